This is an optimization exercise on Yosys and OpenROAD, whose aim is small area, a short achievable clock period and few clock cycles per item, not a production implementation.
Function was checked by simulation only, so behaviour that the tests miss may differ from the original.
The runs stand in the order in which they began. Some may have run side by side, so a run need not build on the results above it, and the first need not be the original design.
Some runs may be left out. An edit can pass the tests and still lose a function that they never use.

`design/flow/config.mk`:
```
export PLATFORM = sky130hd
export DESIGN_NAME = ufe_corr
export DESIGN_NICKNAME = ufe_corr
export VERILOG_FILES = /design/flow/design.v
export SDC_FILE = /design/flow/constraint.sdc
export NUM_CORES = 4
export LEC_CHECK = 0
export CAP_MARGIN = 20
export CORE_MARGIN = 8
export CORE_UTILIZATION = 40
export PLACE_DENSITY = 0.6
export SETUP_SLACK_MARGIN = 0.4
export SLEW_MARGIN = 20
```
`design/flow/constraint.sdc`:
```
create_clock -name core_clock -period 15.0 [get_ports {clk}]
set_input_delay 3.0000 -clock core_clock [delete_from_list [all_inputs] [get_ports {clk}]]
set_output_delay 3.0000 -clock core_clock [all_outputs]
set_load 0.01 [all_outputs]
```
`design/flow/design.v`:
```
module ufe_corr (
    input  wire               clk,
    input  wire               rst,           
    input  wire               in_valid,
    output wire               in_ready,
    input  wire signed [11:0] in_dn,
    input  wire signed [11:0] in_up,
    input  wire        [4:0]  cfg_lag_max,   
    input  wire        [14:0] cfg_peak_min,  
    output reg                done,
    output reg         [1:0]  pair_code,     
    output reg  signed [31:0] dt,
    output reg         [14:0] peak
);
    localparam N = 64;
    localparam CODE_OK      = 2'd0;
    localparam CODE_LOWCORR = 2'd2;
    localparam CODE_EDGE    = 2'd3;
    localparam S_LOAD   = 4'd0;
    localparam S_MAC    = 4'd1;
    localparam S_PREP   = 4'd2;
    localparam S_SQ     = 4'd3;
    localparam S_PDIV   = 4'd4;
    localparam S_SQRT   = 4'd5;
    localparam S_CODE   = 4'd6;
    localparam S_DTPREP = 4'd7;
    localparam S_DTDIV  = 4'd8;
    localparam S_DONE   = 4'd9;
    reg [3:0] state;
    reg signed [11:0] xd [0:N-1];
    reg signed [11:0] xu [0:N-1];
    reg [5:0] k;                         
    reg [4:0]  lag;                      
    reg [14:0] pmin;
    wire [4:0] lag_clamped = (cfg_lag_max == 5'd0) ? 5'd1 :
                             (cfg_lag_max > 5'd16) ? 5'd16 : cfg_lag_max;
    assign in_ready = (state == S_LOAD);
    reg [5:0]         job;
    reg signed [31:0] acc;
    reg        [28:0] e_dn, e_up;
    reg signed [31:0] c_mem [0:32];      
    reg signed [31:0] best_c;
    reg signed [5:0]  best_d;
    wire signed [5:0] cur_d = $signed({1'b0, job}) - 6'sd2 - $signed({1'b0, lag});
    wire signed [7:0] up_idx = $signed({2'b00, k}) + cur_d;
    wire              up_in  = (up_idx >= 0) && (up_idx < N);
    reg signed [11:0] op_a, op_b;
    always @(*) begin
        if (job == 6'd0) begin
            op_a = xd[k];
            op_b = xd[k];
        end else if (job == 6'd1) begin
            op_a = xu[k];
            op_b = xu[k];
        end else begin
            op_a = xd[k];
            op_b = up_in ? xu[up_idx[5:0]] : 12'sd0;
        end
    end
    wire signed [23:0] prod    = op_a * op_b;
    wire signed [31:0] acc_nxt = acc + prod;
    wire        [5:0]  last_job = {lag, 1'b0} + 6'd2;    
    wire [5:0] abs_cur  = cur_d[5]  ? -cur_d  : cur_d;
    wire [5:0] abs_best = best_d[5] ? -best_d : best_d;
    wire       take_best = (job == 6'd2) || (acc_nxt > best_c) ||
                           ((acc_nxt == best_c) && (abs_cur < abs_best));
    reg signed [31:0] c_minus, c_plus;
    reg               edge_hit;
    reg               peak_zero;
    wire       [56:0] cm_sq  = best_c[28:0] * best_c[28:0];    
    wire       [56:0] e_prod = e_dn * e_up;
    wire       [5:0]  c_idx  = cur_d + 6'd16;
    wire       [5:0]  m_idx  = best_d + 6'd15;
    wire       [5:0]  p_idx  = best_d + 6'd17;
    wire       [4:0]  abs_best5 = best_d[5] ? -best_d[4:0] : best_d[4:0];
    wire              at_edge = (abs_best5 == lag);
    reg  [86:0] dv_q;                    
    reg  [57:0] dv_r;
    reg  [56:0] dv_d;
    reg  [6:0]  dv_n;
    wire [57:0] dv_rs  = {dv_r[56:0], dv_q[86]};
    wire        dv_ge  = (dv_rs >= {1'b0, dv_d});
    reg  [31:0] sq_op;
    reg  [31:0] sq_res;
    reg  [31:0] sq_one;
    wire [31:0] sq_try = sq_res + sq_one;
    reg         dt_neg;
    reg  [32:0] dt_den;                  
    wire signed [63:0] s_val = $signed(best_d) * $signed({31'd0, dt_den})
                               + ($signed(c_plus) - $signed(c_minus));
    wire        [63:0] t_abs = s_val[63] ? -(s_val <<< 16) : (s_val <<< 16);
    always @(posedge clk) begin
        if (rst) begin
            state     <= S_LOAD;
            k         <= 6'd0;
            done      <= 1'b0;
            pair_code <= 2'd0;
            dt        <= 32'sd0;
            peak      <= 15'd0;
        end else begin
            done <= 1'b0;
            case (state)
            S_LOAD: begin
                if (in_valid) begin
                    xd[k] <= in_dn;
                    xu[k] <= in_up;
                    if (k == 6'd0) begin
                        lag  <= lag_clamped;
                        pmin <= cfg_peak_min;
                    end
                    k <= k + 6'd1;
                    if (k == N - 1) begin
                        state <= S_MAC;
                        job   <= 6'd0;
                        acc   <= 32'sd0;
                    end
                end
            end
            S_MAC: begin
                k <= k + 6'd1;
                if (k == N - 1) begin
                    acc <= 32'sd0;
                    if (job == 6'd0)
                        e_dn <= acc_nxt[28:0];
                    else if (job == 6'd1)
                        e_up <= acc_nxt[28:0];
                    else begin
                        c_mem[c_idx] <= acc_nxt;
                        if (take_best) begin
                            best_c <= acc_nxt;
                            best_d <= cur_d;
                        end
                    end
                    if (job == last_job)
                        state <= S_PREP;
                    job <= job + 6'd1;
                end else begin
                    acc <= acc_nxt;
                end
            end
            S_PREP: begin
                c_minus   <= at_edge ? 32'sd0 : c_mem[m_idx];
                c_plus    <= at_edge ? 32'sd0 : c_mem[p_idx];
                edge_hit  <= at_edge;
                peak_zero <= (best_c <= 0) || (e_dn == 29'd0) || (e_up == 29'd0);
                state     <= S_SQ;
            end
            S_SQ: begin
                state  <= S_PDIV;
                dv_n   <= 7'd0;
                dv_r   <= 58'd0;
                dv_q   <= {cm_sq, 30'd0};
                dv_d   <= e_prod;
                if (peak_zero) begin
                    peak  <= 15'd0;
                    state <= S_CODE;
                end
            end
            S_PDIV: begin
                dv_r  <= dv_ge ? dv_rs - {1'b0, dv_d} : dv_rs;
                dv_q  <= {dv_q[85:0], dv_ge};
                dv_n  <= dv_n + 7'd1;
                if (dv_n == 7'd86) begin
                    state  <= S_SQRT;
                    sq_res <= 32'd0;
                    sq_one <= 32'h4000_0000;
                end
            end
            S_SQRT: begin
                if (dv_n == 7'd87) begin
                    sq_op <= dv_q[31:0];
                    dv_n  <= 7'd0;
                end else begin
                    if (sq_op >= sq_try) begin
                        sq_op  <= sq_op - sq_try;
                        sq_res <= (sq_res >> 1) + sq_one;
                    end else begin
                        sq_res <= sq_res >> 1;
                    end
                    sq_one <= sq_one >> 2;
                    if (sq_one == 32'd1)
                        state <= S_CODE;
                end
            end
            S_CODE: begin
                if (!peak_zero)
                    peak <= (sq_res > 32'd32767) ? 15'd32767 : sq_res[14:0];
                state <= S_DTPREP;
            end
            S_DTPREP: begin
                dt_den <= {(best_c <<< 1) - c_minus - c_plus, 1'b0};
                if (edge_hit) begin
                    pair_code <= CODE_EDGE;
                    dt        <= 32'sd0;
                    state     <= S_DONE;
                end else if (peak < pmin) begin
                    pair_code <= CODE_LOWCORR;
                    dt        <= 32'sd0;
                    state     <= S_DONE;
                end else begin
                    pair_code <= CODE_OK;
                    state     <= S_DTDIV;
                    dv_n      <= 7'd0;
                end
            end
            S_DTDIV: begin
                if (dv_n == 7'd0) begin
                    if (dt_den == 33'd0) begin
                        dt    <= $signed({{10{best_d[5]}}, best_d, 16'd0});
                        state <= S_DONE;
                    end else begin
                        dt_neg <= s_val[63];
                        dv_r   <= 58'd0;
                        dv_q   <= {33'd0, t_abs[52:0], 1'b0} + {54'd0, dt_den};
                        dv_d   <= {23'd0, dt_den, 1'b0};
                        dv_n   <= 7'd1;
                    end
                end else begin
                    dv_r <= dv_ge ? dv_rs - {1'b0, dv_d} : dv_rs;
                    dv_q <= {dv_q[85:0], dv_ge};
                    dv_n <= dv_n + 7'd1;
                    if (dv_n == 7'd87)
                        state <= S_DONE;
                end
            end
            S_DONE: begin
                if (pair_code == CODE_OK && dt_den != 33'd0)
                    dt <= dt_neg ? -$signed(dv_q[31:0]) : $signed(dv_q[31:0]);
                done  <= 1'b1;
                k     <= 6'd0;
                state <= S_LOAD;
            end
            default: state <= S_LOAD;
            endcase
        end
    end
endmodule
```
`design/flow/run.sh`:
```
#!/bin/bash
# synth_recipe.tcl (not shown) runs the flow's synth.tcl, then flattens the netlist and writes it again
# the make line also repeats each setting of config.mk as NAME=value (left out here)
make -C /OpenROAD-flow-scripts/flow DESIGN_CONFIG=/design/flow/config.mk WORK_HOME=/design/flow/orfs CLKGATE_MAP_FILE= SYNTH_SCRIPT=/design/flow/synth_recipe.tcl finish
```
==> results of run 1 <==
repair_timing:
item	4_1_cts	5_1_grt
resized for setup	3	13
pin swaps	1	1
endpoints found under the setup margin	32	44
endpoints found under the hold margin	0	0
setup buffers	1	3
state kept, by name, indices dropped and copies added, names as in the netlist, 57 cells and up, named ones only:
| register | count |
|---|---|
| dv_d | 57 |
| dv_q | 87 |
| dv_r | 57 |
| xd | 768 |
| c_mem | 1056 |
| xu | 768 |
layer usage:
layer,vias to the layer above,global-route usage,wire length (µm)
met3,1178,0.04097,56990
met5,-,0,35
met1,69990,0.3030,254500
met4,6,0.08329,27570
li1,55980,-,-
met2,6447,0.3551,291200
per-stage QoR:
step | std cells | setup slack [ns] | hold WS (ns)
2_1_floorplan | 15630 | 0.6336 | 0.4761
3_3_place_gp | 22550 | 0.5439 | 0.4479
3_5_place_dp | 22550 | 0.3043 | 0.4498
4_1_cts | 23190 | 0.5866 | 0.4575
5_1_grt | 23190 | 0.3593 | 0.4744
6_report | 23200 | 1.046 | 0.4545
worst paths after layout:
kind,endpoint,startpoint
hold reg to reg,dt[11]$_SDFFE_PP0P_,dt[11]$_SDFFE_PP0P_
setup reg to reg,best_c[25]$_DFFE_PP_,job[1]$_SDFFCE_PN0P_
hold / removal,dt[11]$_SDFFE_PP0P_,dt[11]$_SDFFE_PP0P_
setup / recovery,best_c[25]$_DFFE_PP_,job[1]$_SDFFCE_PN0P_
area by class of cell:
type,count,area share
inverter,2133,0.03362
sequential,3199,0.4007
tap,7181,0.03773
clock buffer,418,0.03833
timing repair buffer,529,0.01897
multi-input combinational,9516,0.4624
antenna,10,0.0001051
clock inverter,215,0.008145
layout by cell type, fill, tap and decap left out, drive strengths merged, types with 49 or more instances in the layout:
cell type         n
nor3             79
mux2i           138
nand2b           80
ha              948
a21o            186
clkdlybuf4s50    72
clkinv          172
and3             59
o21bai           69
nand2          1429
buf             457
xnor2           299
o21ai           331
a211oi          121
nor4             54
nor2b            56
inv            2142
a31oi            49
nand3           107
xor2            199
a21oi           430
and2            304
nand4            66
edfxtp         3133
mux4           1384
dfxtp            66
clkbuf          418
or3              63
fa             1765
nor2            840
tightest hold or removal path, cell delays in order (launching register included):
cell     delay, ns
dfxtp_1       0.31
nand2_1       0.05
a21oi_1       0.05
logic make-up (layout without fill, tap and decap cells):
family	count (synthesis)	after routing
and+or+nand+nor	3238	3238
DFF	3199	3199
buffers and inverters	2916	3295
adders and majority gates	2713	2713
AOI/OAI and AO/OA	1538	1538
muxes	1529	1529
xor gates and xnor gates	498	498
other	0	10
==> impl_results.md, run 1 <==
- Total GRT Usage: 0.2220
- EDFF count, synth: 3133
- Unrepaired setup endpoints after global routing: false
- Vias in the first global route: 137700
- FP Rows: 269
- Fill count: 47670
- Hold path depth: 2
- First-pass DRT Iterations: 7
- Syn_area_per_cell: 13.76 µm²
- Worst path max stage delay: 0.97 ns
- Core box area: 536200 µm²
- Flop2flop setup slack: 1.05 ns
- Async set-or-reset flop fraction in the synthesized netlist: 0
- XOR/XNOR Fraction of Synth Area: 0.02028
- CTS clk-pin slew, worst paths: 0.07 ns
- Final Util: 0.4441
- Post-Synthesis Net Count: 18390
- Post-synth top cells: 3133 x edfxtp_1, 2119 x inv_1, 1765 x fa_1
- Critical setup path kind: reg -> reg
- Synth cell types: 99
- Most used DFF post-synth: edfxtp_1
- First-pass GRT wire length: 931.6 mm
- H-tree depth: 5
- Synthesized instance count: 15630
- Slew headroom: 0.2217
- Final period utilization: 0.9303
- Least-Margin Pin Slew: 1.165 ns
- Clk_skew: 0.1611 ns
- Crit path capture type: flip-flop
- Worst-path maximum fanout: 36
- Fin. max-slew vios: 0
- Register area: 95420 µm²
- Multi-input logic area: 110100 µm²
- Yosys reg bits: 3199
- Die Y-Extent: 749.2 µm
- Worst min path class: reg -> reg
- I/O pins: 98
- Via count: 133600
- Hold-fix buffers, CTS: 0
- Fmax: 71.66 MHz
- # nets final: 18490
- Placement Cell Area: 226900 µm²
- CP startpoint kind: flip-flop
- Die width: 749.2 µm
- Starting Density: 0.4011
- Post-synthesis mux area share: 0.1517
- Worst path top cell family by delay: adder cells
- Wirelength, routed: 630.3 mm
- CTS buffer count: 346
- Fraction of layout instances using a drive strength above 1: 0.1626
- Most numerous cell in the Yosys netlist: edfxtp_1
- Adder and majority gate portion of the synthesized area: 0.2195
- Wire per inst: 27.17 µm
- Worst skew pair latency: 1.06 ns
- Status: timing/DRC/antenna clean
- Clock tree sinks: 3199
- Min Clock Period, post-route: 13.95 ns
- Clk root buf: clkbuf_16
- Post-synthesis simple-gate area fraction: 0.06764
- IO Port Bufs: 97
- Main combinational cell family by area after synthesis: adder cells
- Placer Congestion: 0.9137
- Max-Cap Viols: 0
- DP HPWL: 421.9 mm
- Via-per-instance ratio: 5.758
- CTS tree: done
- Mapped cell area: 215100 µm²
- Largest net degree at the start of global routing: 130
- R2R depth: 46
- Share of the synthesized area in the top cell type: 0.4375
- DR iter-0 viols: 13760
- Final setup TNS: 0 ns
- Worst path depth: 46
- Hold Violations, Final: 0
- Die area: 561300 µm²
- Crit path max-delay cell type: fa_4
- GRT overflow: 0
- Initial antenna violation count: 30
- Layout area overhead: 10.73%
- ANT nets after route: 0
- Required time worst endpoint: 15.59 ns
- Final design instance area without fill: 238100 µm²
- DRC: 0
- Yosys top cell by area: edfxtp_1
- Cell mode on critical path: inv_1
- Synth warnings: 1
- Worst path arrival time: 14.55 ns
- Post-synthesis compound-gate area fraction: 0.04628
- Synth area leaders: edfxtp_1 44%, fa_1 16%, mux4_2 14%, ha_1 5.5%, inv_1 3.7%
- Final setup viols: 0
- Post-synthesis sequential area ratio: 0.4436
- Clock buffer depth: 4
- Worst Path Buf+Inv: 9
Testbench counts, summed over its fixed seeds: cycles 197,136, items 128.
Power of run 1 is not shown: the default activity estimate is doubtful for this run.
==> run 2: changes to the inputs <==
==> design/flow/design.v (replaced) <==
module ufe_corr (
    input  wire               clk,
    input  wire               rst,           
    input  wire               in_valid,
    output wire               in_ready,
    input  wire signed [11:0] in_dn,
    input  wire signed [11:0] in_up,
    input  wire        [4:0]  cfg_lag_max,   
    input  wire        [14:0] cfg_peak_min,  
    output reg                done,
    output reg         [1:0]  pair_code,     
    output reg  signed [31:0] dt,
    output reg         [14:0] peak
);
    localparam CODE_OK      = 2'd0;
    localparam CODE_LOWCORR = 2'd2;
    localparam CODE_EDGE    = 2'd3;
    localparam ST_IDLE = 2'd0;               
    localparam ST_RUN  = 2'd1;               
    localparam ST_SCAN = 2'd2;               
    reg        [1:0]  st;
    reg               in_rdy;
    reg               x_v;                   
    reg        [5:0]  x_k;                   
    reg signed [11:0] x_dn, x_up;
    reg        [3:0]  c;                     
    reg        [3:0]  sl;                    
    reg        [4:0]  L;                     
    reg        [14:0] pmin;
    reg        [6:0]  kin;                   
    reg               lastw;                 
    reg               wv;                    
    reg        [5:0]  tc;                    
    reg        [4:0]  ss;                    
    assign in_ready = in_rdy;
    wire xfer = in_valid & in_rdy & ~rst;
    wire [4:0] L_new = (cfg_lag_max == 5'd0) ? 5'd1 :
                       (cfg_lag_max > 5'd16) ? 5'd16 : cfg_lag_max;
    wire [4:0] c_new5 = (L_new + 5'd3) >> 1;
    wire [3:0] c_new = c_new5[3:0];
    wire       bnd = (sl == c - 4'd1);       
    wire       scan = (st == ST_SCAN);
    wire       scan_last = scan & (ss == 5'd0);
    always @(posedge clk) begin
        x_v  <= xfer;
        x_dn <= in_dn;
        x_up <= in_up;
        if (rst) begin
            st     <= ST_IDLE;
            in_rdy <= 1'b1;
            lastw  <= 1'b0;
            wv     <= 1'b0;
        end else begin
            sl <= (sl == 4'd0) ? c - 4'd1 : sl - 4'd1;
            case (st)
            ST_IDLE: begin
                if (xfer) begin
                    st     <= ST_RUN;
                    c      <= c_new;
                    sl     <= c_new - 4'd1;
                    L      <= L_new;
                    pmin   <= cfg_peak_min;
                    kin    <= 7'd1;
                    x_k    <= 6'd0;
                    in_rdy <= 1'b0;
                end
            end
            ST_RUN: begin
                if (xfer) begin
                    kin <= kin + 7'd1;
                    x_k <= kin[5:0];
                end
                in_rdy <= (sl == 4'd1) && (kin != 7'd64);
                if (bnd) begin
                    wv    <= x_v;
                    tc    <= x_k;
                    lastw <= x_v && (x_k == 6'd63);
                    if (lastw) begin
                        st <= ST_SCAN;
                        ss <= {c, 1'b0} - 5'd2;
                    end
                end
            end
            default: begin                   
                wv <= 1'b0;
                ss <= ss - 5'd1;
                if (ss == 5'd0) begin
                    st     <= ST_IDLE;
                    in_rdy <= 1'b1;
                end
            end
            endcase
        end
    end
    reg signed [11:0] hd [0:17];
    reg signed [11:0] hu [0:17];
    integer h;
    always @(posedge clk) begin
        if (st == ST_RUN && bnd && x_v) begin
            hd[0] <= x_dn;
            hu[0] <= x_up;
            for (h = 1; h <= 17; h = h + 1) begin
                hd[h] <= hd[h-1];
                hu[h] <= hu[h-1];
            end
        end
    end
    wire [4:0] hi_idx = {1'b0, c} + {1'b0, sl};
    wire       g_lo = wv & ({2'b00, sl} <= tc);
    wire       g_hi = wv & ({1'b0, hi_idx} <= tc);
    wire signed [11:0] pa_lo = g_lo ? hd[sl] : 12'sd0;
    wire signed [11:0] pb_lo = g_lo ? hu[sl] : 12'sd0;
    wire signed [11:0] pa_hi = bnd ? (wv ? hu[0] : 12'sd0) : (g_hi ? hd[hi_idx] : 12'sd0);
    wire signed [11:0] pb_hi = bnd ? (wv ? hd[0] : 12'sd0) : (g_hi ? hu[hi_idx] : 12'sd0);
    reg signed [23:0] m_alo, m_ahi, m_blo, m_bhi;
    reg               m_rs;
    always @(posedge clk) begin
        m_alo <= hu[0] * pa_lo;
        m_ahi <= hu[0] * pa_hi;
        m_blo <= hd[0] * pb_lo;
        m_bhi <= hd[0] * pb_hi;
        m_rs  <= wv & (tc == 6'd0);
    end
    reg signed [29:0] ral [0:8];
    reg signed [28:0] rah [0:8];
    reg signed [28:0] rbl [0:8];
    reg signed [28:0] rbh [0:8];
    wire [3:0] ce = c - 4'd1;
    wire signed [29:0] tal = ral[ce];
    wire signed [28:0] tah = rah[ce];
    wire signed [28:0] tbl = rbl[ce];
    wire signed [28:0] tbh = rbh[ce];
    integer r;
    always @(posedge clk) begin
        ral[0] <= tal;
        rah[0] <= tah;
        rbl[0] <= tbl;
        rbh[0] <= tbh;
        ral[1] <= (m_rs ? 30'sd0 : ral[0]) + m_alo;
        rah[1] <= (m_rs ? 29'sd0 : rah[0]) + m_ahi;
        rbl[1] <= (m_rs ? 29'sd0 : rbl[0]) + m_blo;
        rbh[1] <= (m_rs ? 29'sd0 : rbh[0]) + m_bhi;
        for (r = 2; r <= 8; r = r + 1) begin
            ral[r] <= ral[r-1];
            rah[r] <= rah[r-1];
            rbl[r] <= rbl[r-1];
            rbh[r] <= rbh[r-1];
        end
    end
    reg signed [29:0] best_c, cm, cp, pa, pb;
    reg signed [5:0]  best_d;
    reg        [28:0] e_dn, e_up;
    reg               scan_fin;
    wire       from_hi = (ss >= {1'b0, c});
    wire signed [29:0] va = from_hi ? {tbh[28], tbh} : {tbl[28], tbl};
    wire signed [29:0] vb = from_hi ? {tah[28], tah} : tal;
    wire       step_ok = scan & (ss <= L);
    wire       first   = (ss == L);
    wire       b_gt_a  = (vb > va);
    wire       a_ge    = (va >= best_c);
    wire       b_ge    = (vb >= best_c);
    wire       pick_b  = (ss == 5'd0) | b_gt_a;
    wire       win     = first | (pick_b ? b_ge : a_ge);
    wire [4:0] best_abs = best_d[5] ? -best_d[4:0] : best_d[4:0];
    always @(posedge clk) begin
        scan_fin <= scan_last & ~rst;
        if (scan && ss == {1'b0, ce}) begin
            e_dn <= tbh;
            e_up <= tah;
        end
        if (step_ok) begin
            if (win) begin
                best_c <= pick_b ? vb : va;
                best_d <= pick_b ? {1'b0, ss} : -{1'b0, ss};
                if (ss == 5'd0) begin
                    cm <= pa;
                    cp <= pb;
                end else if (pick_b)
                    cp <= pb;
                else
                    cm <= pa;
            end else if (best_abs == ss + 5'd1) begin
                if (!best_d[5])
                    cm <= vb;
                else
                    cp <= (ss == 5'd0) ? vb : va;
            end
        end
        pa <= va;
        pb <= vb;
    end
    reg        g_on;
    reg  [4:0] g_n;
    reg [57:0] g_p;
    wire [29:0] g_sum = {1'b0, g_p[57:29]} + (g_p[0] ? {1'b0, e_dn} : 30'd0);
    always @(posedge clk) begin
        if (rst)
            g_on <= 1'b0;
        else if (scan && ss == {1'b0, ce}) begin
            g_on <= 1'b1;
            g_n  <= 5'd0;
            g_p  <= {29'd0, tah};
        end else if (g_on) begin
            g_p <= {g_sum, g_p[28:1]};
            g_n <= g_n + 5'd1;
            if (g_n == 5'd28)
                g_on <= 1'b0;
        end
    end
    reg        p_on;
    reg  [1:0] p_ph;
    reg  [5:0] p_n;
    reg [57:0] x;
    reg  [1:0] q_b;
    reg [15:0] root;
    reg [17:0] srem;
    reg        q_pz, q_edge;
    reg [14:0] q_pmin;
    wire signed [30:0] t_num  = {cp[29], cp} - {cm[29], cm};
    wire signed [31:0] t_den0 = {{2{best_c[29]}}, best_c} + {{2{best_c[29]}}, best_c}
                               - {{2{cm[29]}}, cm} - {{2{cp[29]}}, cp};
    wire        [31:0] t_den  = {t_den0[30:0], 1'b0};
    wire               t_dz   = (t_den0 == 32'sd0);
    wire               t_neg  = t_num[30];
    wire        [32:0] t_u    = t_neg ? -{{2{t_num[30]}}, t_num} : {{2{t_num[30]}}, t_num};
    wire        [33:0] t_dif  = {x[32:0], 1'b0} - {2'b00, t_den};
    wire               t_bit  = ~t_dif[33] & ~t_dz;
    wire               t_gt   = t_bit & (t_dif[32:0] != 33'd0);
    wire        [15:0] t_q    = x[48:33];
    wire        [4:0]  t_da   = best_abs;
    wire               t_agr  = (best_d == 6'sd0) | (t_neg == best_d[5]);
    wire        [16:0] t_f    = t_agr ? ({1'b0, t_q} + {16'd0, t_bit})
                                      : -({1'b0, t_q} + {16'd0, t_gt});
    wire        [31:0] t_mag  = {11'd0, t_da, 16'd0} + {{15{t_f[16]}}, t_f};
    wire               t_sgn  = (best_d == 6'sd0) ? t_neg : best_d[5];
    wire [29:0] c_sum  = {1'b0, x[57:29]} + (x[0] ? {1'b0, best_c[28:0]} : 30'd0);
    wire [58:0] q_diff = {1'b0, x} - {2'b00, g_p[56:0]};
    wire        q_bit  = ~q_diff[58];
    wire [57:0] q_rn   = q_bit ? q_diff[57:0] : x;
    wire [19:0] s_rem2 = {srem, q_b};
    wire [19:0] s_dif  = s_rem2 - {2'b00, root, 2'b01};
    wire        s_bit  = ~s_dif[19];
    wire [15:0] root_n = {root[14:0], s_bit};
    wire [14:0] pk_val = q_pz ? 15'd0 : (root_n[15] ? 15'h7FFF : root_n[14:0]);
    wire t_fin = p_on & (p_ph == 2'd0) & (p_n == 6'd16);
    wire q_fin = p_on & (p_ph == 2'd2) & (p_n == 6'd31);
    wire zero_dt = q_edge | (pk_val < q_pmin);
    always @(posedge clk) begin
        done <= 1'b0;
        if (rst) begin
            p_on <= 1'b0;
        end else if (scan_fin) begin
            p_on   <= 1'b1;
            p_ph   <= 2'd0;
            p_n    <= 6'd0;
            x      <= {25'd0, t_u};
            q_pz   <= (best_c <= 0);
            q_edge <= (best_abs == L);
            q_pmin <= pmin;
        end else if (p_on) begin
            p_n <= p_n + 6'd1;
            case (p_ph)
            2'd0: begin
                if (p_n != 6'd16) begin
                    x[32:0]  <= t_bit ? t_dif[32:0] : {x[31:0], 1'b0};
                    x[48:33] <= {x[47:33], t_bit};
                end else begin
                    p_ph <= 2'd1;
                    p_n  <= 6'd0;
                    x    <= {29'd0, best_c[28:0]};
                end
            end
            2'd1: begin
                x <= {c_sum, x[28:1]};
                if (p_n == 6'd28) begin
                    p_ph <= 2'd2;
                    p_n  <= 6'd0;
                    q_b  <= 2'd0;
                    root <= 16'd0;
                    srem <= 18'd0;
                end
            end
            default: begin
                if (p_n <= 6'd30) begin
                    x   <= {q_rn[56:0], 1'b0};
                    q_b <= {q_b[0], q_bit};
                end
                if (p_n[0]) begin
                    srem <= s_bit ? s_dif[17:0] : s_rem2[17:0];
                    root <= root_n;
                end
                if (p_n == 6'd31) begin
                    p_on      <= 1'b0;
                    done      <= 1'b1;
                    peak      <= pk_val;
                    pair_code <= q_edge ? CODE_EDGE :
                                 (pk_val < q_pmin) ? CODE_LOWCORR : CODE_OK;
                end
            end
            endcase
        end
    end
    always @(posedge clk) begin
        if (t_fin)
            dt <= t_sgn ? -t_mag : t_mag;
        else if (q_fin && zero_dt)
            dt <= 32'sd0;
    end
endmodule
==> run 2 against run 1 <==
Still clean. Synthesized cell count shrank 31%. Synthesized area decreased by 48%. Core utilization up 0.21 points. Critical path depth unchanged. First-iteration DRC count down 47%. Fmax rose by 17%. Clock skew shrank 0.029 ns. Sequential cell count shrank 1116. Worst setup slack improved by 2.1 ns. Sequential share of layout area is 0.18 points lower. Worst hold slack worse by 0.18 ns. Critical path type unchanged. Highest routed layer unchanged.
==> impl_results.md, run 2 <==
- Hold-fix buffers, CTS: 0 (unchanged)
- Placer Congestion: 0.9354 (+2.4%)
- Fraction of layout instances using a drive strength above 1: 0.06414 (-0.09851)
- Required time worst endpoint: 15.53 ns (-0.06 ns)
- Fin. max-slew vios: 0 (unchanged)
- Post-synth top cells: 1243 x dfxtp_1, 1164 x inv_1, 840 x edfxtp_1
- Share of the synthesized area in the top cell type: 0.2235 (-0.2140)
- Total GRT Usage: 0.2200 (-0.002059)
- Commonest cells after routing, fill and taps aside: 1241 x dfxtp_1, 1163 x inv_1, 840 x edfxtp_1
- Starting Density: 0.4009 (about the same)
- Critical setup path kind: reg -> reg
- Yosys reg bits: 2083 (-35%)
- Post-CTS Setup Inserts: 0 (-1)
- Async set-or-reset flop fraction in the synthesized netlist: 0 (unchanged)
- Most numerous cell in the Yosys netlist: dfxtp_1
- Synth area leaders: edfxtp_1 22%, dfxtp_1 22%, fa_1 11%, ha_1 8.3%, inv_1 3.9%
- Crit path from: cp[1]$_DFFE_PP_
- I/O pins: 98 (unchanged)
- Die Y-Extent: 547.2 µm (-27%)
- Wirelength, routed: 340.1 mm (-46%)
- First-pass DRT Iterations: 7 (unchanged)
- Multi-input logic area: 56880 µm² (-48%)
- DRC: 0 (unchanged)
- Worst min path class: reg -> reg
- Reg with most FFs: ral
- Crit path max-delay cell type: a2111oi_1
- Clock tree sinks: 2083 (-35%)
- Register area: 50110 µm² (-47%)
- Core box area: 281600 µm² (-47%)
- Fill count: 26130 (-45%)
- Via count: 83050 (-38%)
- Vias in the first global route: 85060 (-38%)
- CTS clk-pin slew, worst paths: 0.06 ns (about the same)
- Status: timing/DRC/antenna clean
- Post-synthesis sequential area ratio: 0.4439 (about the same)
- # nets final: 12170 (-34%)
- Slew headroom: 0.1120 (-0.1097)
- Post-Synthesis Net Count: 12150 (-34%)
- Fmax: 84.01 MHz (+17%)
- Final setup viols: 0 (unchanged)
- Largest register FFs: 270 (-74%)
- Most used DFF post-synth: dfxtp_1
- Synth cell types: 94 (-5.1%)
- Post-cts resize count: 0 (-3)
- Largest net degree at the start of global routing: 179 (+38%)
- GRT overflow: 0 (unchanged)
- Worst r2r src: cp[1]$_DFFE_PP_
- Synthesized instance count: 10760 (-31%)
- H-tree depth: 4 (-1)
- Die area: 299500 µm² (-47%)
- Layout area overhead: 11.29%
- Yosys top cell by area: edfxtp_1
- Min Clock Period, post-route: 11.90 ns (-2.052 ns)
- DP HPWL: 240.9 mm (-43%)
- Initial antenna violation count: 5 (-83%)
- Syn_area_per_cell: 10.49 µm² (-24%)
- First-pass GRT wire length: 516.4 mm (-45%)
- IO Port Bufs: 97 (unchanged)
- Most common cell after layout, fill and taps aside: dfxtp_1
- Die width: 547.2 µm (-27%)
- Synth warnings: 7 (+6)
- Hold Violations, Final: 0 (unchanged)
- Clk root buf: clkbuf_16
- Final hold slack: 0.2725 ns (-0.1820 ns)
- ANT nets after route: 0 (unchanged)
- Worst skew pair latency: 0.92 ns (-0.14 ns)
- Final period utilization: 0.7935 (-0.1368)
- Hold Crit Start: rbl[1][5]$_DFF_P_
- DR iter-0 viols: 7257 (-47%)
- Least-Margin Pin Slew: 1.318 ns (+0.1533 ns)
- CTS buffer count: 215 (-38%)
- Worst path arrival time: 12.43 ns (-2.12 ns)
- Max-Cap Viols: 0 (unchanged)
- CTS tree: done
- EDFF count, synth: 840 (-73%)
- Crit path capture type: flip-flop
- Mapped cell area: 112900 µm² (-48%)
- Wire per inst: 23.15 µm (-15%)
- Clock buffer depth: 4 (unchanged)
- Worst path max stage delay: 0.63 ns (-0.34 ns)
- FP Rows: 195 (-28%)
- CP startpoint kind: flip-flop
- Unrepaired setup endpoints after global routing: false
- Via-per-instance ratio: 5.652 (-1.8%)
- Worst-path maximum fanout: 32 (-11%)
- Clk_skew: 0.1322 ns (-0.02889 ns)
- Final setup TNS: 0 ns (unchanged)
-- run 2: changes by cell type after synthesis, sizes merged, moves of 197 or more --
cell | before | now
edfxtp | 3133 | 840
mux4 | 1384 | 0
dfxtp | 66 | 1243
fa | 1765 | 595
inv | 2121 | 1165
nand2 | 1429 | 779
a22oi | 19 | 414
a221oi | 3 | 228
nor2 | 840 | 633
ha | 948 | 746
and2 | 304 | 107
-- run 2: cells by family (layout without fill, tap and decap cells) --
kind of cell    Yosys count  after routing  synth area share
flops                  2083           2083            0.4439
simple gates           2532           2532            0.1068
fa+ha+maj              1348           1348            0.1888
mux                     157            157           0.01481
buf+inv                1647           1831           0.05499
other cells               0              6                 0
xor+xnor                502            502           0.03895
compound gates         2492           2492            0.1517
-- run 2: through the flow --
step | instance area, µm² | util | setup slack, ns | instances
2_1_floorplan | 112900 | - | 2.189 | 10760
3_3_place_gp | 118500 | 0.4208 | 3.464 | 14300
3_5_place_dp | 118500 | 0.4208 | 3.239 | 14300
4_1_cts | 125600 | 0.4460 | 3.144 | 14690
5_1_grt | 125600 | 0.4461 | 2.066 | 14690
6_report | 125600 | 0.4462 | 3.097 | 14690
-- run 2: routing by layer --
metal  routed length (µm)  vias to the layer above  GRT usage
li1                     -                    37890          -
met1               144700                    40890     0.2887
met2               153400                     3377     0.3597
met3                24550                      891    0.03675
met4                17550                        2    0.09470
met5                   13                        -          0
-- run 2: critical path: cells and delay by family (launching register included) --
| family | cells | cell delay, ns |
|---|---|---|
| compound gates | 22 | 5.15 |
| xor+xnor | 3 | 0.51 |
| fa+ha+maj | 7 | 2.03 |
| buf+inv | 2 | 0.31 |
| flops | 1 | 0.44 |
| mux | 2 | 0.77 |
| simple gates | 10 | 2.37 |
-- run 2: final timing paths --
path | end | slack [ns] | depth (start not counted)
worst max-delay path | dt[31]$_SDFFCE_PN0P_ | 3.10 | 46
worst min-delay path | rbl[2][5]$_DFF_P_ | 0.27 | 0
worst max register to register | dt[31]$_SDFFCE_PN0P_ | 3.10 | 46
worst min register to register | rbl[2][5]$_DFF_P_ | 0.27 | 0
-- run 2: final cells by class --
| class | instances | area share |
|---|---|---|
| Sequential cell | 2083 | 0.3989 |
| Antenna cell | 6 | 0.0001195 |
| Tap cell | 3743 | 0.03728 |
| Timing Repair Buffer | 282 | 0.01964 |
| Clock inverter | 83 | 0.007311 |
| Inverter | 1166 | 0.03484 |
| Clock buffer | 300 | 0.04911 |
| Multi-Input combinational cell | 7031 | 0.4528 |
Testbench counts for the RTL of run 2, summed over its fixed seeds: cycles 47,430, items 128.
Power of run 2 is not shown: the default activity estimate is doubtful for this run.
==> run 3: changes to the inputs <==
==> design/flow/design.v (replaced) <==
module ufe_corr (
    input  wire               clk,
    input  wire               rst,           
    input  wire               in_valid,
    output wire               in_ready,
    input  wire signed [11:0] in_dn,
    input  wire signed [11:0] in_up,
    input  wire        [4:0]  cfg_lag_max,   
    input  wire        [14:0] cfg_peak_min,  
    output reg                done,
    output reg         [1:0]  pair_code,     
    output reg  signed [31:0] dt,
    output reg         [14:0] peak
);
    localparam CODE_OK      = 2'd0;
    localparam CODE_LOWCORR = 2'd2;
    localparam CODE_EDGE    = 2'd3;
    localparam ST_IDLE = 2'd0;               
    localparam ST_RUN  = 2'd1;               
    localparam ST_SCAN = 2'd2;               
    reg        [1:0]  st;
    reg               in_rdy;
    reg               x_v;                   
    reg        [5:0]  x_k;                   
    reg signed [11:0] x_dn, x_up;
    reg        [3:0]  c;                     
    reg        [3:0]  sl;                    
    reg        [4:0]  hx;                    
    reg        [4:0]  L;                     
    reg        [14:0] pmin;
    reg        [6:0]  kin;                   
    reg               lastw;                 
    reg               wv;                    
    reg        [5:0]  tc;                    
    reg        [4:0]  ss;                    
    assign in_ready = in_rdy;
    wire xfer = in_valid & in_rdy & ~rst;
    wire [4:0] L_new = (cfg_lag_max == 5'd0) ? 5'd1 :
                       (cfg_lag_max > 5'd16) ? 5'd16 : cfg_lag_max;
    wire [4:0] c_new5 = (L_new < 5'd4) ? 5'd3 : ((L_new + 5'd3) >> 1);
    wire [3:0] c_new = c_new5[3:0];
    wire [3:0] ce  = c - 4'd1;
    wire       bnd = (sl == ce);             
    wire       scan = (st == ST_SCAN);
    always @(posedge clk) begin
        x_v  <= xfer;
        x_dn <= in_dn;
        x_up <= in_up;
        if (rst) begin
            st     <= ST_IDLE;
            in_rdy <= 1'b1;
            lastw  <= 1'b0;
            wv     <= 1'b0;
        end else begin
            if (sl == 4'd0) begin
                sl <= ce;
                hx <= {c, 1'b0} - 5'd1;
            end else begin
                sl <= sl - 4'd1;
                hx <= hx - 5'd1;
            end
            case (st)
            ST_IDLE: begin
                in_rdy <= 1'b1;
                if (xfer) begin
                    st     <= ST_RUN;
                    c      <= c_new;
                    sl     <= c_new - 4'd1;
                    hx     <= {c_new, 1'b0} - 5'd1;
                    L      <= L_new;
                    pmin   <= cfg_peak_min;
                    kin    <= 7'd1;
                    x_k    <= 6'd0;
                    in_rdy <= 1'b0;
                end
            end
            ST_RUN: begin
                if (xfer) begin
                    kin <= kin + 7'd1;
                    x_k <= kin[5:0];
                end
                in_rdy <= (sl == 4'd1) && (kin != 7'd64);
                if (bnd) begin
                    wv    <= x_v;
                    tc    <= x_k;
                    lastw <= x_v && (x_k == 6'd63);
                    if (lastw) begin
                        st <= ST_SCAN;
                        ss <= {c, 1'b0} - 5'd2;
                    end
                end
            end
            default: begin                   
                wv <= 1'b0;
                ss <= ss - 5'd1;
                if (ss == 5'd0)
                    st <= ST_IDLE;
            end
            endcase
        end
    end
    reg signed [11:0] hd [0:16];
    reg signed [11:0] hu [0:16];
    integer h;
    always @(posedge clk) begin
        if (st == ST_RUN && bnd && x_v) begin
            hd[0] <= x_dn;
            hu[0] <= x_up;
            for (h = 1; h <= 16; h = h + 1) begin
                hd[h] <= hd[h-1];
                hu[h] <= hu[h-1];
            end
        end
    end
    wire g_lo = wv & ({2'b00, sl} <= tc);
    wire g_hi = wv & ({1'b0, hx} <= tc);
    wire [4:0] hxi = (hx > 5'd16) ? 5'd16 : hx;
    reg signed [11:0] o_u, o_d;              
    reg signed [11:0] o_alo, o_ahi, o_blo, o_bhi;
    reg               o_rs;
    always @(posedge clk) begin
        o_u   <= hu[0];
        o_d   <= hd[0];
        o_alo <= g_lo ? hd[sl] : 12'sd0;
        o_blo <= g_lo ? hu[sl] : 12'sd0;
        o_ahi <= bnd ? (wv ? hu[0] : 12'sd0) : (g_hi ? hd[hxi] : 12'sd0);
        o_bhi <= bnd ? (wv ? hd[0] : 12'sd0) : (g_hi ? hu[hxi] : 12'sd0);
        o_rs  <= wv & (tc == 6'd0);
    end
    localparam [29:0] PK = 30'd1065357312;
    wire [24:0] s_alo, c_alo, s_ahi, c_ahi, s_blo, c_blo, s_bhi, c_bhi;
    ufe_mul u_alo (.y(o_u), .x(o_alo), .os(s_alo), .oc(c_alo));
    ufe_mul u_ahi (.y(o_u), .x(o_ahi), .os(s_ahi), .oc(c_ahi));
    ufe_mul u_blo (.y(o_d), .x(o_blo), .os(s_blo), .oc(c_blo));
    ufe_mul u_bhi (.y(o_d), .x(o_bhi), .os(s_bhi), .oc(c_bhi));
    reg [24:0] ms_alo, mc_alo, ms_ahi, mc_ahi, ms_blo, mc_blo, ms_bhi, mc_bhi;
    reg        m_rs;
    always @(posedge clk) begin
        ms_alo <= s_alo; mc_alo <= c_alo;
        ms_ahi <= s_ahi; mc_ahi <= c_ahi;
        ms_blo <= s_blo; mc_blo <= c_blo;
        ms_bhi <= s_bhi; mc_bhi <= c_bhi;
        m_rs   <= o_rs;
    end
    reg [29:0] ral [0:8];
    reg [28:0] rah [0:8];
    reg [28:0] rbl [0:8];
    reg [28:0] rbh [0:8];
    wire [29:0] tal = ral[ce];
    wire [28:0] tah = rah[ce];
    wire [28:0] tbl = rbl[ce];
    wire [28:0] tbh = rbh[ce];
    integer r;
    always @(posedge clk) begin
        ral[0] <= tal;
        rah[0] <= tah;
        rbl[0] <= tbl;
        rbh[0] <= tbh;
        ral[1] <= ral[0];
        rah[1] <= rah[0];
        rbl[1] <= rbl[0];
        rbh[1] <= rbh[0];
        ral[2] <= (m_rs ? 30'd0 : ral[1]) + {5'd0, ms_alo} + {5'd0, mc_alo} + PK;
        rah[2] <= (m_rs ? 29'd0 : rah[1]) + {4'd0, ms_ahi} + {4'd0, mc_ahi} + PK[28:0];
        rbl[2] <= (m_rs ? 29'd0 : rbl[1]) + {4'd0, ms_blo} + {4'd0, mc_blo} + PK[28:0];
        rbh[2] <= (m_rs ? 29'd0 : rbh[1]) + {4'd0, ms_bhi} + {4'd0, mc_bhi} + PK[28:0];
        for (r = 3; r <= 8; r = r + 1) begin
            ral[r] <= ral[r-1];
            rah[r] <= rah[r-1];
            rbl[r] <= rbl[r-1];
            rbh[r] <= rbh[r-1];
        end
    end
    reg signed [29:0] va, vb;                
    reg        [4:0]  vs;                    
    reg               v_ok, v_first, v_last;
    reg signed [29:0] best_c, cm, cp, pa, pb;
    reg signed [5:0]  best_d;
    reg        [28:0] e_dn;
    reg               scan_fin;
    wire from_hi = (ss >= {1'b0, c});
    always @(posedge clk) begin
        va      <= from_hi ? {tbh[28], tbh} : {tbl[28], tbl};
        vb      <= from_hi ? {tah[28], tah} : tal;
        vs      <= ss;
        v_ok    <= scan & (ss <= L) & ~rst;
        v_first <= (ss == L);
        v_last  <= scan & (ss == 5'd0) & ~rst;
        scan_fin <= v_last & ~rst;
    end
    wire       b_gt_a  = (vb > va);
    wire       a_ge    = (va >= best_c);
    wire       b_ge    = (vb >= best_c);
    wire       pick_b  = (vs == 5'd0) | b_gt_a;
    wire       win     = v_first | (pick_b ? b_ge : a_ge);
    wire [4:0] best_abs = best_d[5] ? -best_d[4:0] : best_d[4:0];
    always @(posedge clk) begin
        if (v_ok) begin
            if (win) begin
                best_c <= pick_b ? vb : va;
                best_d <= pick_b ? {1'b0, vs} : -{1'b0, vs};
                if (vs == 5'd0) begin
                    cm <= pa;
                    cp <= pb;
                end else if (pick_b)
                    cp <= pb;
                else
                    cm <= pa;
            end else if (best_abs == vs + 5'd1) begin
                if (!best_d[5])
                    cm <= vb;
                else
                    cp <= (vs == 5'd0) ? vb : va;
            end
        end
        pa <= va;
        pb <= vb;
    end
    reg        g_on;
    reg  [4:0] g_n;
    reg [57:0] g_p;
    wire [29:0] g_sum = {1'b0, g_p[57:29]} + (g_p[0] ? {1'b0, e_dn} : 30'd0);
    always @(posedge clk) begin
        if (rst)
            g_on <= 1'b0;
        else if (scan && ss == {1'b0, ce}) begin
            g_on <= 1'b1;
            g_n  <= 5'd0;
            e_dn <= tbh;
            g_p  <= {29'd0, tah};
        end else if (g_on) begin
            g_p <= {g_sum, g_p[28:1]};
            g_n <= g_n + 5'd1;
            if (g_n == 5'd28)
                g_on <= 1'b0;
        end
    end
    reg        p_on;
    reg  [1:0] p_ph;
    reg  [5:0] p_n;
    reg [57:0] x;
    reg [31:0] t_den;
    reg        t_neg, t_dz, t_ge, t_gt;
    reg  [1:0] q_b;
    reg [15:0] root;
    reg [17:0] srem;
    reg        q_pz, q_edge;
    reg [14:0] q_pmin;
    wire signed [30:0] t_num  = {cp[29], cp} - {cm[29], cm};
    wire signed [31:0] t_den0 = {{2{best_c[29]}}, best_c} + {{2{best_c[29]}}, best_c}
                               - {{2{cm[29]}}, cm} - {{2{cp[29]}}, cp};
    wire        [33:0] t_dif  = {x[32:0], 1'b0} - {2'b00, t_den};
    wire               t_bit  = ~t_dif[33] & ~t_dz;
    wire        [15:0] t_q    = x[48:33];
    wire               t_agr  = (best_d == 6'sd0) | (t_neg == best_d[5]);
    wire        [16:0] t_f    = t_agr ? ({1'b0, t_q} + {16'd0, t_ge})
                                      : -({1'b0, t_q} + {16'd0, t_gt});
    wire        [31:0] t_mag  = {11'd0, best_abs, 16'd0} + {{15{x[16]}}, x[16:0]};
    wire               t_sgn  = (best_d == 6'sd0) ? t_neg : best_d[5];
    wire [29:0] c_sum  = {1'b0, x[57:29]} + (x[0] ? {1'b0, best_c[28:0]} : 30'd0);
    wire [58:0] q_diff = {1'b0, x} - {2'b00, g_p[56:0]};
    wire        q_bit  = ~q_diff[58];
    wire [57:0] q_rn   = q_bit ? q_diff[57:0] : x;
    wire [19:0] s_rem2 = {srem, q_b};
    wire [19:0] s_dif  = s_rem2 - {2'b00, root, 2'b01};
    wire        s_bit  = ~s_dif[19];
    wire [14:0] pk_val = q_pz ? 15'd0 : (root[15] ? 15'h7FFF : root[14:0]);
    always @(posedge clk) begin
        done <= 1'b0;
        if (rst) begin
            p_on <= 1'b0;
        end else if (scan_fin) begin
            p_on   <= 1'b1;
            p_ph   <= 2'd0;
            p_n    <= 6'd0;
            x      <= {{27{t_num[30]}}, t_num};
            t_den  <= {t_den0[30:0], 1'b0};
            t_dz   <= (t_den0 == 32'sd0);
            q_pz   <= (best_c <= 0);
            q_edge <= (best_abs == L);
            q_pmin <= pmin;
        end else if (p_on) begin
            p_n <= p_n + 6'd1;
            case (p_ph)
            2'd0: begin
                if (p_n == 6'd0) begin
                    t_neg   <= x[30];
                    x[48:0] <= x[30] ? {16'd0, -x[32:0]} : {16'd0, x[32:0]};
                end else if (p_n <= 6'd16) begin
                    x[32:0]  <= t_bit ? t_dif[32:0] : {x[31:0], 1'b0};
                    x[48:33] <= {x[47:33], t_bit};
                end else if (p_n == 6'd17) begin
                    t_ge <= t_bit;
                    t_gt <= t_bit & (t_dif[32:0] != 33'd0);
                end else if (p_n == 6'd18) begin
                    x[16:0] <= t_f;
                end else if (p_n == 6'd19) begin
                    dt <= t_mag;
                end else begin
                    if (t_sgn)
                        dt <= -dt;
                    p_ph <= 2'd1;
                    p_n  <= 6'd0;
                    x    <= {29'd0, best_c[28:0]};
                end
            end
            2'd1: begin
                x <= {c_sum, x[28:1]};
                if (p_n == 6'd28) begin
                    p_ph <= 2'd2;
                    p_n  <= 6'd0;
                    q_b  <= 2'd0;
                    root <= 16'd0;
                    srem <= 18'd0;
                end
            end
            default: begin
                if (p_n <= 6'd30) begin
                    x   <= {q_rn[56:0], 1'b0};
                    q_b <= {q_b[0], q_bit};
                end
                if (p_n[0] && p_n <= 6'd31) begin
                    srem <= s_bit ? s_dif[17:0] : s_rem2[17:0];
                    root <= {root[14:0], s_bit};
                end
                if (p_n == 6'd32) begin
                    p_on      <= 1'b0;
                    done      <= 1'b1;
                    peak      <= pk_val;
                    pair_code <= q_edge ? CODE_EDGE :
                                 (pk_val < q_pmin) ? CODE_LOWCORR : CODE_OK;
                    if (q_edge || pk_val < q_pmin)
                        dt <= 32'sd0;
                end
            end
            endcase
        end
    end
endmodule
module ufe_mul (
  input  wire [11:0] y,
  input  wire [11:0] x,
  output wire [24:0] os, oc
);
  wire t1 = x[0] & y[0];
  wire t2 = x[0] & y[1];
  wire t3 = x[0] & y[2];
  wire t4 = x[0] & y[3];
  wire t5 = x[0] & y[4];
  wire t6 = x[0] & y[5];
  wire t7 = x[0] & y[6];
  wire t8 = x[0] & y[7];
  wire t9 = x[0] & y[8];
  wire t10 = x[0] & y[9];
  wire t11 = x[0] & y[10];
  wire t12 = ~(x[0] & y[11]);
  wire t13 = x[1] & y[0];
  wire t14 = x[1] & y[1];
  wire t15 = x[1] & y[2];
  wire t16 = x[1] & y[3];
  wire t17 = x[1] & y[4];
  wire t18 = x[1] & y[5];
  wire t19 = x[1] & y[6];
  wire t20 = x[1] & y[7];
  wire t21 = x[1] & y[8];
  wire t22 = x[1] & y[9];
  wire t23 = x[1] & y[10];
  wire t24 = ~(x[1] & y[11]);
  wire t25 = x[2] & y[0];
  wire t26 = x[2] & y[1];
  wire t27 = x[2] & y[2];
  wire t28 = x[2] & y[3];
  wire t29 = x[2] & y[4];
  wire t30 = x[2] & y[5];
  wire t31 = x[2] & y[6];
  wire t32 = x[2] & y[7];
  wire t33 = x[2] & y[8];
  wire t34 = x[2] & y[9];
  wire t35 = x[2] & y[10];
  wire t36 = ~(x[2] & y[11]);
  wire t37 = x[3] & y[0];
  wire t38 = x[3] & y[1];
  wire t39 = x[3] & y[2];
  wire t40 = x[3] & y[3];
  wire t41 = x[3] & y[4];
  wire t42 = x[3] & y[5];
  wire t43 = x[3] & y[6];
  wire t44 = x[3] & y[7];
  wire t45 = x[3] & y[8];
  wire t46 = x[3] & y[9];
  wire t47 = x[3] & y[10];
  wire t48 = ~(x[3] & y[11]);
  wire t49 = x[4] & y[0];
  wire t50 = x[4] & y[1];
  wire t51 = x[4] & y[2];
  wire t52 = x[4] & y[3];
  wire t53 = x[4] & y[4];
  wire t54 = x[4] & y[5];
  wire t55 = x[4] & y[6];
  wire t56 = x[4] & y[7];
  wire t57 = x[4] & y[8];
  wire t58 = x[4] & y[9];
  wire t59 = x[4] & y[10];
  wire t60 = ~(x[4] & y[11]);
  wire t61 = x[5] & y[0];
  wire t62 = x[5] & y[1];
  wire t63 = x[5] & y[2];
  wire t64 = x[5] & y[3];
  wire t65 = x[5] & y[4];
  wire t66 = x[5] & y[5];
  wire t67 = x[5] & y[6];
  wire t68 = x[5] & y[7];
  wire t69 = x[5] & y[8];
  wire t70 = x[5] & y[9];
  wire t71 = x[5] & y[10];
  wire t72 = ~(x[5] & y[11]);
  wire t73 = x[6] & y[0];
  wire t74 = x[6] & y[1];
  wire t75 = x[6] & y[2];
  wire t76 = x[6] & y[3];
  wire t77 = x[6] & y[4];
  wire t78 = x[6] & y[5];
  wire t79 = x[6] & y[6];
  wire t80 = x[6] & y[7];
  wire t81 = x[6] & y[8];
  wire t82 = x[6] & y[9];
  wire t83 = x[6] & y[10];
  wire t84 = ~(x[6] & y[11]);
  wire t85 = x[7] & y[0];
  wire t86 = x[7] & y[1];
  wire t87 = x[7] & y[2];
  wire t88 = x[7] & y[3];
  wire t89 = x[7] & y[4];
  wire t90 = x[7] & y[5];
  wire t91 = x[7] & y[6];
  wire t92 = x[7] & y[7];
  wire t93 = x[7] & y[8];
  wire t94 = x[7] & y[9];
  wire t95 = x[7] & y[10];
  wire t96 = ~(x[7] & y[11]);
  wire t97 = x[8] & y[0];
  wire t98 = x[8] & y[1];
  wire t99 = x[8] & y[2];
  wire t100 = x[8] & y[3];
  wire t101 = x[8] & y[4];
  wire t102 = x[8] & y[5];
  wire t103 = x[8] & y[6];
  wire t104 = x[8] & y[7];
  wire t105 = x[8] & y[8];
  wire t106 = x[8] & y[9];
  wire t107 = x[8] & y[10];
  wire t108 = ~(x[8] & y[11]);
  wire t109 = x[9] & y[0];
  wire t110 = x[9] & y[1];
  wire t111 = x[9] & y[2];
  wire t112 = x[9] & y[3];
  wire t113 = x[9] & y[4];
  wire t114 = x[9] & y[5];
  wire t115 = x[9] & y[6];
  wire t116 = x[9] & y[7];
  wire t117 = x[9] & y[8];
  wire t118 = x[9] & y[9];
  wire t119 = x[9] & y[10];
  wire t120 = ~(x[9] & y[11]);
  wire t121 = x[10] & y[0];
  wire t122 = x[10] & y[1];
  wire t123 = x[10] & y[2];
  wire t124 = x[10] & y[3];
  wire t125 = x[10] & y[4];
  wire t126 = x[10] & y[5];
  wire t127 = x[10] & y[6];
  wire t128 = x[10] & y[7];
  wire t129 = x[10] & y[8];
  wire t130 = x[10] & y[9];
  wire t131 = x[10] & y[10];
  wire t132 = ~(x[10] & y[11]);
  wire t133 = ~(x[11] & y[0]);
  wire t134 = ~(x[11] & y[1]);
  wire t135 = ~(x[11] & y[2]);
  wire t136 = ~(x[11] & y[3]);
  wire t137 = ~(x[11] & y[4]);
  wire t138 = ~(x[11] & y[5]);
  wire t139 = ~(x[11] & y[6]);
  wire t140 = ~(x[11] & y[7]);
  wire t141 = ~(x[11] & y[8]);
  wire t142 = ~(x[11] & y[9]);
  wire t143 = ~(x[11] & y[10]);
  wire t144 = x[11] & y[11];
  wire t145 = t10 ^ t21;
  wire t146 = t10 & t21;
  wire t147 = t11 ^ t22 ^ t33;
  wire t148 = (t11 & t22) | (t11 & t33) | (t22 & t33);
  wire t149 = t44 ^ t55;
  wire t150 = t44 & t55;
  wire t151 = t12 ^ t23 ^ t34;
  wire t152 = (t12 & t23) | (t12 & t34) | (t23 & t34);
  wire t153 = t45 ^ t56 ^ t67;
  wire t154 = (t45 & t56) | (t45 & t67) | (t56 & t67);
  wire t155 = t78 ^ t89;
  wire t156 = t78 & t89;
  wire t157 = t24 ^ t35 ^ t46;
  wire t158 = (t24 & t35) | (t24 & t46) | (t35 & t46);
  wire t159 = t57 ^ t68 ^ t79;
  wire t160 = (t57 & t68) | (t57 & t79) | (t68 & t79);
  wire t161 = t90 ^ t101;
  wire t162 = t90 & t101;
  wire t163 = t36 ^ t47 ^ t58;
  wire t164 = (t36 & t47) | (t36 & t58) | (t47 & t58);
  wire t165 = t69 ^ t80 ^ t91;
  wire t166 = (t69 & t80) | (t69 & t91) | (t80 & t91);
  wire t167 = t48 ^ t59 ^ t70;
  wire t168 = (t48 & t59) | (t48 & t70) | (t59 & t70);
  wire t169 = t7 ^ t18;
  wire t170 = t7 & t18;
  wire t171 = t8 ^ t19 ^ t30;
  wire t172 = (t8 & t19) | (t8 & t30) | (t19 & t30);
  wire t173 = t41 ^ t52;
  wire t174 = t41 & t52;
  wire t175 = t9 ^ t20 ^ t31;
  wire t176 = (t9 & t20) | (t9 & t31) | (t20 & t31);
  wire t177 = t42 ^ t53 ^ t64;
  wire t178 = (t42 & t53) | (t42 & t64) | (t53 & t64);
  wire t179 = t75 ^ t86;
  wire t180 = t75 & t86;
  wire t181 = t32 ^ t43 ^ t54;
  wire t182 = (t32 & t43) | (t32 & t54) | (t43 & t54);
  wire t183 = t65 ^ t76 ^ t87;
  wire t184 = (t65 & t76) | (t65 & t87) | (t76 & t87);
  wire t185 = t98 ^ t109 ^ t145;
  wire t186 = (t98 & t109) | (t98 & t145) | (t109 & t145);
  wire t187 = t66 ^ t77 ^ t88;
  wire t188 = (t66 & t77) | (t66 & t88) | (t77 & t88);
  wire t189 = t99 ^ t110 ^ t121;
  wire t190 = (t99 & t110) | (t99 & t121) | (t110 & t121);
  wire t191 = t147 ^ t149 ^ t146;
  wire t192 = (t147 & t149) | (t147 & t146) | (t149 & t146);
  wire t193 = t100 ^ t111 ^ t122;
  wire t194 = (t100 & t111) | (t100 & t122) | (t111 & t122);
  wire t195 = t133 ^ t151 ^ t153;
  wire t196 = (t133 & t151) | (t133 & t153) | (t151 & t153);
  wire t197 = t155 ^ t148 ^ t150;
  wire t198 = (t155 & t148) | (t155 & t150) | (t148 & t150);
  wire t199 = t112 ^ t123 ^ t134;
  wire t200 = (t112 & t123) | (t112 & t134) | (t123 & t134);
  wire t201 = t157 ^ t159 ^ t161;
  wire t202 = (t157 & t159) | (t157 & t161) | (t159 & t161);
  wire t203 = t152 ^ t154 ^ t156;
  wire t204 = (t152 & t154) | (t152 & t156) | (t154 & t156);
  wire t205 = t102 ^ t113 ^ t124;
  wire t206 = (t102 & t113) | (t102 & t124) | (t113 & t124);
  wire t207 = t135 ^ t163 ^ t165;
  wire t208 = (t135 & t163) | (t135 & t165) | (t163 & t165);
  wire t209 = t158 ^ t160 ^ t162;
  wire t210 = (t158 & t160) | (t158 & t162) | (t160 & t162);
  wire t211 = t81 ^ t92 ^ t103;
  wire t212 = (t81 & t92) | (t81 & t103) | (t92 & t103);
  wire t213 = t114 ^ t125 ^ t136;
  wire t214 = (t114 & t125) | (t114 & t136) | (t125 & t136);
  wire t215 = t167 ^ t164 ^ t166;
  wire t216 = (t167 & t164) | (t167 & t166) | (t164 & t166);
  wire t217 = t60 ^ t71 ^ t82;
  wire t218 = (t60 & t71) | (t60 & t82) | (t71 & t82);
  wire t219 = t93 ^ t104 ^ t115;
  wire t220 = (t93 & t104) | (t93 & t115) | (t104 & t115);
  wire t221 = t126 ^ t137 ^ t168;
  wire t222 = (t126 & t137) | (t126 & t168) | (t137 & t168);
  wire t223 = t72 ^ t83 ^ t94;
  wire t224 = (t72 & t83) | (t72 & t94) | (t83 & t94);
  wire t225 = t105 ^ t116 ^ t127;
  wire t226 = (t105 & t116) | (t105 & t127) | (t116 & t127);
  wire t227 = t84 ^ t95 ^ t106;
  wire t228 = (t84 & t95) | (t84 & t106) | (t95 & t106);
  wire t229 = t5 ^ t16;
  wire t230 = t5 & t16;
  wire t231 = t6 ^ t17 ^ t28;
  wire t232 = (t6 & t17) | (t6 & t28) | (t17 & t28);
  wire t233 = t39 ^ t50;
  wire t234 = t39 & t50;
  wire t235 = t29 ^ t40 ^ t51;
  wire t236 = (t29 & t40) | (t29 & t51) | (t40 & t51);
  wire t237 = t62 ^ t73 ^ t169;
  wire t238 = (t62 & t73) | (t62 & t169) | (t73 & t169);
  wire t239 = t63 ^ t74 ^ t85;
  wire t240 = (t63 & t74) | (t63 & t85) | (t74 & t85);
  wire t241 = t171 ^ t173 ^ t170;
  wire t242 = (t171 & t173) | (t171 & t170) | (t173 & t170);
  wire t243 = t97 ^ t175 ^ t177;
  wire t244 = (t97 & t175) | (t97 & t177) | (t175 & t177);
  wire t245 = t179 ^ t172 ^ t174;
  wire t246 = (t179 & t172) | (t179 & t174) | (t172 & t174);
  wire t247 = t181 ^ t183 ^ t185;
  wire t248 = (t181 & t183) | (t181 & t185) | (t183 & t185);
  wire t249 = t176 ^ t178 ^ t180;
  wire t250 = (t176 & t178) | (t176 & t180) | (t178 & t180);
  wire t251 = t187 ^ t189 ^ t191;
  wire t252 = (t187 & t189) | (t187 & t191) | (t189 & t191);
  wire t253 = t182 ^ t184 ^ t186;
  wire t254 = (t182 & t184) | (t182 & t186) | (t184 & t186);
  wire t255 = t193 ^ t195 ^ t197;
  wire t256 = (t193 & t195) | (t193 & t197) | (t195 & t197);
  wire t257 = t188 ^ t190 ^ t192;
  wire t258 = (t188 & t190) | (t188 & t192) | (t190 & t192);
  wire t259 = t199 ^ t201 ^ t203;
  wire t260 = (t199 & t201) | (t199 & t203) | (t201 & t203);
  wire t261 = t194 ^ t196 ^ t198;
  wire t262 = (t194 & t196) | (t194 & t198) | (t196 & t198);
  wire t263 = t205 ^ t207 ^ t209;
  wire t264 = (t205 & t207) | (t205 & t209) | (t207 & t209);
  wire t265 = t200 ^ t202 ^ t204;
  wire t266 = (t200 & t202) | (t200 & t204) | (t202 & t204);
  wire t267 = t211 ^ t213 ^ t215;
  wire t268 = (t211 & t213) | (t211 & t215) | (t213 & t215);
  wire t269 = t206 ^ t208 ^ t210;
  wire t270 = (t206 & t208) | (t206 & t210) | (t208 & t210);
  wire t271 = t217 ^ t219 ^ t221;
  wire t272 = (t217 & t219) | (t217 & t221) | (t219 & t221);
  wire t273 = t212 ^ t214 ^ t216;
  wire t274 = (t212 & t214) | (t212 & t216) | (t214 & t216);
  wire t275 = t138 ^ t223 ^ t225;
  wire t276 = (t138 & t223) | (t138 & t225) | (t223 & t225);
  wire t277 = t218 ^ t220 ^ t222;
  wire t278 = (t218 & t220) | (t218 & t222) | (t220 & t222);
  wire t279 = t117 ^ t128 ^ t139;
  wire t280 = (t117 & t128) | (t117 & t139) | (t128 & t139);
  wire t281 = t227 ^ t224 ^ t226;
  wire t282 = (t227 & t224) | (t227 & t226) | (t224 & t226);
  wire t283 = t96 ^ t107 ^ t118;
  wire t284 = (t96 & t107) | (t96 & t118) | (t107 & t118);
  wire t285 = t129 ^ t140 ^ t228;
  wire t286 = (t129 & t140) | (t129 & t228) | (t140 & t228);
  wire t287 = t108 ^ t119 ^ t130;
  wire t288 = (t108 & t119) | (t108 & t130) | (t119 & t130);
  wire t289 = t4 ^ t15;
  wire t290 = t4 & t15;
  wire t291 = t27 ^ t38 ^ t49;
  wire t292 = (t27 & t38) | (t27 & t49) | (t38 & t49);
  wire t293 = t61 ^ t231 ^ t233;
  wire t294 = (t61 & t231) | (t61 & t233) | (t231 & t233);
  wire t295 = t235 ^ t237 ^ t232;
  wire t296 = (t235 & t237) | (t235 & t232) | (t237 & t232);
  wire t297 = t239 ^ t241 ^ t236;
  wire t298 = (t239 & t241) | (t239 & t236) | (t241 & t236);
  wire t299 = t243 ^ t245 ^ t240;
  wire t300 = (t243 & t245) | (t243 & t240) | (t245 & t240);
  wire t301 = t247 ^ t249 ^ t244;
  wire t302 = (t247 & t249) | (t247 & t244) | (t249 & t244);
  wire t303 = t251 ^ t253 ^ t248;
  wire t304 = (t251 & t253) | (t251 & t248) | (t253 & t248);
  wire t305 = t255 ^ t257 ^ t252;
  wire t306 = (t255 & t257) | (t255 & t252) | (t257 & t252);
  wire t307 = t259 ^ t261 ^ t256;
  wire t308 = (t259 & t261) | (t259 & t256) | (t261 & t256);
  wire t309 = t263 ^ t265 ^ t260;
  wire t310 = (t263 & t265) | (t263 & t260) | (t265 & t260);
  wire t311 = t267 ^ t269 ^ t264;
  wire t312 = (t267 & t269) | (t267 & t264) | (t269 & t264);
  wire t313 = t271 ^ t273 ^ t268;
  wire t314 = (t271 & t273) | (t271 & t268) | (t273 & t268);
  wire t315 = t275 ^ t277 ^ t272;
  wire t316 = (t275 & t277) | (t275 & t272) | (t277 & t272);
  wire t317 = t279 ^ t281 ^ t276;
  wire t318 = (t279 & t281) | (t279 & t276) | (t281 & t276);
  wire t319 = t283 ^ t285 ^ t280;
  wire t320 = (t283 & t285) | (t283 & t280) | (t285 & t280);
  wire t321 = t141 ^ t287 ^ t284;
  wire t322 = (t141 & t287) | (t141 & t284) | (t287 & t284);
  wire t323 = t120 ^ t131 ^ t142;
  wire t324 = (t120 & t131) | (t120 & t142) | (t131 & t142);
  wire t325 = t3 ^ t14;
  wire t326 = t3 & t14;
  wire t327 = t26 ^ t37 ^ t289;
  wire t328 = (t26 & t37) | (t26 & t289) | (t37 & t289);
  wire t329 = t229 ^ t291 ^ t290;
  wire t330 = (t229 & t291) | (t229 & t290) | (t291 & t290);
  wire t331 = t230 ^ t293 ^ t292;
  wire t332 = (t230 & t293) | (t230 & t292) | (t293 & t292);
  wire t333 = t234 ^ t295 ^ t294;
  wire t334 = (t234 & t295) | (t234 & t294) | (t295 & t294);
  wire t335 = t238 ^ t297 ^ t296;
  wire t336 = (t238 & t297) | (t238 & t296) | (t297 & t296);
  wire t337 = t242 ^ t299 ^ t298;
  wire t338 = (t242 & t299) | (t242 & t298) | (t299 & t298);
  wire t339 = t246 ^ t301 ^ t300;
  wire t340 = (t246 & t301) | (t246 & t300) | (t301 & t300);
  wire t341 = t250 ^ t303 ^ t302;
  wire t342 = (t250 & t303) | (t250 & t302) | (t303 & t302);
  wire t343 = t254 ^ t305 ^ t304;
  wire t344 = (t254 & t305) | (t254 & t304) | (t305 & t304);
  wire t345 = t258 ^ t307 ^ t306;
  wire t346 = (t258 & t307) | (t258 & t306) | (t307 & t306);
  wire t347 = t262 ^ t309 ^ t308;
  wire t348 = (t262 & t309) | (t262 & t308) | (t309 & t308);
  wire t349 = t266 ^ t311 ^ t310;
  wire t350 = (t266 & t311) | (t266 & t310) | (t311 & t310);
  wire t351 = t270 ^ t313 ^ t312;
  wire t352 = (t270 & t313) | (t270 & t312) | (t313 & t312);
  wire t353 = t274 ^ t315 ^ t314;
  wire t354 = (t274 & t315) | (t274 & t314) | (t315 & t314);
  wire t355 = t278 ^ t317 ^ t316;
  wire t356 = (t278 & t317) | (t278 & t316) | (t317 & t316);
  wire t357 = t282 ^ t319 ^ t318;
  wire t358 = (t282 & t319) | (t282 & t318) | (t319 & t318);
  wire t359 = t286 ^ t321 ^ t320;
  wire t360 = (t286 & t321) | (t286 & t320) | (t321 & t320);
  wire t361 = t288 ^ t323 ^ t322;
  wire t362 = (t288 & t323) | (t288 & t322) | (t323 & t322);
  wire t363 = t132 ^ t143 ^ t324;
  wire t364 = (t132 & t143) | (t132 & t324) | (t143 & t324);
  wire [24:0] r0 = {1'b0, 1'b0, t144, t363, t361, t359, t357, t355, t353, t351, t349, t347, t345, t343, t341, t339, t337, t335, t333, t331, t329, t327, t25, t2, t1};
  wire [24:0] r1 = {1'b0, 1'b0, t364, t362, t360, t358, t356, t354, t352, t350, t348, t346, t344, t342, t340, t338, t336, t334, t332, t330, t328, t326, t325, t13, 1'b0};
  assign os = r0;
  assign oc = r1;
endmodule
==> run 3 against run 2 <==
Die area grew 0.36%. Fmax grew 81%. Wire length shrank 0.81%. Highest routed layer unchanged.
==> impl_results.md, run 3 <==
- Status: timing/DRC/antenna clean
- Die width: 548.2 µm (+0.18%)
- Fraction of layout instances using a drive strength above 1: 0.06620 (+0.002059)
- Yosys reg bits: 2323 (+12%)
- Largest net degree at the start of global routing: 210 (+17%)
- H-tree depth: 4 (unchanged)
- Final hold slack: 0.3109 ns (+0.03842 ns)
- Post-synthesis sequential area ratio: 0.4861 (+0.04218)
- Adder and majority gate portion of the synthesized area: 0.1707 (-0.01818)
- Worst Path Buf+Inv: 5 (+3)
- Layout area overhead: 11.44%
- Via count: 79960 (-3.7%)
- Wire per inst: 23.88 µm (+3.2%)
- Post-cts resize count: 0 (unchanged)
- Worst path max stage delay: 0.90 ns (+0.27 ns)
- Cell chain of the critical path: inv_1 > ha_1 > xnor2_1 > xnor2_1 > nor4_2 > and3_4 > buf_4 > buf_12 > buf_16 > buf_4
- Async set-or-reset flop fraction in the synthesized netlist: 0 (unchanged)
- CTS tree: done
- Crit path max-delay cell type: buf_4
- Slew headroom: 0.2250 (+0.1130)
- Post-synthesis mux area share: 0.01502 (+0.0002104)
- Worst skew pair latency: 0.90 ns (-0.02 ns)
- DRC: 0 (unchanged)
- Worst path arrival time: 7.05 ns (-5.38 ns)
- Total GRT Usage: 0.2174 (-0.002584)
- Min Clock Period, post-route: 6.570 ns (-5.332 ns)
- Worst path top cell family by delay: buffers and inverters
- Max-Cap Viols: 0 (unchanged)
- Clk root buf: clkbuf_16
- Synth warnings: 7 (unchanged)
- Yosys top cell by area: dfxtp_1
- Vias in the first global route: 80760 (-5.0%)
- Reg with most FFs: ral
- Unrepaired setup endpoints after global routing: false
- Worst r2r src: c[0]$_DFFE_PP_
- Clock tree sinks: 2323 (+12%)
- CTS buffer count: 237 (+10%)
- Final setup TNS: 0 ns (unchanged)
- Die area: 300500 µm² (+0.36%)
- Main combinational cell family by area after synthesis: adder cells
- Hold-fix buffers, CTS: 0 (unchanged)
- Most used DFF post-synth: dfxtp_1
- FP Rows: 195 (unchanged)
- Placed Cells incl. Taps: 13680 (-4.3%)
- Core box area: 282000 µm² (+0.17%)
- Share of the synthesized area in the top cell type: 0.2592 (+0.03575)
- Hold Violations, Final: 0 (unchanged)
- ANT nets after route: 0 (unchanged)
- Hold Crit Start: ral[7][8]$_DFF_P_
- EDFF count, synth: 856 (+1.9%)
- Required time worst endpoint: 15.48 ns (-0.05 ns)
- Wirelength, routed: 337.4 mm (-0.81%)
- Post-synthesis simple-gate area fraction: 0.1078 (+0.0009533)
- Via-per-instance ratio: 5.660 (+0.14%)
- Mapped cell area: 113300 µm² (+0.37%)
- R2R depth: 10 (-78%)
- Final setup viols: 0 (unchanged)
- Synth area leaders: dfxtp_1 26%, edfxtp_1 23%, fa_1 9.3%, ha_1 7.8%, a221oi_1 2.8%
- Post-CTS Setup Inserts: 0 (unchanged)
- WHS Endpoint: ral[8][8]$_DFF_P_
- GRT overflow: 0 (unchanged)
- Clk_skew: 0.06829 ns (-0.06394 ns)
- Least-Margin Pin Slew: 1.158 ns (-0.1599 ns)
- FF-to-FF End: hu[0][11]$_DFFE_PP_
- First-pass DRT Iterations: 6 (-1)
- Hold path depth: 0 (unchanged)
- CP startpoint kind: flip-flop
- Syn_area_per_cell: 11.10 µm² (+5.8%)
- Flop2flop setup slack: 8.43 ns (+5.33 ns)
- IO Port Bufs: 97 (unchanged)
- Final design instance area without fill: 126300 µm² (+0.50%)
- Post-synthesis compound-gate area fraction: 0.1449 (-0.006755)
- Crit path capture type: flip-flop
- CTS clk-pin slew, worst paths: 0.06 ns (about the same)
- DR iter-0 viols: 7921 (+9.1%)
- First-pass GRT wire length: 508.7 mm (-1.5%)
- Final cell count without fillers: 14130 (-3.9%)
- Synth cell types: 81 (-14%)
- Commonest cells after routing, fill and taps aside: 1465 x dfxtp_1, 856 x edfxtp_1, 811 x inv_1
- Initial antenna violation count: 15 (+10)
- Fin. max-slew vios: 0 (unchanged)
- Placer Congestion: 0.9700 (+3.7%)
- XOR/XNOR Fraction of Synth Area: 0.03278 (-0.006173)
- Worst-path maximum fanout: 114 (+260%)
- # nets final: 11460 (-5.8%)
- Final period utilization: 0.4380 (-0.3555)
- Clock buffer depth: 4 (unchanged)
- Most common cell after layout, fill and taps aside: dfxtp_1
- Die Y-Extent: 548.2 µm (+0.18%)
- Placement Cell Area: 118400 µm² (about the same)
- Fill count: 25890 (-0.93%)
- Post-Synthesis Net Count: 11480 (-5.5%)
- Synthesized instance count: 10210 (-5.2%)
- Worst min path class: reg -> reg
- Most numerous cell in the Yosys netlist: dfxtp_1
- Post-synth top cells: 1467 x dfxtp_1, 856 x edfxtp_1, 812 x inv_1
- DP HPWL: 234.0 mm (-2.9%)
- Starting Density: 0.4017 (+0.0007881)
- Critical setup path kind: reg -> reg
- Largest register FFs: 270 (unchanged)
- Fmax: 152.2 MHz (+81%)
- I/O pins: 98 (unchanged)
-- run 3: cell count changes in the layout (fill, tap and decap cells not counted), moves of 84 or more --
cell	delta
a221oi_1	+131
a22o_1	+143
a22oi_1	-223
a31oi_1	+84
and2_1	+333
dfxtp_1	+224
inv_1	-352
nand2_1	-158
nand4_1	-102
o21ai_0	-148
-- run 3: through the flow --
stage,setup slack [ns],util
after CTS,8.652,0.4473
after detailed placement,8.123,0.4198
after global placement,8.278,0.4198
after global routing,8.032,0.4476
final,8.430,0.4476
after floorplan,2.818,-
-- run 3: how the worst max path moves through the flow --
stage,start,end,slack (ns),cells past startpoint
floorplan,c[0]$_DFFE_PP_,hd[0][0]$_DFFE_PP_,2.82,6
global route,c[0]$_DFFE_PP_,hd[6][3]$_DFFE_PP_,8.03,10
CTS,c[0]$_DFFE_PP_,hd[15][10]$_DFFE_PP_,8.65,9
finish,c[0]$_DFFE_PP_,hu[0][11]$_DFFE_PP_,8.43,10
detailed placement,rst,hx[2]$_DFFE_PN_,8.12,7
global placement,rst,hx[2]$_DFFE_PN_,8.28,7
-- run 3: metal layers --
| metal | routed length, µm | vias to the layer above | GRT usage | share of wire |
|---|---|---|---|---|
| li1 | - | 36270 | - | - |
| met1 | 146600 | 39400 | 0.2963 | 0.43 |
| met2 | 148200 | 3470 | 0.3403 | 0.44 |
| met3 | 25860 | 816 | 0.03929 | 0.077 |
| met4 | 16770 | 4 | 0.09319 | 0.050 |
| met5 | 26 | - | 0 | 0.000077 |
-- run 3: logic make-up (layout without fill, tap and decap cells) --
kind of cell / after synthesis / in the layout
AO/OA/AOI/OAI: 2311 / 2311
XOR/XNOR: 424 / 424
adder cells (fa/ha/maj): 1231 / 1231
buffers and inverters: 1290 / 1462
flip-flops: 2323 / 2323
multiplexers: 158 / 158
other: 0 / 6
AND/OR/NAND/NOR: 2469 / 2469
-- run 3: cell type report --
cell class | instances | area [µm²] | area share
Antenna cell | 6 | 15.01 | 0.0001189
Tap cell | 3743 | 4683 | 0.03709
Inverter | 813 | 3052 | 0.02417
Clock buffer | 343 | 6947 | 0.05502
Timing Repair Buffer | 215 | 1969 | 0.01560
Clock inverter | 91 | 832.0 | 0.006590
Sequential cell | 2323 | 55080 | 0.4363
Multi-Input combinational cell | 6593 | 53680 | 0.4252
Testbench counts for the RTL of run 3, summed over its fixed seeds: cycles 48,390, items 128.
Power of run 3 is not shown: the default activity estimate is doubtful for this run.
==> run 4: changes to the inputs <==
--- a/design/flow/design.v
+++ b/design/flow/design.v
@@ -103,7 +103,7 @@
     reg signed [11:0] hu [0:16];
     integer h;
     always @(posedge clk) begin
-        if (st == ST_RUN && bnd && x_v) begin
+        if (x_v) begin                       
             hd[0] <= x_dn;
             hu[0] <= x_up;
             for (h = 1; h <= 16; h = h + 1) begin
@@ -134,13 +134,11 @@
     ufe_mul u_blo (.y(o_d), .x(o_blo), .os(s_blo), .oc(c_blo));
     ufe_mul u_bhi (.y(o_d), .x(o_bhi), .os(s_bhi), .oc(c_bhi));
     reg [24:0] ms_alo, mc_alo, ms_ahi, mc_ahi, ms_blo, mc_blo, ms_bhi, mc_bhi;
-    reg        m_rs;
     always @(posedge clk) begin
         ms_alo <= s_alo; mc_alo <= c_alo;
         ms_ahi <= s_ahi; mc_ahi <= c_ahi;
         ms_blo <= s_blo; mc_blo <= c_blo;
         ms_bhi <= s_bhi; mc_bhi <= c_bhi;
-        m_rs   <= o_rs;
     end
     reg [29:0] ral [0:8];
     reg [28:0] rah [0:8];
@@ -156,14 +154,14 @@
         rah[0] <= tah;
         rbl[0] <= tbl;
         rbh[0] <= tbh;
-        ral[1] <= ral[0];
-        rah[1] <= rah[0];
-        rbl[1] <= rbl[0];
-        rbh[1] <= rbh[0];
-        ral[2] <= (m_rs ? 30'd0 : ral[1]) + {5'd0, ms_alo} + {5'd0, mc_alo} + PK;
-        rah[2] <= (m_rs ? 29'd0 : rah[1]) + {4'd0, ms_ahi} + {4'd0, mc_ahi} + PK[28:0];
-        rbl[2] <= (m_rs ? 29'd0 : rbl[1]) + {4'd0, ms_blo} + {4'd0, mc_blo} + PK[28:0];
-        rbh[2] <= (m_rs ? 29'd0 : rbh[1]) + {4'd0, ms_bhi} + {4'd0, mc_bhi} + PK[28:0];
+        ral[1] <= o_rs ? 30'd0 : ral[0];
+        rah[1] <= o_rs ? 29'd0 : rah[0];
+        rbl[1] <= o_rs ? 29'd0 : rbl[0];
+        rbh[1] <= o_rs ? 29'd0 : rbh[0];
+        ral[2] <= ral[1] + {5'd0, ms_alo} + {5'd0, mc_alo} + PK;
+        rah[2] <= rah[1] + {4'd0, ms_ahi} + {4'd0, mc_ahi} + PK[28:0];
+        rbl[2] <= rbl[1] + {4'd0, ms_blo} + {4'd0, mc_blo} + PK[28:0];
+        rbh[2] <= rbh[1] + {4'd0, ms_bhi} + {4'd0, mc_bhi} + PK[28:0];
         for (r = 3; r <= 8; r = r + 1) begin
             ral[r] <= ral[r-1];
             rah[r] <= rah[r-1];
@@ -220,19 +218,23 @@
     reg  [4:0] g_n;
     reg [57:0] g_p;
     wire [29:0] g_sum = {1'b0, g_p[57:29]} + (g_p[0] ? {1'b0, e_dn} : 30'd0);
+    wire g_start = scan & (ss == {1'b0, ce});
     always @(posedge clk) begin
         if (rst)
             g_on <= 1'b0;
-        else if (scan && ss == {1'b0, ce}) begin
+        else if (g_start)
             g_on <= 1'b1;
+        else if (g_n == 5'd28)
+            g_on <= 1'b0;
+    end
+    always @(posedge clk) begin
+        if (g_start) begin
             g_n  <= 5'd0;
             e_dn <= tbh;
             g_p  <= {29'd0, tah};
         end else if (g_on) begin
             g_p <= {g_sum, g_p[28:1]};
             g_n <= g_n + 5'd1;
-            if (g_n == 5'd28)
-                g_on <= 1'b0;
         end
     end
     reg        p_on;
@@ -265,33 +267,39 @@
     wire [19:0] s_dif  = s_rem2 - {2'b00, root, 2'b01};
     wire        s_bit  = ~s_dif[19];
     wire [14:0] pk_val = q_pz ? 15'd0 : (root[15] ? 15'h7FFF : root[14:0]);
+    wire p_fin = p_on & (p_ph == 2'd2) & (p_n == 6'd32);
     always @(posedge clk) begin
-        done <= 1'b0;
-        if (rst) begin
+        done <= p_fin & ~rst;
+        if (rst)
             p_on <= 1'b0;
-        end else if (scan_fin) begin
-            p_on   <= 1'b1;
+        else if (scan_fin)
+            p_on <= 1'b1;
+        else if (p_fin)
+            p_on <= 1'b0;
+    end
+    always @(posedge clk) begin
+        if (scan_fin) begin
             p_ph   <= 2'd0;
             p_n    <= 6'd0;
             x      <= {{27{t_num[30]}}, t_num};
             t_den  <= {t_den0[30:0], 1'b0};
-            t_dz   <= (t_den0 == 32'sd0);
             q_pz   <= (best_c <= 0);
             q_edge <= (best_abs == L);
             q_pmin <= pmin;
-        end else if (p_on) begin
+        end else begin
             p_n <= p_n + 6'd1;
             case (p_ph)
             2'd0: begin
                 if (p_n == 6'd0) begin
                     t_neg   <= x[30];
+                    t_dz    <= (t_den == 32'd0);
                     x[48:0] <= x[30] ? {16'd0, -x[32:0]} : {16'd0, x[32:0]};
                 end else if (p_n <= 6'd16) begin
                     x[32:0]  <= t_bit ? t_dif[32:0] : {x[31:0], 1'b0};
                     x[48:33] <= {x[47:33], t_bit};
                 end else if (p_n == 6'd17) begin
                     t_ge <= t_bit;
-                    t_gt <= t_bit & (t_dif[32:0] != 33'd0);
+                    t_gt <= t_bit & ({x[32:0], 1'b0} != {2'b00, t_den});
                 end else if (p_n == 6'd18) begin
                     x[16:0] <= t_f;
                 end else if (p_n == 6'd19) begin
@@ -314,7 +322,7 @@
                     srem <= 18'd0;
                 end
             end
-            default: begin
+            2'd2: begin
                 if (p_n <= 6'd30) begin
                     x   <= {q_rn[56:0], 1'b0};
                     q_b <= {q_b[0], q_bit};
@@ -324,8 +332,7 @@
                     root <= {root[14:0], s_bit};
                 end
                 if (p_n == 6'd32) begin
-                    p_on      <= 1'b0;
-                    done      <= 1'b1;
+                    p_ph      <= 2'd3;
                     peak      <= pk_val;
                     pair_code <= q_edge ? CODE_EDGE :
                                  (pk_val < q_pmin) ? CODE_LOWCORR : CODE_OK;
@@ -333,6 +340,7 @@
                         dt <= 32'sd0;
                 end
             end
+            default: p_n <= p_n;             
             endcase
         end
     end
==> design/flow/config.mk (replaced) <==
export PLATFORM = sky130hd
export DESIGN_NAME = ufe_corr
export DESIGN_NICKNAME = ufe_corr
export VERILOG_FILES = /design/flow/design.v
export SDC_FILE = /design/flow/constraint.sdc
export NUM_CORES = 4
export LEC_CHECK = 0
export ABC_AREA = 1
export CAP_MARGIN = 20
export CORE_MARGIN = 8
export CORE_UTILIZATION = 55
export PLACE_DENSITY = 0.65
export SETUP_SLACK_MARGIN = 0.4
export SLEW_MARGIN = 20
==> run 4 against run 3 <==
Wire length increased by 21%. Worst setup slack better by 1.4 ns. Cell area up 4.9%. Critical path depth fell by 9. Core utilization grew 16 points. Sequential share of layout area is 2.4 points lower. Largest cell class is now multi-input combinational cells.
==> impl_results.md, run 4 <==
- CTS clk-pin slew, worst paths: 0.07 ns (about the same)
- Final period utilization: 0.3450 (-0.09302)
- Worst min path class: reg -> reg
- First-pass DRT Iterations: 7 (+1)
- Clk_skew: 0.08468 ns (+0.01639 ns)
- Worst path arrival time: 2.18 ns (-4.87 ns)
- Total GRT Usage: 0.3377 (+0.1204)
- Starting Density: 0.5536 (+0.1519)
- Commonest cells after routing, fill and taps aside: 3252 x nand2_1, 2259 x inv_1, 1502 x dfxtp_1
- Hold path depth: 0 (unchanged)
- XOR/XNOR Fraction of Synth Area: 0.02104 (-0.01174)
- Crit path max-delay cell type: clkdlybuf4s50_1
- Synth area leaders: dfxtp_1 25%, edfxtp_1 20%, nand2_1 10%, fa_1 8.7%, ha_1 7.4%
- Synth cell types: 76 (-6.2%)
- Fraction of layout instances using a drive strength above 1: 0.04546 (-0.02074)
- Syn_area_per_cell: 8.765 µm² (-21%)
- Die Y-Extent: 483.7 µm (-12%)
- Via count: 97050 (+21%)
- Worst path max stage delay: 0.90 ns (about the same)
- Least-Margin Pin Slew: 1.183 ns (+0.02485 ns)
- CTS tree: done
- Slew headroom: 0.2104 (-0.01458)
- Reg with most FFs: ral
- Wirelength, routed: 408.0 mm (+21%)
- Clk root buf: clkbuf_16
- Worst-path maximum fanout: 3 (-97%)
- EDFF count, synth: 814 (-4.9%)
- Final setup viols: 0 (unchanged)
- Most used DFF post-synth: dfxtp_1
- ANT nets after route: 0 (unchanged)
- DP HPWL: 302.8 mm (+29%)
- Layout area overhead: 10.05%
- Fill count: 18660 (-28%)
- Post-synthesis simple-gate area fraction: 0.1702 (+0.06246)
- Final setup TNS: 0 ns (unchanged)
- Worst skew pair latency: 0.92 ns (+0.02 ns)
- DR iter-0 viols: 9829 (+24%)
- Post-synthesis sequential area ratio: 0.4540 (-0.03208)
- Post-cts resize count: 0 (unchanged)
- IO Port Bufs: 97 (unchanged)
- Async set-or-reset flop fraction in the synthesized netlist: 0 (unchanged)
- Clock tree sinks: 2322 (-0.043%)
- Worst path top cell family by delay: buffers and inverters
- Core box area: 217400 µm² (-23%)
- Unrepaired setup endpoints after global routing: false
- Adder and majority gate portion of the synthesized area: 0.1606 (-0.01004)
- Status: timing/DRC/antenna clean
- Via-per-instance ratio: 5.756 (+1.7%)
- Main combinational cell family by area after synthesis: simple AND/OR/NAND/NOR gates
- Die width: 483.7 µm (-12%)
- Synthesized instance count: 13730 (+35%)
- CP startpoint kind: flip-flop
- Largest register FFs: 270 (unchanged)
- Placer Congestion: 1.003 (+3.4%)
- Cell chain of the critical path: clkdlybuf4s50_1
- Post-Synthesis Net Count: 15010 (+31%)
- I/O pins: 98 (unchanged)
- Synth warnings: 7 (unchanged)
- Crit path capture type: output port
- Final hold slack: 0.2897 ns (-0.02125 ns)
- Post-synthesis mux area share: 0 (-0.01502)
- Hold Violations, Final: 0 (unchanged)
- Yosys reg bits: 2322 (-0.043%)
- Vias in the first global route: 96720 (+20%)
- Fin. max-slew vios: 0 (unchanged)
- Initial antenna violation count: 26 (+11)
- WHS Endpoint: ral[4][26]$_DFF_P_
- Worst Path Buf+Inv: 1 (-4)
- Yosys top cell by area: dfxtp_1
- Most numerous cell in the Yosys netlist: nand2_1
- Die area: 234000 µm² (-22%)
- Hold-fix buffers, CTS: 0 (unchanged)
- Share of the synthesized area in the top cell type: 0.2509 (-0.008335)
- R2R depth: 19 (+9)
- H-tree depth: 4 (unchanged)
- # nets final: 15060 (+31%)
- CTS buffer count: 233 (-1.7%)
- Min Clock Period, post-route: 5.175 ns (-1.395 ns)
- Mapped cell area: 120300 µm² (+6.2%)
- Wire per inst: 24.20 µm (+1.3%)
- DRC: 0 (unchanged)
- Required time worst endpoint: 12.00 ns (-3.48 ns)
- Max-Cap Viols: 0 (unchanged)
- Worst r2r src: x[0]$_DFFE_PP_
- Largest net degree at the start of global routing: 181 (-14%)
- Post-synth top cells: 3254 x nand2_1, 2262 x inv_1, 1508 x dfxtp_1
- Most common cell after layout, fill and taps aside: nand2_1
- Clock buffer depth: 3 (-1)
- Post-CTS Setup Inserts: 0 (unchanged)
- Hold Crit Start: ral[3][26]$_DFF_P_
- Flop2flop setup slack: 10.07 ns (+1.64 ns)
- GRT overflow: 0 (unchanged)
- Fmax: 193.2 MHz (+27%)
- Critical setup path kind: reg -> out
- FF-to-FF End: x[42]$_DFFE_PP_
- Post-synthesis compound-gate area fraction: 0.1073 (-0.03757)
- First-pass GRT wire length: 606.1 mm (+19%)
- FP Rows: 171 (-12%)
run 4: area by class of cell:
| cell class | instances | area, µm² | share of cell area |
|---|---|---|---|
| antenna | 17 | 42.54 | 0.0003212 |
| clock buffer | 310 | 6646 | 0.05019 |
| clock inverter | 135 | 1488 | 0.01123 |
| inverter | 2294 | 8626 | 0.06514 |
| multi-input combinational | 8702 | 55400 | 0.4183 |
| sequential | 2322 | 54650 | 0.4127 |
| tap | 2854 | 3571 | 0.02697 |
| timing repair buffer | 227 | 2004 | 0.01514 |
run 4: worst max path at each step:
stage                                   start  cells after the start            endpoint  slack (ns)
after floorplan                   x_v$_DFF_P_                      0  hd[0][0]$_DFFE_PP_        4.93
final                     in_rdy$_SDFFE_PP1P_                      1            in_ready        9.82
after global routing                      rst                      8     sl[1]$_DFFE_PN_        9.61
after global placement                    rst                      8     sl[1]$_DFFE_PN_        9.02
after detailed placement                  rst                      8     hx[2]$_DFFE_PN_        8.92
after CTS                 in_rdy$_SDFFE_PP1P_                      1            in_ready        9.74
run 4: stage by stage:
| step | instances | setup slack (ns) | util | area [µm²] |
|---|---|---|---|---|
| 6_report | 16860 | 9.825 | 0.6092 | 132400 |
| 5_1_grt | 16850 | 9.610 | 0.6091 | 132400 |
| 4_1_cts | 16840 | 9.741 | 0.6088 | 132300 |
| 3_5_place_dp | 16400 | 8.925 | 0.5714 | 124200 |
| 3_3_place_gp | 16400 | 9.022 | 0.5714 | 124200 |
| 2_1_floorplan | 13730 | 4.932 | - | 120300 |
run 4: cells by family after synthesis:
kind of cell	count (synthesis)
compound gates	2157
flops	2322
simple gates	5025
fa+ha+maj	1231
buf+inv	2705
xor+xnor	289
run 4: routing by layer:
metal / track usage / up-vias / wire, µm
met5: 0 / - / 80
met4: 0.1698 / 12 / 23840
met3: 0.06442 / 1000 / 35190
met2: 0.5390 / 4491 / 182100
met1: 0.4411 / 46850 / 166800
li1: - / 44700 / -
Testbench counts for the RTL of run 4, summed over its fixed seeds: cycles 48,390, items 128.
Power of run 4 is not shown: the default activity estimate is doubtful for this run.
==> run 5: changes to the inputs <==
==> design/flow/config.mk (replaced) <==
export PLATFORM = sky130hd
export DESIGN_NAME = ufe_corr
export DESIGN_NICKNAME = ufe_corr
export VERILOG_FILES = /design/flow/design.v
export SDC_FILE = /design/flow/constraint.sdc
export NUM_CORES = 4
export LEC_CHECK = 0
export CAP_MARGIN = 20
export CORE_MARGIN = 8
export CORE_UTILIZATION = 40
export PLACE_DENSITY = 0.6
export SETUP_SLACK_MARGIN = 0.4
export SLEW_MARGIN = 20
==> run 5 against run 4 <==
Still clean on timing, DRC and antenna. Cell area down 3.8%. Worst setup slack worse by 0.52 ns. First-iteration DRC count down 20%. Sequential cell count unchanged. Critical path depth up 14. Global-route usage down 12 points. Clock skew up 0.0040 ns. Register-to-register slack worse by 0.77 ns. Via count down 16%.
==> impl_results.md, run 5 <==
- Syn_area_per_cell: 11.02 µm² (+26%)
- Total GRT Usage: 0.2217 (-0.1161)
- Post-synthesis sequential area ratio: 0.4786 (+0.02459)
- IO Port Bufs: 97 (unchanged)
- Die Y-Extent: 550.2 µm (+14%)
- H-tree depth: 4 (unchanged)
- Most common cell after layout, fill and taps aside: dfxtp_1
- Most numerous cell in the Yosys netlist: dfxtp_1
- Final setup viols: 0 (unchanged)
- Layout area overhead: 11.56%
- Slew headroom: 0.09822 (-0.1122)
- Worst-path maximum fanout: 63 (+60)
- Commonest cells after routing, fill and taps aside: 1502 x dfxtp_1, 814 x edfxtp_1, 794 x inv_1
- First-pass DRT Iterations: 6 (-1)
- Clk root buf: clkbuf_16
- FP Rows: 196 (+15%)
- Least-Margin Pin Slew: 1.353 ns (+0.1696 ns)
- Final hold slack: 0.3066 ns (+0.01698 ns)
- # nets final: 11590 (-23%)
- Synth area leaders: dfxtp_1 26%, edfxtp_1 21%, fa_1 9.2%, ha_1 7.8%, a221oi_1 2.6%
- Initial antenna violation count: 9 (-65%)
- Post-cts resize count: 0 (unchanged)
- Async set-or-reset flop fraction in the synthesized netlist: 0 (unchanged)
- First-pass GRT wire length: 519.3 mm (-14%)
- Crit path capture type: flip-flop
- Vias in the first global route: 81610 (-16%)
- Reg with most FFs: ral
- Status: timing/DRC/antenna clean
- Post-Synthesis Net Count: 11630 (-22%)
- DP HPWL: 245.5 mm (-19%)
- Fraction of layout instances using a drive strength above 1: 0.07354 (+0.02807)
- Worst path arrival time: 6.17 ns (+3.99 ns)
- Synth cell types: 89 (+17%)
- Largest register FFs: 270 (unchanged)
- CTS buffer count: 239 (+2.6%)
- Worst skew pair latency: 0.90 ns (-0.02 ns)
- EDFF count, synth: 814 (unchanged)
- Final setup TNS: 0 ns (unchanged)
- Synthesized instance count: 10360 (-25%)
- Final period utilization: 0.3800 (+0.03497)
- Via-per-instance ratio: 5.707 (-0.86%)
- DR iter-0 viols: 7864 (-20%)
- CTS tree: done
- Share of the synthesized area in the top cell type: 0.2645 (+0.01359)
- Worst min path class: reg -> reg
- Fmax: 175.4 MHz (-9.2%)
- Clk_skew: 0.08865 ns (+0.003973 ns)
- Yosys reg bits: 2322 (unchanged)
- Post-CTS Setup Inserts: 0 (unchanged)
- Max-Cap Viols: 0 (unchanged)
- Unrepaired setup endpoints after global routing: false
- Hold-fix buffers, CTS: 0 (unchanged)
- Most used DFF post-synth: dfxtp_1
- Min Clock Period, post-route: 5.700 ns (+0.5246 ns)
- Critical setup path kind: reg -> reg
- Largest net degree at the start of global routing: 188 (+3.9%)
- Via count: 81470 (-16%)
- Starting Density: 0.4013 (-0.1523)
- Required time worst endpoint: 15.47 ns (+3.47 ns)
- CP startpoint kind: flip-flop
- ANT nets after route: 0 (unchanged)
- DRC: 0 (unchanged)
- Wirelength, routed: 348.2 mm (-15%)
- Clock tree sinks: 2322 (unchanged)
- GRT overflow: 0 (unchanged)
- Mapped cell area: 114100 µm² (-5.1%)
- Core box area: 284500 µm² (+31%)
- Die area: 302700 µm² (+29%)
- Yosys top cell by area: dfxtp_1
- Hold Violations, Final: 0 (unchanged)
- Die width: 550.2 µm (+14%)
- Post-synth top cells: 1508 x dfxtp_1, 814 x edfxtp_1, 794 x inv_1
- Synth warnings: 7 (unchanged)
- Wire per inst: 24.39 µm (+0.78%)
- I/O pins: 98 (unchanged)
- CTS clk-pin slew, worst paths: 0.07 ns (about the same)
- Fin. max-slew vios: 0 (unchanged)
- Clock buffer depth: 4 (+1)
- Placer Congestion: 0.9542 (-4.8%)
==> run 5: changes by cell type in the layout (fill, tap and decap cells not counted), sizes merged, moves of 120 or more <==
cell,change
a21o,+120
a21oi,-225
a221oi,+153
a22o,+237
a22oi,+130
and2,+464
inv,-1479
mux2,+155
nand2,-2610
nand3,-381
nor2,-337
nor2b,+185
o21ai,-360
xnor2,+161
==> run 5: worst paths after layout <==
path / start / end / slack, ns / depth (start not counted)
setup / recovery: vs[0]$_DFF_P_ / cm[13]$_DFFE_PP_ / 9.30 / 15
hold / removal: rbh[7][21]$_DFF_P_ / rbh[8][21]$_DFF_P_ / 0.31 / 0
setup reg to reg: vs[0]$_DFF_P_ / cm[13]$_DFFE_PP_ / 9.30 / 15
hold reg to reg: rbh[7][21]$_DFF_P_ / rbh[8][21]$_DFF_P_ / 0.31 / 0
==> run 5: per-layer routing <==
metal | track usage | up-vias | share of wire
li1 | - | 36780 | -
met3 | 0.03395 | 807 | 0.070
met5 | 0 | - | 0.000037
met1 | 0.3004 | 40420 | 0.43
met4 | 0.09196 | 2 | 0.048
met2 | 0.3549 | 3463 | 0.45
==> run 5: worst max-delay path, cell delays in order (launching register included) <==
cell and delay (ns):
dfxtp_1 0.46, inv_1 0.08, ha_1 0.21, nor3b_1 0.14, ha_2 0.17, buf_4 0.27, or4b_2 0.74, a21oi_1 0.12
o21ai_0 0.18, o21ai_4 0.16, buf_4 0.51, o21ai_0 0.20, a31o_2 0.27, nand2_2 0.05, buf_4 0.66, o221a_2 0.94
==> run 5: cell type report <==
type,count,area [µm²]
Sequential cell,2322,54650
Timing Repair Buffer,215,1918
Antenna cell,3,7.507
Multi-Input combinational cell,6741,54900
Tap cell,3762,4707
Clock inverter,98,1220
Fill cell,26220,157100
Clock buffer,340,6954
Inverter,796,2990
==> run 5: cells by family (layout without fill, tap and decap cells) <==
logic type	Yosys count	in the layout	synth area share
flops	2322	2322	0.4786
xor+xnor	422	422	0.03244
fa+ha+maj	1231	1231	0.1693
mux	236	236	0.02239
other cells	0	3	0
compound gates	2387	2387	0.1470
buf+inv	1293	1449	0.04276
simple gates	2465	2465	0.1075
==> run 5: per-stage QoR <==
step | setup slack (ns) | std cells | instance area, µm² | util
after global routing | 9.020 | 14270 | 127300 | 0.4476
after CTS | 9.247 | 14270 | 127300 | 0.4474
after global placement | 9.081 | 13830 | 119100 | 0.4186
after floorplan | 4.597 | 10360 | 114100 | -
after detailed placement | 9.073 | 13830 | 119100 | 0.4187
final | 9.300 | 14280 | 127300 | 0.4477
Power of run 5 is not shown: the default activity estimate is doubtful for this run.
==> run 6: changes to the inputs <==
--- a/design/flow/design.v
+++ b/design/flow/design.v
@@ -33,6 +33,7 @@
     reg               wv;                    
     reg        [5:0]  tc;                    
     reg        [4:0]  ss;                    
+    reg               fh;                    
     assign in_ready = in_rdy;
     wire xfer = in_valid & in_rdy & ~rst;
     wire [4:0] L_new = (cfg_lag_max == 5'd0) ? 5'd1 :
@@ -87,12 +88,14 @@
                     if (lastw) begin
                         st <= ST_SCAN;
                         ss <= {c, 1'b0} - 5'd2;
+                        fh <= 1'b1;
                     end
                 end
             end
             default: begin                   
                 wv <= 1'b0;
                 ss <= ss - 5'd1;
+                fh <= (ss > {1'b0, c});
                 if (ss == 5'd0)
                     st <= ST_IDLE;
             end
@@ -171,44 +174,46 @@
     end
     reg signed [29:0] va, vb;                
     reg        [4:0]  vs;                    
-    reg               v_ok, v_first, v_last;
+    reg               v_ok, v_first, v_last, v_zero, v_won;
     reg signed [29:0] best_c, cm, cp, pa, pb;
     reg signed [5:0]  best_d;
     reg        [28:0] e_dn;
     reg               scan_fin;
-    wire from_hi = (ss >= {1'b0, c});
+    wire from_hi = fh;
     always @(posedge clk) begin
         va      <= from_hi ? {tbh[28], tbh} : {tbl[28], tbl};
         vb      <= from_hi ? {tah[28], tah} : tal;
         vs      <= ss;
         v_ok    <= scan & (ss <= L) & ~rst;
         v_first <= (ss == L);
+        v_zero  <= (ss == 5'd0);
         v_last  <= scan & (ss == 5'd0) & ~rst;
         scan_fin <= v_last & ~rst;
     end
     wire       b_gt_a  = (vb > va);
     wire       a_ge    = (va >= best_c);
     wire       b_ge    = (vb >= best_c);
-    wire       pick_b  = (vs == 5'd0) | b_gt_a;
+    wire       pick_b  = v_zero | b_gt_a;
     wire       win     = v_first | (pick_b ? b_ge : a_ge);
     wire [4:0] best_abs = best_d[5] ? -best_d[4:0] : best_d[4:0];
     always @(posedge clk) begin
+        v_won <= v_ok & win;
         if (v_ok) begin
             if (win) begin
                 best_c <= pick_b ? vb : va;
                 best_d <= pick_b ? {1'b0, vs} : -{1'b0, vs};
-                if (vs == 5'd0) begin
+                if (v_zero) begin
                     cm <= pa;
                     cp <= pb;
                 end else if (pick_b)
                     cp <= pb;
                 else
                     cm <= pa;
-            end else if (best_abs == vs + 5'd1) begin
+            end else if (v_won) begin
                 if (!best_d[5])
                     cm <= vb;
                 else
-                    cp <= (vs == 5'd0) ? vb : va;
+                    cp <= v_zero ? vb : va;
             end
         end
         pa <= va;
@@ -267,7 +272,43 @@
     wire [19:0] s_dif  = s_rem2 - {2'b00, root, 2'b01};
     wire        s_bit  = ~s_dif[19];
     wire [14:0] pk_val = q_pz ? 15'd0 : (root[15] ? 15'h7FFF : root[14:0]);
-    wire p_fin = p_on & (p_ph == 2'd2) & (p_n == 6'd32);
+    reg  [1:0] n_ph;
+    reg  [5:0] n_n;
+    always @(*) begin
+        n_ph = p_ph;
+        n_n  = p_n + 6'd1;
+        if (scan_fin) begin
+            n_ph = 2'd0;
+            n_n  = 6'd0;
+        end else if (p_ph == 2'd0 && p_n == 6'd20) begin
+            n_ph = 2'd1;
+            n_n  = 6'd0;
+        end else if (p_ph == 2'd1 && p_n == 6'd28) begin
+            n_ph = 2'd2;
+            n_n  = 6'd0;
+        end else if (p_ph == 2'd2 && p_n == 6'd32) begin
+            n_ph = 2'd3;
+        end else if (p_ph == 2'd3) begin
+            n_n  = p_n;
+        end
+    end
+    reg f_abs, f_dstep, f_t17, f_t18, f_t19, f_t20, f_csq, f_cend, f_div, f_sq, f_fin;
+    always @(posedge clk) begin
+        p_ph    <= n_ph;
+        p_n     <= n_n;
+        f_abs   <= (n_ph == 2'd0) && (n_n == 6'd0);
+        f_dstep <= (n_ph == 2'd0) && (n_n != 6'd0) && (n_n <= 6'd16);
+        f_t17   <= (n_ph == 2'd0) && (n_n == 6'd17);
+        f_t18   <= (n_ph == 2'd0) && (n_n == 6'd18);
+        f_t19   <= (n_ph == 2'd0) && (n_n == 6'd19);
+        f_t20   <= (n_ph == 2'd0) && (n_n == 6'd20);
+        f_csq   <= (n_ph == 2'd1);
+        f_cend  <= (n_ph == 2'd1) && (n_n == 6'd28);
+        f_div   <= (n_ph == 2'd2) && (n_n <= 6'd30);
+        f_sq    <= (n_ph == 2'd2) && n_n[0] && (n_n <= 6'd31);
+        f_fin   <= (n_ph == 2'd2) && (n_n == 6'd32);
+    end
+    wire p_fin = p_on & f_fin;
     always @(posedge clk) begin
         done <= p_fin & ~rst;
         if (rst)
@@ -279,69 +320,55 @@
     end
     always @(posedge clk) begin
         if (scan_fin) begin
-            p_ph   <= 2'd0;
-            p_n    <= 6'd0;
             x      <= {{27{t_num[30]}}, t_num};
             t_den  <= {t_den0[30:0], 1'b0};
             q_pz   <= (best_c <= 0);
             q_edge <= (best_abs == L);
             q_pmin <= pmin;
-        end else begin
-            p_n <= p_n + 6'd1;
-            case (p_ph)
-            2'd0: begin
-                if (p_n == 6'd0) begin
-                    t_neg   <= x[30];
-                    t_dz    <= (t_den == 32'd0);
-                    x[48:0] <= x[30] ? {16'd0, -x[32:0]} : {16'd0, x[32:0]};
-                end else if (p_n <= 6'd16) begin
-                    x[32:0]  <= t_bit ? t_dif[32:0] : {x[31:0], 1'b0};
-                    x[48:33] <= {x[47:33], t_bit};
-                end else if (p_n == 6'd17) begin
-                    t_ge <= t_bit;
-                    t_gt <= t_bit & ({x[32:0], 1'b0} != {2'b00, t_den});
-                end else if (p_n == 6'd18) begin
-                    x[16:0] <= t_f;
-                end else if (p_n == 6'd19) begin
-                    dt <= t_mag;
-                end else begin
-                    if (t_sgn)
-                        dt <= -dt;
-                    p_ph <= 2'd1;
-                    p_n  <= 6'd0;
-                    x    <= {29'd0, best_c[28:0]};
-                end
-            end
-            2'd1: begin
-                x <= {c_sum, x[28:1]};
-                if (p_n == 6'd28) begin
-                    p_ph <= 2'd2;
-                    p_n  <= 6'd0;
-                    q_b  <= 2'd0;
-                    root <= 16'd0;
-                    srem <= 18'd0;
-                end
-            end
-            2'd2: begin
-                if (p_n <= 6'd30) begin
-                    x   <= {q_rn[56:0], 1'b0};
-                    q_b <= {q_b[0], q_bit};
-                end
-                if (p_n[0] && p_n <= 6'd31) begin
-                    srem <= s_bit ? s_dif[17:0] : s_rem2[17:0];
-                    root <= {root[14:0], s_bit};
-                end
-                if (p_n == 6'd32) begin
-                    p_ph      <= 2'd3;
-                    peak      <= pk_val;
-                    pair_code <= q_edge ? CODE_EDGE :
-                                 (pk_val < q_pmin) ? CODE_LOWCORR : CODE_OK;
-                    if (q_edge || pk_val < q_pmin)
-                        dt <= 32'sd0;
-                end
-            end
-            default: p_n <= p_n;             
-            endcase
+        end
+        if (f_abs) begin
+            t_neg   <= x[30];
+            t_dz    <= (t_den == 32'd0);
+            x[48:0] <= x[30] ? {16'd0, -x[32:0]} : {16'd0, x[32:0]};
+        end
+        if (f_dstep) begin
+            x[32:0]  <= t_bit ? t_dif[32:0] : {x[31:0], 1'b0};
+            x[48:33] <= {x[47:33], t_bit};
+        end
+        if (f_t17) begin
+            t_ge <= t_bit;
+            t_gt <= t_bit & ({x[32:0], 1'b0} != {2'b00, t_den});
+        end
+        if (f_t18)
+            x[16:0] <= t_f;
+        if (f_t19)
+            dt <= t_mag;
+        if (f_t20) begin
+            if (t_sgn)
+                dt <= -dt;
+            x <= {29'd0, best_c[28:0]};
+        end
+        if (f_csq)
+            x <= {c_sum, x[28:1]};
+        if (f_cend) begin
+            q_b  <= 2'd0;
+            root <= 16'd0;
+            srem <= 18'd0;
+        end
+        if (f_div) begin
+            x   <= {q_rn[56:0], 1'b0};
+            q_b <= {q_b[0], q_bit};
+        end
+        if (f_sq) begin
+            srem <= s_bit ? s_dif[17:0] : s_rem2[17:0];
+            root <= {root[14:0], s_bit};
+        end
+        if (f_fin) begin
+            peak      <= pk_val;
+            pair_code <= q_edge ? CODE_EDGE :
+                         (pk_val < q_pmin) ? CODE_LOWCORR : CODE_OK;
+            if (q_edge || pk_val < q_pmin)
+                dt <= 32'sd0;
         end
     end
 endmodule
--- a/design/flow/config.mk
+++ b/design/flow/config.mk
@@ -7,7 +7,7 @@
 export LEC_CHECK = 0
 export CAP_MARGIN = 20
 export CORE_MARGIN = 8
-export CORE_UTILIZATION = 40
-export PLACE_DENSITY = 0.6
+export CORE_UTILIZATION = 55
+export PLACE_DENSITY = 0.65
 export SETUP_SLACK_MARGIN = 0.4
 export SLEW_MARGIN = 20
==> run 6 against run 5 <==
Cell area fell by 0.50%. Non-clock buffer count rose by 3. Sequential share of layout area rose by 0.19 points. Worst setup slack got worse by 0.18 ns. Register-to-register slack got worse by 0.18 ns. Sequential cell count rose by 14. Critical endpoint is now x[15]$_DFFE_PP_. Die area fell by 26%. Clock-buffer cell count fell by 16. Core utilization rose by 16 points. Global-route usage rose by 7.9 points. Largest cell class unchanged.
==> impl_results.md, run 6 <==
- Status: timing/DRC/antenna clean
- Commonest cells after routing, fill and taps aside: 1544 x dfxtp_1, 818 x inv_1, 782 x edfxtp_1
- Synth area leaders: dfxtp_1 27%, edfxtp_1 21%, fa_1 9.1%, ha_1 7.7%, inv_1 2.7%
- Worst-path maximum fanout: 31 (-51%)
- Core box area: 207100 µm² (-27%)
- Worst min path class: reg -> reg
- Placer Congestion: 0.9755 (+2.2%)
- DP HPWL: 238.4 mm (-2.9%)
- Hold-fix buffers, CTS: 0 (unchanged)
- Vias in the first global route: 84400 (+3.4%)
- Share of the synthesized area in the top cell type: 0.2717 (+0.007266)
- FP Rows: 167 (-15%)
- Reg with most FFs: ral
- Die Y-Extent: 472.2 µm (-14%)
- Critical setup path kind: reg -> reg
- # nets final: 11710 (+1.0%)
- Final setup TNS: 0 ns (unchanged)
- I/O pins: 98 (unchanged)
- Max-Cap Viols: 0 (unchanged)
- Least-Margin Pin Slew: 1.216 ns (-0.1368 ns)
- GRT overflow: 0 (unchanged)
- Mapped cell area: 114500 µm² (+0.29%)
- Yosys reg bits: 2336 (+0.60%)
- Post-cts resize count: 0 (unchanged)
- Most common cell after layout, fill and taps aside: dfxtp_1
- Crit path capture type: flip-flop
- Worst skew pair latency: 0.90 ns (about the same)
- Most numerous cell in the Yosys netlist: dfxtp_1
- Clk_skew: 0.06482 ns (-0.02384 ns)
- Clk root buf: clkbuf_16
- IO Port Bufs: 97 (unchanged)
- H-tree depth: 4 (unchanged)
- Total GRT Usage: 0.3011 (+0.07947)
- Post-synthesis sequential area ratio: 0.4768 (-0.001757)
- Required time worst endpoint: 15.60 ns (+0.13 ns)
- CTS clk-pin slew, worst paths: 0.06 ns (about the same)
- Final period utilization: 0.3923 (+0.01230)
- Die area: 223000 µm² (-26%)
- Hold Violations, Final: 0 (unchanged)
- Largest net degree at the start of global routing: 198 (+5.3%)
- DRC: 0 (unchanged)
- Synth cell types: 94 (+5.6%)
- CP startpoint kind: flip-flop
- Min Clock Period, post-route: 5.884 ns (+0.1845 ns)
- Fin. max-slew vios: 0 (unchanged)
- Syn_area_per_cell: 10.91 µm² (-1.0%)
- Initial antenna violation count: 13 (+4)
- DR iter-0 viols: 8463 (+7.6%)
- First-pass GRT wire length: 520.3 mm (+0.20%)
- Wire per inst: 25.69 µm (+5.3%)
- Die width: 472.2 µm (-14%)
- Async set-or-reset flop fraction in the synthesized netlist: 0 (unchanged)
- Synthesized instance count: 10500 (+1.3%)
- ANT nets after route: 0 (unchanged)
- Fraction of layout instances using a drive strength above 1: 0.06714 (-0.006399)
- CTS tree: done
- Starting Density: 0.5529 (+0.1516)
- Post-Synthesis Net Count: 11770 (+1.1%)
- Largest register FFs: 270 (unchanged)
- Fill count: 16810 (-36%)
- Yosys top cell by area: dfxtp_1
- First-pass DRT Iterations: 7 (+1)
- Most used DFF post-synth: dfxtp_1
- Wirelength, routed: 345.5 mm (-0.76%)
- Slew headroom: 0.1875 (+0.08927)
- Post-CTS Setup Inserts: 0 (unchanged)
- Via count: 83560 (+2.6%)
- Fmax: 169.9 MHz (-3.1%)
- Via-per-instance ratio: 6.212 (+8.9%)
- Synth warnings: 7 (unchanged)
- Post-synth top cells: 1554 x dfxtp_1, 820 x inv_1, 782 x edfxtp_1
- EDFF count, synth: 782 (-3.9%)
- Clock tree sinks: 2336 (+0.60%)
- CTS buffer count: 236 (-1.3%)
- Worst path arrival time: 6.48 ns (+0.31 ns)
- Clock buffer depth: 3 (-1)
- Layout area overhead: 10.67%
- Final setup viols: 0 (unchanged)
- Unrepaired setup endpoints after global routing: false
-- run 6: cell types whose count changed after synthesis, moves of 26 or more --
| cell | change |
|---|---|
| a21o_1 | +31 |
| a21oi_1 | -48 |
| a22oi_1 | +66 |
| clkbuf_1 | +30 |
| dfxtp_1 | +46 |
| edfxtp_1 | -32 |
| inv_1 | +26 |
| mux2_1 | +65 |
| mux2_2 | -64 |
| mux2i_1 | -35 |
| nand2_1 | +64 |
| nand3_1 | +41 |
| o21ai_0 | -85 |
| o21ai_1 | +82 |
-- run 6: path summary, 6_finish.rpt --
kind	to	cells past startpoint	slack, ns	start
min	rbl[6][0]$_DFF_P_	0	0.34	rbl[5][0]$_DFF_P_
max	x[15]$_DFFE_PP_	16	9.12	x[0]$_SDFFE_PP0P_
max reg2reg	x[15]$_DFFE_PP_	16	9.12	x[0]$_SDFFE_PP0P_
min reg2reg	rbl[6][0]$_DFF_P_	0	0.34	rbl[5][0]$_DFF_P_
-- run 6: cell families after synthesis --
kind of cell               share of synthesized area
adders and majority gates                     0.1681
muxes                                        0.01937
AOI/OAI and AO/OA                             0.1516
xor gates and xnor gates                     0.02930
buffers and inverters                        0.04376
and+or+nand+nor                               0.1111
DFF                                           0.4768
-- run 6: area by class of cell --
class	count	area, µm²	area share
clock buffer	324	6820	0.05383
timing repair buffer	218	1937	0.01529
sequential	2336	54610	0.4310
clock inverter	126	1582	0.01248
multi-input combinational	6825	55150	0.4352
inverter	821	3084	0.02434
tap	2788	3488	0.02753
antenna	14	35.03	0.0002765
-- run 6: layer usage --
metal  up-vias  wire length [µm]  GRT usage
met5         -                11          0
met4         2             17740     0.1361
met3       974             29790    0.05985
met2      3922            156100     0.4831
met1     41370            141900     0.3968
li1      37300                 -          -
-- run 6: metrics by stage --
step	hold WS [ns]	cell area (µm²)	setup slack, ns	util	std cells
after CTS	0.3359	126600	9.226	0.6115	13440
after global placement	0.3320	118200	8.555	0.5710	12990
after detailed placement	0.3363	118200	8.512	0.5710	12990
after floorplan	0.3308	114500	4.597	-	10500
after global routing	0.3399	126700	8.880	0.6118	13440
final	0.3391	126700	9.116	0.6119	13450
-- run 6: worst max-delay path: stages (launching register included) --
cell and delay, ns:
dfxtp_1 0.55, inv_1 0.07, buf_4 0.26, ha_1 0.29, fa_1 0.45, nand2b_1 0.20
a21oi_1 0.26, o211ai_1 0.20, a21oi_1 0.49, o21ai_1 0.15, a31oi_1 0.19, or3b_1 0.88
inv_2 0.63, mux2_1 0.48, a221oi_1 0.29, a211o_1 0.13, o21ai_1 0.06
Testbench counts for the RTL of run 6, summed over its fixed seeds: cycles 48,390, items 128.
Power of run 6 is not shown: the default activity estimate is doubtful for this run.
==> run 7: changes to the inputs <==
--- a/design/flow/config.mk
+++ b/design/flow/config.mk
@@ -7,7 +7,7 @@
 export LEC_CHECK = 0
 export CAP_MARGIN = 20
 export CORE_MARGIN = 8
-export CORE_UTILIZATION = 55
-export PLACE_DENSITY = 0.65
+export CORE_UTILIZATION = 40
+export PLACE_DENSITY = 0.6
 export SETUP_SLACK_MARGIN = 0.4
 export SLEW_MARGIN = 20
==> run 7 against run 6 <==
Fmax up 8.4%. Critical endpoint is now done. Global-route usage decreased by 7.1 points. Wire length grew 4.4%. Worst hold slack worse by 0.10 ns. Sequential cell count did not move. Still clean on timing, DRC and antenna. Synthesized cell count is the same. Synthesized area is the same. Final cell count grew 7.4%. Largest cell class unchanged. Critical path depth down 15. Critical path type is now reg -> out.
==> impl_results.md, run 7 <==
- Status: timing/DRC/antenna clean
- Die area: 303600 µm² (+36%)
- Hold-fix buffers, CTS: 0 (unchanged)
- Met1 wire length: 152.8 mm (+7.7%)
- Starting Density: 0.4018 (-0.1511)
- Layout area overhead: 11.85%
- Worst path top cell family by delay: flip-flops
- CP startpoint kind: flip-flop
- Most numerous cell in the Yosys netlist: dfxtp_1
- Post-Synthesis Net Count: 11770 (unchanged)
- CTS clk-pin slew, worst paths: 0.07 ns (about the same)
- Fraction of layout instances using a drive strength above 1: 0.06812 (+0.0009860)
- Flop2flop setup slack: 9.81 ns (+0.69 ns)
- Post-synthesis sequential area ratio: 0.4768 (unchanged)
- Worst Path Buf+Inv: 1 (-2)
- Async set-or-reset flop fraction in the synthesized netlist: 0 (unchanged)
- Vias in the first global route: 84540 (+0.17%)
- DP HPWL: 250.6 mm (+5.1%)
- Wire per inst: 24.97 µm (-2.8%)
- Worst-path maximum fanout: 1 (-97%)
- CTS buffer count: 245 (+3.8%)
- Initial antenna violation count: 22 (+9)
- Crit path capture type: output port
- Clock buffer depth: 4 (+1)
- First-pass DRT Iterations: 8 (+1)
- # nets final: 11740 (+0.24%)
- Final period utilization: 0.3619 (-0.03039)
- Worst path arrival time: 2.43 ns (-4.05 ns)
- Mapped cell area: 114500 µm² (unchanged)
- Clk_skew: 0.1402 ns (+0.07539 ns)
- Syn_area_per_cell: 10.91 µm² (unchanged)
- Core box area: 285000 µm² (+38%)
- Fin. max-slew vios: 0 (unchanged)
- CTS tree: done
- Via-per-instance ratio: 5.799 (-6.6%)
- Reg with most FFs: ral
- Post-cts resize count: 0 (unchanged)
- I/O pins: 98 (unchanged)
- Wirelength, routed: 360.6 mm (+4.4%)
- Max-Cap Viols: 0 (unchanged)
- Synth cell types: 94 (unchanged)
- Commonest cells after routing, fill and taps aside: 1542 x dfxtp_1, 818 x inv_1, 782 x edfxtp_1
- Worst min path class: reg -> reg
- Required time worst endpoint: 12.00 ns (-3.60 ns)
- Via count: 83740 (+0.21%)
- H-tree depth: 4 (unchanged)
- Cell chain of the critical path: clkdlybuf4s50_1
- Least-Margin Pin Slew: 1.239 ns (+0.02291 ns)
- Min Clock Period, post-route: 5.428 ns (-0.4558 ns)
- ANT nets after route: 0 (unchanged)
- DRC: 0 (unchanged)
- Largest register FFs: 270 (unchanged)
- GRT overflow: 0 (unchanged)
- Top Layer Used: met5
- First-pass GRT wire length: 538.7 mm (+3.5%)
- Share of the synthesized area in the top cell type: 0.2717 (unchanged)
- Final setup viols: 0 (unchanged)
- Post-CTS Setup Inserts: 0 (unchanged)
- Crit path max-delay cell type: dfxtp_1
- Routed wl met2: 159.8 mm (+2.4%)
- Critical setup path kind: reg -> out
- Slew headroom: 0.1678 (-0.01971)
- DR iter-0 viols: 8284 (-2.1%)
- Synthesized instance count: 10500 (unchanged)
- Final setup TNS: 0 ns (unchanged)
- FP Rows: 196 (+17%)
- Post-synth top cells: 1554 x dfxtp_1, 820 x inv_1, 782 x edfxtp_1
- IO Port Bufs: 97 (unchanged)
- Worst path max stage delay: 0.80 ns (-0.08 ns)
- Clock tree sinks: 2336 (unchanged)
- Met3 WL: 29.34 mm (-1.5%)
- Synth warnings: 7 (unchanged)
- Die Y-Extent: 551.0 µm (+17%)
- Placer Congestion: 0.9398 (-3.7%)
- Synth area leaders: dfxtp_1 27%, edfxtp_1 21%, fa_1 9.1%, ha_1 7.7%, inv_1 2.7%
- Unrepaired setup endpoints after global routing: false
- Yosys top cell by area: dfxtp_1
- Most used DFF post-synth: dfxtp_1
- Clk root buf: clkbuf_16
- EDFF count, synth: 782 (unchanged)
- Die width: 551.0 µm (+17%)
- Worst skew pair latency: 0.97 ns (+0.07 ns)
- Fmax: 184.2 MHz (+8.4%)
- Total GRT Usage: 0.2305 (-0.07063)
- Hold Violations, Final: 0 (unchanged)
- Yosys reg bits: 2336 (unchanged)
- Most common cell after layout, fill and taps aside: dfxtp_1
- Largest net degree at the start of global routing: 85 (-57%)
[run 7: cell counts after synthesis]
Identical to the previous run, type by type.
[run 7: worst paths after layout]
path                                    startpoint                 end  cells after the start
worst max-delay path                  done$_DFF_P_                done                      1
worst max register to register   x[0]$_SDFFE_PP0P_      x[3]$_DFFE_PP_                     16
worst min-delay path            rbh[7][20]$_DFF_P_  rbh[8][20]$_DFF_P_                      0
worst min register to register  rbh[7][20]$_DFF_P_  rbh[8][20]$_DFF_P_                      0
[run 7: cells by family (layout without fill, tap and decap cells)]
kind of cell | after synthesis | after routing | share of synthesized area
other | 0 | 7 | 0
AOI/OAI and AO/OA | 2460 | 2460 | 0.1516
xor gates and xnor gates | 383 | 383 | 0.02930
DFF | 2336 | 2336 | 0.4768
buffers and inverters | 1334 | 1511 | 0.04376
and+or+nand+nor | 2556 | 2556 | 0.1111
adders and majority gates | 1224 | 1224 | 0.1681
muxes | 202 | 202 | 0.01937
[run 7: final cells by class]
cell class | instances | area [µm²]
Antenna cell | 7 | 17.52
Clock buffer | 340 | 7153
Clock inverter | 113 | 1291
Fill cell | 26260 | 156900
Inverter | 821 | 3084
Multi-Input combinational cell | 6825 | 55150
Sequential cell | 2336 | 54610
Tap cell | 3762 | 4707
Timing Repair Buffer | 237 | 2042
[run 7: metal layers]
metal,vias to the layer above,GRT usage
met5,-,0
met3,885,0.04250
met4,6,0.1015
met1,41640,0.3077
met2,3898,0.3664
li1,37320,-
[run 7: through the flow]
stage	hold WS, ns	util	std cells	instance area (µm²)	worst slack [ns]
final	0.2392	0.4494	14440	128100	9.572
after global routing	0.2566	0.4493	14440	128000	9.546
after CTS	0.2471	0.4493	14430	128000	9.535
after detailed placement	0.3362	0.4196	13980	119600	9.383
after global placement	0.3336	0.4195	13980	119500	9.352
after floorplan	0.3308	-	10500	114500	4.597
Power of run 7 is not shown: the default activity estimate is doubtful for this run.
==> run 8: changes to the inputs <==
--- a/design/flow/design.v
+++ b/design/flow/design.v
@@ -18,6 +18,7 @@
     localparam ST_IDLE = 2'd0;               
     localparam ST_RUN  = 2'd1;               
     localparam ST_SCAN = 2'd2;               
+    localparam ST_START = 2'd3;              
     reg        [1:0]  st;
     reg               in_rdy;
     reg               x_v;                   
@@ -36,17 +37,26 @@
     reg               fh;                    
     assign in_ready = in_rdy;
     wire xfer = in_valid & in_rdy & ~rst;
-    wire [4:0] L_new = (cfg_lag_max == 5'd0) ? 5'd1 :
-                       (cfg_lag_max > 5'd16) ? 5'd16 : cfg_lag_max;
+    reg        [4:0]  x_lag;                 
+    reg        [14:0] x_pmin;
+    reg               x_v0;                  
+    wire       ins = (x_v & (st == ST_RUN)) | x_v0;   
+    wire [4:0] L_new = (x_lag == 5'd0) ? 5'd1 :
+                       (x_lag > 5'd16) ? 5'd16 : x_lag;
     wire [4:0] c_new5 = (L_new < 5'd4) ? 5'd3 : ((L_new + 5'd3) >> 1);
     wire [3:0] c_new = c_new5[3:0];
     wire [3:0] ce  = c - 4'd1;
     wire       bnd = (sl == ce);             
     wire       scan = (st == ST_SCAN);
     always @(posedge clk) begin
-        x_v  <= xfer;
-        x_dn <= in_dn;
-        x_up <= in_up;
+        x_v    <= xfer;
+        x_lag  <= cfg_lag_max;
+        x_pmin <= cfg_peak_min;
+        x_v0   <= (st == ST_START);
+        if (xfer) begin
+            x_dn <= in_dn;
+            x_up <= in_up;
+        end
         if (rst) begin
             st     <= ST_IDLE;
             in_rdy <= 1'b1;
@@ -64,17 +74,21 @@
             ST_IDLE: begin
                 in_rdy <= 1'b1;
                 if (xfer) begin
-                    st     <= ST_RUN;
-                    c      <= c_new;
-                    sl     <= c_new - 4'd1;
-                    hx     <= {c_new, 1'b0} - 5'd1;
-                    L      <= L_new;
-                    pmin   <= cfg_peak_min;
-                    kin    <= 7'd1;
-                    x_k    <= 6'd0;
+                    st     <= ST_START;
                     in_rdy <= 1'b0;
                 end
             end
+            ST_START: begin
+                st     <= ST_RUN;
+                c      <= c_new;
+                sl     <= c_new - 4'd1;
+                hx     <= {c_new, 1'b0} - 5'd1;
+                L      <= L_new;
+                pmin   <= x_pmin;
+                kin    <= 7'd1;
+                x_k    <= 6'd0;
+                in_rdy <= 1'b0;
+            end
             ST_RUN: begin
                 if (xfer) begin
                     kin <= kin + 7'd1;
@@ -82,9 +96,9 @@
                 end
                 in_rdy <= (sl == 4'd1) && (kin != 7'd64);
                 if (bnd) begin
-                    wv    <= x_v;
+                    wv    <= ins;
                     tc    <= x_k;
-                    lastw <= x_v && (x_k == 6'd63);
+                    lastw <= ins && (x_k == 6'd63);
                     if (lastw) begin
                         st <= ST_SCAN;
                         ss <= {c, 1'b0} - 5'd2;
@@ -92,7 +106,7 @@
                     end
                 end
             end
-            default: begin                   
+            ST_SCAN: begin
                 wv <= 1'b0;
                 ss <= ss - 5'd1;
                 fh <= (ss > {1'b0, c});
@@ -106,7 +120,7 @@
     reg signed [11:0] hu [0:16];
     integer h;
     always @(posedge clk) begin
-        if (x_v) begin                       
+        if (ins) begin
             hd[0] <= x_dn;
             hu[0] <= x_up;
             for (h = 1; h <= 16; h = h + 1) begin
==> run 8 against run 7 <==
Sequential cell count grew 21. Die area grew 0.48%. Via count shrank 1.3%. Worst hold slack gained 0.054 ns. Final cell count grew 0.16%. Critical path type unchanged. Highest routed layer unchanged.
==> impl_results.md, run 8 <==
- CP startpoint kind: flip-flop
- Status: timing/DRC/antenna clean
- Die area: 305000 µm² (+0.48%)
- # nets final: 11750 (+0.14%)
- Synth warnings: 7 (unchanged)
- Placed Cells incl. Taps: 14010 (+0.21%)
- Total GRT Usage: 0.2233 (-0.007166)
- Worst Path Buf+Inv: 1 (unchanged)
- Commonest cells after routing, fill and taps aside: 1544 x dfxtp_1, 870 x inv_1, 806 x edfxtp_1
- Synth cell types: 99 (+5.3%)
- Post-synth top cells: 1551 x dfxtp_1, 871 x inv_1, 806 x edfxtp_1
- Least-Margin Pin Slew: 1.179 ns (-0.05984 ns)
- Clock buffer depth: 4 (unchanged)
- Worst path top cell family by delay: buffers and inverters
- Mapped cell area: 115000 µm² (+0.49%)
- Async set-or-reset flop fraction in the synthesized netlist: 0 (unchanged)
- Layout area overhead: 11.62%
- CTS buffer count: 244 (-0.41%)
- Most numerous cell in the Yosys netlist: dfxtp_1
- Worst skew pair latency: 0.92 ns (-0.05 ns)
- GRT overflow: 0 (unchanged)
- Syn_area_per_cell: 10.94 µm² (+0.27%)
- Largest net degree at the start of global routing: 126 (+48%)
- Vias in the first global route: 84250 (-0.35%)
- Starting Density: 0.4006 (-0.001117)
- Worst-path maximum fanout: 2 (+1)
- Synthesized instance count: 10520 (+0.22%)
- EDFF count, synth: 806 (+3.1%)
- Via count: 82620 (-1.3%)
- Max-Cap Viols: 0 (unchanged)
- First-pass GRT wire length: 532.5 mm (-1.2%)
- Most common cell after layout, fill and taps aside: dfxtp_1
- Yosys reg bits: 2357 (+0.90%)
- I/O pins: 98 (unchanged)
- Multi-input logic area: 54810 µm² (-0.61%)
- Hold Violations, Final: 0 (unchanged)
- Clock tree sinks: 2357 (+0.90%)
- Final worst slack: 9.806 ns (+0.2347 ns)
- Post-Synthesis Net Count: 11790 (+0.24%)
- H-tree depth: 4 (unchanged)
- First-pass DRT Iterations: 9 (+1)
- Pre-CTS setup slack: 9.277 ns (-0.1066 ns)
- Initial antenna violation count: 12 (-45%)
- Unrepaired setup endpoints after global routing: false
- CTS tree: done
- Post-synthesis sequential area ratio: 0.4803 (+0.003419)
- Fill count: 26290 (+0.12%)
- Share of the synthesized area in the top cell type: 0.2699 (-0.001846)
- Yosys top cell by area: dfxtp_1
- IO Port Bufs: 97 (unchanged)
- Worst path max stage delay: 0.67 ns (-0.13 ns)
- Final period utilization: 0.3462 (-0.01565)
- Post-cts resize count: 0 (unchanged)
- Cell chain of the critical path: clkdlybuf4s50_1
- DRC: 0 (unchanged)
- Crit path capture type: output port
- Min Clock Period, post-route: 5.194 ns (-0.2347 ns)
- Placer Congestion: 0.9659 (+2.8%)
- Fraction of layout instances using a drive strength above 1: 0.07174 (+0.003621)
- Via-per-instance ratio: 5.712 (-1.5%)
- Post-CTS Setup Inserts: 0 (unchanged)
- Final setup TNS: 0 ns (unchanged)
- Wirelength, routed: 354.6 mm (-1.7%)
- Core box area: 287200 µm² (+0.77%)
- ANT nets after route: 0 (unchanged)
- DR iter-0 viols: 7914 (-4.5%)
- DP HPWL: 246.5 mm (-1.6%)
- Die Y-Extent: 552.3 µm (+0.24%)
- Required time worst endpoint: 12.00 ns (about the same)
- Most used DFF post-synth: dfxtp_1
- CTS clk-pin slew, worst paths: 0.07 ns (about the same)
- Fmax: 192.5 MHz (+4.5%)
- Final setup viols: 0 (unchanged)
- Fin. max-slew vios: 0 (unchanged)
- Synth area leaders: dfxtp_1 27%, edfxtp_1 21%, fa_1 9.1%, ha_1 7.7%, inv_1 2.8%
- Clk root buf: clkbuf_16
- Hold-fix buffers, CTS: 0 (unchanged)
- Final cell count without fillers: 14460 (+0.16%)
- Worst path arrival time: 2.19 ns (-0.24 ns)
- Clk_skew: 0.1040 ns (-0.03621 ns)
- Worst min path class: reg -> reg
- Critical setup path kind: reg -> out
- Crit path max-delay cell type: clkdlybuf4s50_1
- FP Rows: 197 (+0.51%)
- Register area: 55270 µm² (+1.2%)
- Slew headroom: 0.2130 (+0.04517)
- Die width: 552.3 µm (+0.24%)
- Wire per inst: 24.52 µm (-1.8%)
- Largest register FFs: 270 (unchanged)
- Final hold slack: 0.2936 ns (+0.05436 ns)
- Reg with most FFs: ral
## run 8: cell types whose count changed in the layout (fill, tap and decap cells not counted), moves of 19 or more
cell	previous run	this run
o21ai_0	266	337
inv_1	818	870
nand2_1	720	701
a22oi_1	224	257
mux2_1	66	3
o21ai_1	85	7
edfxtp_1	782	806
a21o_1	186	150
mux2_2	90	127
xor2_1	129	100
xnor2_1	251	279
buf_4	138	113
## run 8: path summary, 6_finish.rpt
path | startpoint | end | slack [ns] | cells after the start
setup reg to reg | c[0]$_DFFE_PP_ | va[1]$_DFF_P_ | 9.82 | 11
hold reg to reg | rbh[3][16]$_DFF_P_ | rbh[4][16]$_DFF_P_ | 0.29 | 0
setup / recovery | done$_DFF_P_ | done | 9.81 | 1
hold / removal | rbh[3][16]$_DFF_P_ | rbh[4][16]$_DFF_P_ | 0.29 | 0
## run 8: area by class of cell
class,instances,area share
Clock inverter,117,0.01006
Timing Repair Buffer,213,0.01469
Antenna cell,6,0.0001169
Clock buffer,329,0.05548
Tap cell,3781,0.03684
Inverter,875,0.02563
Multi-Input combinational cell,6786,0.4268
Sequential cell,2357,0.4304
## run 8: kinds of logic after synthesis
kind of cell,Yosys count,synth area share
AND/OR/NAND/NOR,2556,0.1105
AO/OA/AOI/OAI,2432,0.1491
flip-flops,2357,0.4803
buffers and inverters,1375,0.04542
adder cells (fa/ha/maj),1229,0.1678
XOR/XNOR,380,0.02893
multiplexers,189,0.01797
## run 8: metrics by stage
stage	util	instance area, µm²
2_1_floorplan	-	115000
3_3_place_gp	0.4176	119900
3_5_place_dp	0.4178	120000
4_1_cts	0.4471	128400
5_1_grt	0.4472	128400
6_report	0.4472	128400
## run 8: metal layers
metal / vias to the layer above / global-route usage / part of all wire
li1: 37290 / - / -
met1: 40780 / 0.2962 / 0.42
met2: 3624 / 0.3538 / 0.44
met3: 922 / 0.03728 / 0.077
met4: 6 / 0.1112 / 0.058
met5: - / 0.0004687 / 0.00014
Testbench counts for the RTL of run 8, summed over its fixed seeds: cycles 48,518, items 128.
Power of run 8 is not shown: the default activity estimate is doubtful for this run.
==> run 9: changes to the inputs <==
--- a/design/flow/config.mk
+++ b/design/flow/config.mk
@@ -5,6 +5,7 @@
 export SDC_FILE = /design/flow/constraint.sdc
 export NUM_CORES = 4
 export LEC_CHECK = 0
+export ABC_AREA = 1
 export CAP_MARGIN = 20
 export CORE_MARGIN = 8
 export CORE_UTILIZATION = 40
==> run 9 against run 8 <==
Cell area is 5.2% higher. Worst hold slack better by 0.025 ns. Register-to-register slack gained 0.21 ns. Via count is 15% higher. Global-route usage increased by 1.4 points. Non-clock buffer count up 29. Sequential share of layout area is 2.1 points lower. Synthesized area increased by 5.5%. First-iteration DRC count increased by 19%. Still clean. Clock skew up 0.018 ns.
==> impl_results.md, run 9 <==
- H-tree depth: 4 (unchanged)
- Fin. max-slew vios: 0 (unchanged)
- Final cell count without fillers: 18070 (+25%)
- Worst skew pair latency: 0.97 ns (+0.05 ns)
- Worst r2r src: c[0]$_DFFE_PP_
- Synth cell types: 73 (-26%)
- Synth warnings: 7 (unchanged)
- Clock buffer depth: 4 (unchanged)
- Wire per inst: 21.92 µm (-11%)
- CTS tree: done
- Status: timing/DRC/antenna clean
- Flop2flop setup slack: 10.03 ns (+0.21 ns)
- Post-synthesis sequential area ratio: 0.4551 (-0.02512)
- Core box area: 302300 µm² (+5.3%)
- DR iter-0 viols: 9420 (+19%)
- Initial antenna violation count: 12 (unchanged)
- Post-CTS Setup Inserts: 0 (unchanged)
- DRC: 0 (unchanged)
- Unrepaired setup endpoints after global routing: false
- Total GRT Usage: 0.2370 (+0.01367)
- Placer Congestion: 1.012 (+4.8%)
- Worst min path class: reg -> reg
- Min Clock Period, post-route: 5.196 ns (+0.002060 ns)
- Hold path depth: 0 (unchanged)
- Hold Crit Start: ral[7][2]$_DFF_P_
- # nets final: 15150 (+29%)
- EDFF count, synth: 806 (unchanged)
- Clk_skew: 0.1223 ns (+0.01828 ns)
- Largest register FFs: 270 (unchanged)
- Post-cts resize count: 0 (unchanged)
- Fill count: 29490 (+12%)
- Clk root buf: clkbuf_16
- CTS buffer count: 245 (+0.41%)
- Placed Cells incl. Taps: 17600 (+26%)
- Reg with most FFs: ral
- Syn_area_per_cell: 8.791 µm² (-20%)
- Worst path top cell family by delay: flip-flops
- FP Rows: 202 (+2.5%)
- CTS clk-pin slew, worst paths: 0.06 ns (about the same)
- Die area: 321400 µm² (+5.4%)
- Crit path capture type: output port
- I/O pins: 98 (unchanged)
- Max-Cap Viols: 0 (unchanged)
- Least-Margin Pin Slew: 1.155 ns (-0.02372 ns)
- Final worst slack: 9.804 ns (-0.002060 ns)
- Most numerous cell in the Yosys netlist: nand2_1
- Die Y-Extent: 566.9 µm (+2.6%)
- Worst path arrival time: 2.20 ns (about the same)
- Post-synth top cells: 3040 x nand2_1, 2273 x inv_1, 1551 x dfxtp_1
- Layout area overhead: 11.31%
- Worst path max stage delay: 0.63 ns (-0.04 ns)
- Yosys reg bits: 2357 (unchanged)
- Synth area leaders: dfxtp_1 26%, edfxtp_1 20%, nand2_1 9.4%, fa_1 8.6%, ha_1 7.3%
- Async set-or-reset flop fraction in the synthesized netlist: 0 (unchanged)
- Yosys top cell by area: dfxtp_1
- Hold-fix buffers, CTS: 0 (unchanged)
- GRT overflow: 0 (unchanged)
- Hold Violations, Final: 0 (unchanged)
- Most used DFF post-synth: dfxtp_1
- Fraction of layout instances using a drive strength above 1: 0.04561 (-0.02614)
- Pre-CTS setup slack: 10.05 ns (+0.7723 ns)
- Required time worst endpoint: 12.00 ns (about the same)
- Largest net degree at the start of global routing: 119 (-5.6%)
- Final setup viols: 0 (unchanged)
- Final hold slack: 0.3184 ns (+0.02481 ns)
- IO Port Bufs: 97 (unchanged)
- WHS Endpoint: ral[8][2]$_DFF_P_
- Final period utilization: 0.3464 (about the same)
- Via count: 95000 (+15%)
- Worst Path Buf+Inv: 1 (unchanged)
- Share of the synthesized area in the top cell type: 0.2558 (-0.01411)
- Fmax: 192.5 MHz (about the same)
- Multi-input logic area: 55770 µm² (+1.8%)
- Crit path max-delay cell type: dfxtp_1
- Commonest cells after routing, fill and taps aside: 3037 x nand2_1, 2270 x inv_1, 1547 x dfxtp_1
- Slew headroom: 0.2277 (+0.01473)
- First-pass DRT Iterations: 7 (-2)
- Wirelength, routed: 395.9 mm (+12%)
- FF-to-FF End: va[17]$_DFF_P_
- R2R depth: 16 (+5)
- Via-per-instance ratio: 5.259 (-7.9%)
- Clock tree sinks: 2357 (unchanged)
- Register area: 55260 µm² (about the same)
- Synthesized instance count: 13810 (+31%)
- Mapped cell area: 121400 µm² (+5.5%)
- Vias in the first global route: 92340 (+9.6%)
- Final setup TNS: 0 ns (unchanged)
- Post-Synthesis Net Count: 15090 (+28%)
- Die width: 566.9 µm (+2.6%)
- Most common cell after layout, fill and taps aside: nand2_1
- ANT nets after route: 0 (unchanged)
- CP startpoint kind: flip-flop
- Cell chain of the critical path: clkdlybuf4s50_1
- Critical setup path kind: reg -> out
- DP HPWL: 290.2 mm (+18%)
- Worst-path maximum fanout: 1 (-1)
- Starting Density: 0.4016 (+0.0009581)
- First-pass GRT wire length: 586.3 mm (+10%)
==> run 9: changes by cell type in the layout (fill, tap and decap cells not counted), sizes merged, moves of 235 or more <==
cell and change:
a21oi +250, a22o -235, a22oi -251, and2 -460, inv +1414, nand2 +2345
nand3 +346, nor2 +454, o21ai +493
==> run 9: worst max path at each step <==
stage	startpoint	end	slack (ns)	cells after the start
after global routing	done$_DFF_P_	done	9.77	1
after floorplan	st[1]$_SDFFE_PP0P_	lastw$_SDFFE_PP0P_	5.40	7
final	done$_DFF_P_	done	9.80	1
after detailed placement	in_valid	st[0]$_SDFFE_PP0P_	10.05	11
after CTS	done$_DFF_P_	done	9.77	1
after global placement	in_valid	st[0]$_SDFFE_PP0P_	10.07	11
==> run 9: routing by layer <==
| layer | GRT usage | part of all wire |
|---|---|---|
| met5 | 0 | 0.000083 |
| met4 | 0.1114 | 0.057 |
| met3 | 0.03721 | 0.075 |
| met2 | 0.3722 | 0.43 |
| met1 | 0.3208 | 0.43 |
==> run 9: area by class of cell <==
type	count	share of cell area
multi-input cells	8724	0.4128
flip-flops and latches	2357	0.4090
inverters	2303	0.06412
clock buffers	340	0.05281
well taps	3978	0.03683
repair buffers	242	0.01539
clock inverters	111	0.008926
diodes	10	0.0001852
==> run 9: metrics by stage <==
step,utilization,area (µm²)
after detailed placement,0.4193,126700
after CTS,0.4469,135100
after global routing,0.4470,135100
after global placement,0.4193,126700
final,0.4470,135100
after floorplan,-,121400
==> run 9: cells by family (layout without fill, tap and decap cells) <==
logic type / Yosys count / in the layout / share of synthesized area
simple gates: 4948 / 4948 / 0.1674
xor+xnor: 287 / 287 / 0.02071
compound gates: 2260 / 2260 / 0.1116
fa+ha+maj: 1229 / 1229 / 0.1590
buf+inv: 2728 / 2996 / 0.08619
flops: 2357 / 2357 / 0.4551
other cells: 0 / 10 / 0
Power of run 9 is not shown: the default activity estimate is doubtful for this run.

[afterwards: timing with drivers on the ports]
The flow's constraints put no driver on any port. The routed layouts listed below were extracted and timed again, unchanged, in two steps. Step 1 sets driving cells, clkbuf_16 on the clock port and buf_2 on the other inputs (assumed; they add their load-dependent delay and slew). Step 2, shift: input delay + t, output delay - t, t = (earliest + latest rising clock arrival at the registers) / 2. This alone moves slack from input paths to output paths. a / b / c = ideal / step 1 / step 2; a / b = the first two.
run | t, ns | setup WS [ns] | clock arrival spread, ns | cell pins on the clock port's net
run 1 | 1.090 | 1.046 / 1.046 / 1.046 | 0.162 / 0.162 | 1
run 2 | 0.953 | 3.097 / 3.097 / 3.097 | 0.139 / 0.139 | 1
run 3 | 0.959 | 8.430 / 8.430 / 8.130 | 0.072 / 0.072 | 1
run 4 | 0.969 | 9.825 / 9.738 / 8.931 | 0.101 / 0.102 | 1
run 5 | 0.958 | 9.300 / 9.300 / 9.300 | 0.090 / 0.090 | 1
run 6 | 0.958 | 9.116 / 9.116 / 8.840 | 0.075 / 0.074 | 1
run 7 | 0.995 | 9.572 / 9.476 / 9.431 | 0.142 / 0.142 | 1
run 8 | 0.956 | 9.806 / 9.718 / 9.312 | 0.105 / 0.105 | 1
run 9 | 1.016 | 9.804 / 9.702 / 10.029 | 0.138 / 0.138 | 1
After both steps every run listed still meets setup and hold. The setup slack of run 4, which loses most, moves by -0.087 ns with the drivers and by -0.894 ns with both steps.
